Source: an optimization exercise on an open RTL-to-GDS flow (aim: small area and a short achievable clock period). Production flows keep margins and buffers that such runs may drop. At most, simulation tests tie the RTL to the original design; equivalence was not proved. Runs are listed by start time; runs that overlapped did not see each other's results, and the first one shown may already differ from the original design. Some runs may be left out. An edit can pass the tests and still lose a function that they never use. No functional check of the RTL was part of run 4. Power and IR drop assume default switching activity.

`flow/run.sh`:
```
#!/bin/bash
# synth_recipe.tcl (not shown) runs the flow's synth.tcl, then flattens the netlist and writes it again
# the make line also repeats each setting of config.mk as NAME=value (left out here)
make -C /OpenROAD-flow-scripts/flow DESIGN_CONFIG=/design/flow/config.mk WORK_HOME=/design/flow/orfs CLKGATE_MAP_FILE= SYNTH_SCRIPT=/design/flow/synth_recipe.tcl finish
```
`flow/config.mk`:
```
export PLATFORM = sky130hd
export DESIGN_NAME = la_writeback
export DESIGN_NICKNAME = la_writeback
export VERILOG_FILES = /design/flow/design.v
export SDC_FILE = /design/flow/constraint.sdc
export NUM_CORES = 4
export LEC_CHECK = 0
export CAP_MARGIN = 20
export CELL_PAD_IN_SITES_DETAIL_PLACEMENT = 1
export CELL_PAD_IN_SITES_GLOBAL_PLACEMENT = 2
export CORE_MARGIN = 2
export CORE_UTILIZATION = 20
export GPL_ROUTABILITY_DRIVEN = 1
export SLEW_MARGIN = 20
```
`flow/constraint.sdc`:
```
create_clock -name core_clock -period 26.0 [get_ports {clk}]
set_input_delay 5.2000 -clock core_clock [delete_from_list [all_inputs] [get_ports {clk}]]
set_output_delay 5.2000 -clock core_clock [all_outputs]
set_load 0.01 [all_outputs]
```
`flow/design.v`:
```
module la_wb_round (
    input  wire [1:0]   cls,
    input  wire         sat,
    input  wire [127:0] v,
    input  wire [9:0]   g,
    input  wire [7:0]   oshift,
    input  wire [3:0]   dfmt,
    input  wire [1:0]   rnd,
    input  wire         ovf,
    input  wire [31:0]  r,
    output reg  [31:0]  d,
    output reg  [2:0]   flags      
);
    localparam CLS_FIN  = 2'd0;
    localparam CLS_NAN  = 2'd1;
    localparam CLS_PINF = 2'd2;
    localparam CLS_NINF = 2'd3;
    localparam RND_RNE = 2'd0;
    localparam RND_RTZ = 2'd1;
    localparam RND_SR  = 2'd2;
    reg        is_int;       
    reg        has_inf;      
    reg [4:0]  t;            
    reg [7:0]  bias;
    reg [31:0] sign_bit;     
    reg [31:0] big_bits;     
    reg [31:0] inf_bits;     
    reg [31:0] nan_bits;     
    always @(*) begin
        is_int  = 1'b0;
        has_inf = 1'b1;
        case (dfmt)
            4'h1: begin  
                t = 5'd7;  bias = 8'd127; sign_bit = 32'h0000_8000;
                big_bits = 32'h0000_7F7F; inf_bits = 32'h0000_7F80; nan_bits = 32'h0000_7FC0;
            end
            4'h2: begin  
                t = 5'd10; bias = 8'd15;  sign_bit = 32'h0000_8000;
                big_bits = 32'h0000_7BFF; inf_bits = 32'h0000_7C00; nan_bits = 32'h0000_7E00;
            end
            4'h3: begin  
                t = 5'd3;  bias = 8'd7;   sign_bit = 32'h0000_0080;
                big_bits = 32'h0000_007E; inf_bits = 32'h0000_007F; nan_bits = 32'h0000_007F;
                has_inf = 1'b0;
            end
            4'h4: begin  
                t = 5'd2;  bias = 8'd15;  sign_bit = 32'h0000_0080;
                big_bits = 32'h0000_007B; inf_bits = 32'h0000_007C; nan_bits = 32'h0000_007E;
            end
            4'h9: begin  
                t = 5'd0;  bias = 8'd0;   sign_bit = 32'h8000_0000;
                big_bits = 32'h7FFF_FFFF; inf_bits = 32'h7FFF_FFFF; nan_bits = 32'h8000_0000;
                is_int = 1'b1;
            end
            default: begin  
                t = 5'd23; bias = 8'd127; sign_bit = 32'h8000_0000;
                big_bits = 32'h7F7F_FFFF; inf_bits = 32'h7F80_0000; nan_bits = 32'h7FC0_0000;
            end
        endcase
    end
    wire         neg  = v[127];
    wire         zero = (v == 128'd0);
    wire [127:0] mag  = neg ? (~v + 128'd1) : v;
    reg [6:0] lz;
    integer i;
    always @(*) begin
        lz = 7'd0;
        for (i = 0; i < 128; i = i + 1)
            if (mag[i])
                lz = 7'd127 - i[6:0];
    end
    wire [127:0] nm = mag << lz;         
    wire signed [12:0] e_x = {{3{g[9]}}, g} + {{5{oshift[7]}}, oshift};
    wire signed [12:0] pe  = e_x + 13'sd127 - $signed({6'd0, lz});
    wire signed [12:0] emin = 13'sd1 - $signed({5'd0, bias});
    reg signed [13:0] sh_s;
    always @(*) begin
        if (is_int)
            sh_s = 14'sd127 - pe;
        else if (pe < emin)
            sh_s = 14'sd127 - $signed({9'd0, t}) + (emin - pe);
        else
            sh_s = 14'sd127 - $signed({9'd0, t});
    end
    reg [7:0] sh;
    always @(*) begin
        if (sh_s < 0)
            sh = 8'd0;
        else if (sh_s > 14'sd160)
            sh = 8'd160;
        else
            sh = sh_s[7:0];
    end
    wire [159:0] x160 = {nm, 32'd0};
    wire [159:0] y    = x160 >> sh;
    wire [159:0] lost_mask = ~({160{1'b1}} << sh);
    wire         lost = |(x160 & lost_mask);
    wire [32:0] lo      = y[64:32];      
    wire [31:0] frac    = y[31:0];       
    wire        rbit    = y[31];
    wire        sticky  = (|y[30:0]) | lost;
    wire        inexact = (|frac) | lost;
    reg up;
    always @(*) begin
        case (rnd)
            RND_RTZ: up = 1'b0;
            RND_SR:  up = (r < frac);
            default: up = rbit & (sticky | lo[0]);
        endcase
    end
    wire [33:0] q = {1'b0, lo} + {33'd0, up};
    wire signed [12:0] ef_s = (pe < emin) ? 13'sd0 : (pe + $signed({5'd0, bias}) - 13'sd1);
    wire [39:0] fp_mag = ({27'd0, ef_s} << t) + {6'd0, q};
    wire fp_at_big = (fp_mag == {8'd0, big_bits});
    wire fp_ovf = (fp_mag > {8'd0, big_bits}) ||
                  ((rnd == RND_RTZ) && fp_at_big && inexact) ||
                  ((rnd == RND_RNE) && fp_at_big && rbit && !up);
    wire int_ovf = (pe >= 13'sd32) ||
                   (!neg && (q > 34'h0_7FFF_FFFF)) ||
                   ( neg && (q > 34'h0_8000_0000));
    wire [31:0] int_val = neg ? (~q[31:0] + 32'd1) : q[31:0];
    wire        x_neg   = (cls == CLS_FIN) ? neg : (cls == CLS_NINF);
    wire [31:0] sgn     = x_neg ? sign_bit : 32'd0;
    wire [31:0] int_clamp = x_neg ? 32'h8000_0000 : 32'h7FFF_FFFF;
    always @(*) begin
        d     = 32'd0;
        flags = 3'b000;
        if (cls == CLS_NAN) begin
            d     = nan_bits;
            flags = is_int ? 3'b110 : 3'b100;
        end else if (sat) begin
            d     = is_int ? int_clamp : (sgn | big_bits);
            flags = 3'b001;
        end else if (cls != CLS_FIN) begin
            if (is_int) begin
                d     = int_clamp;
                flags = 3'b010;
            end else if (ovf) begin
                d     = sgn | big_bits;
                flags = 3'b001;
            end else if (has_inf) begin
                d     = sgn | inf_bits;
                flags = 3'b000;
            end else begin
                d     = nan_bits;
                flags = 3'b110;
            end
        end else if (zero) begin
            d     = 32'd0;
            flags = 3'b000;
        end else if (is_int) begin
            d     = int_ovf ? int_clamp : int_val;
            flags = {2'b00, int_ovf};
        end else if (fp_ovf) begin
            if (has_inf && (rnd != RND_RTZ) && !ovf)
                d = sgn | inf_bits;
            else
                d = sgn | big_bits;
            flags = 3'b001;
        end else begin
            d     = sgn | fp_mag[31:0];
            flags = 3'b000;
        end
    end
endmodule
module la_writeback (
    input  wire         clk,
    input  wire         rst,
    input  wire         in_valid,
    input  wire [1:0]   in_cls,      
    input  wire         in_sat,      
    input  wire [127:0] in_v,        
    input  wire [9:0]   in_g,        
    input  wire [7:0]   in_oshift,   
    input  wire [3:0]   in_dfmt,     
    input  wire [1:0]   in_rnd,      
    input  wire         in_ovf,      
    input  wire [31:0]  in_r,        
    output reg          out_valid,
    output reg  [31:0]  out_d,
    output reg  [2:0]   out_flags    
);
    reg         s1_valid;
    reg [1:0]   s1_cls;
    reg         s1_sat;
    reg [127:0] s1_v;
    reg [9:0]   s1_g;
    reg [7:0]   s1_oshift;
    reg [3:0]   s1_dfmt;
    reg [1:0]   s1_rnd;
    reg         s1_ovf;
    reg [31:0]  s1_r;
    always @(posedge clk) begin
        if (rst)
            s1_valid <= 1'b0;
        else
            s1_valid <= in_valid;
        s1_cls    <= in_cls;
        s1_sat    <= in_sat;
        s1_v      <= in_v;
        s1_g      <= in_g;
        s1_oshift <= in_oshift;
        s1_dfmt   <= in_dfmt;
        s1_rnd    <= in_rnd;
        s1_ovf    <= in_ovf;
        s1_r      <= in_r;
    end
    wire [31:0] wb_d;
    wire [2:0]  wb_flags;
    la_wb_round u_round (
        .cls    (s1_cls),
        .sat    (s1_sat),
        .v      (s1_v),
        .g      (s1_g),
        .oshift (s1_oshift),
        .dfmt   (s1_dfmt),
        .rnd    (s1_rnd),
        .ovf    (s1_ovf),
        .r      (s1_r),
        .d      (wb_d),
        .flags  (wb_flags)
    );
    always @(posedge clk) begin
        if (rst)
            out_valid <= 1'b0;
        else
            out_valid <= s1_valid;
        out_d     <= wb_d;
        out_flags <= wb_flags;
    end
endmodule
```
==> results of run 1 <==
-- Yosys cell counts (191+ instances only) --
cell and instances:
nor2_1 845, nor3_1 387, nand2_1 841, nand3_1 342, dfxtp_1 225, o21ai_0 507
clkbuf_1 449, a211oi_1 279, xnor2_1 191, o211ai_1 278, a21oi_1 569, o22ai_1 220
-- routing by layer --
layer  GRT usage, %  up-vias
li1               -    35800
met1           52.8    45700
met2           63.9     6346
met3           11.0     1944
met4           37.1       18
met5          0.233        -
-- path summary, 6_finish.rpt --
check / to / slack, ps / cells after the start
hold / removal: out_valid$_SDFF_PP0_ / 460 / 1
hold reg to reg: out_valid$_SDFF_PP0_ / 460 / 1
setup / recovery: out_d[10]$_DFF_P_ / 1150 / 110
setup reg to reg: out_d[10]$_DFF_P_ / 1150 / 110
-- state kept, by name, summed over array words and instances (netlist names), 2 cells and up --
| name | cells |
|---|---|
| s1_v | 128 |
| out_d | 32 |
| s1_r | 32 |
| s1_g | 10 |
| s1_oshift | 8 |
| s1_dfmt | 4 |
| out_flags | 3 |
| s1_cls | 2 |
| s1_rnd | 2 |
-- cell usage in the layout, fill, tap and decap left out, types with 111 or more instances in the layout --
cell type | synthesis | final
xnor2_1 | 191 | 189
a22oi_1 | 138 | 136
nor2_1 | 845 | 815
nand3_1 | 342 | 340
ha_1 | 180 | 180
buf_4 | 18 | 1292
inv_1 | 147 | 145
a21oi_1 | 569 | 562
dfxtp_1 | 225 | 223
clkdlybuf4s50_1 | 0 | 226
nor4_1 | 135 | 120
nor3_1 | 387 | 379
nand2_1 | 841 | 832
o31ai_1 | 115 | 111
o22ai_1 | 220 | 216
a211oi_1 | 279 | 267
nand4_1 | 165 | 165
o211ai_1 | 278 | 278
o21ai_0 | 507 | 494
-- cell type report --
class / count / area (µm²)
fill: 34100 / 206000
timing repair buffer: 1594 / 13400
multi-input combinational: 7489 / 49200
antenna: 48 / 120
clock buffer: 32 / 713
tap: 3724 / 4660
clock inverter: 16 / 195
sequential: 225 / 4510
inverter: 155 / 592
-- kinds of logic after synthesis --
logic type	count (synthesis)
AOI/OAI and AO/OA	3552
muxes	121
and+or+nand+nor	3349
DFF	225
adders and majority gates	189
xor gates and xnor gates	278
buffers and inverters	860
-- per-stage QoR --
step	util, %	cell area [µm²]
floorplan	-	56200
global placement	25.7	71700
detailed placement	25.7	71800
CTS	26.0	72700
global route	26.2	73300
finish	26.3	73400
-- timing repair --
action	in CTS	in global routing
endpoints found under the setup margin	0	32
setup buffers	0	15
resized for setup	0	59
==> flow_summary_export.csv, run 1 <==
group,metric,value,unit
logic_synthesis,synth_top_area_cell,"dfxtp_1",
logic_synthesis,netlist_area,56200,µm²
clocking,root_buffer,"clkbuf_16",
floorplan,die-area,285000,µm²
worst_hold_path,holdCritPathClass,"register to register",
floorplan,ios,227,
critical_path,cp.required,26550,ps
drt,dr.pass1.iters,9,
clocking,cts_max_path_buffers,3,
global_route,grt-ovfl-total,0,
critical_path,cp_slowest_cell,"or4_1",
status,outcome,"timing/DRC/antenna clean",
critical_path,critPathMaxFanout,20,
logic_synthesis,netlist_instances,8574,
logic_synthesis,synth_xor_area_share,4.34,%
floorplan,start_util,20.1,%
global_route,grt_max_degree,149,
sta,fin_crit,24850,ps
logic_synthesis,synth-compound-area-share,45.3,%
global_route,grt_util_all_layers,43.5,%
drt,met3_length,59500,µm
sta,setup_viol,0,
sta,timing.final.crit_share,95.6,%
sta,worstMarginPinSlew,1340,ps
logic_synthesis,synthMuxAreaShare,2.24,%
sta,hold_violations,0,
critical_path,cpPeakStageDelay,700,ps
drt,vias,89800,
critical_path,critPathBufInv,22,
run,maxCapViolations,0,
critical_path,cp-start-kind,"register",
floorplan,rows,194,
logic_synthesis,synth_top_area_share,8.02,%
critical_path,crit_path_start,"s1_v[25]$_DFF_P_",
drt,dr.first_iter.drc_count,12600,
global_route,grt_pass1_wl,848000,µm
logic_synthesis,ys_seq_area_share,8.02,%
drt,routed.top_layer,"met5",
clocking,h-tree-depth,1,
clocking,cts_buffers,26,
sta,slew_violations,0,
floorplan,die_h,534,µm
floorplan,dieWidth,534,µm
clocking,clock-sinks,225,
sta,max_freq,40.2,MHz
logic_synthesis,async_flop_share,0,%
clocking,cts.clk_slew.worst_paths,70,ps
place,dp_cells,13200,
logic_synthesis,yosysWarnings,2,
drt,route.detailed.drc,0,
critical_path,cpLargestDelayFamily,"compound AO/OA/AOI/OAI gates",
drt,avgRoutedWirePerCell,48.8,µm
sta,fin_skew,51.1,ps
floorplan,coreArea,279000,µm²
logic_synthesis,synth_area_per_cell,6.55,µm²
place,routabilityCongestion,1.09,
worst_hold_path,worstHoldStart,"s1_valid$_SDFF_PP0_",
clocking,cts_hold_repair.buffers,0,
critical_path,crit_top_cell,"buf_4",
drt,antenna_left,0,
sta,relSlewSlack,10.8,%
critical_path,path_class,"register to register",
global_route,first_global_vias,86200,
sta,final.setup.worst_slack,1150,ps
logic_synthesis,synth_cell_types,127,
critical_path,critPathArrivalTime,25410,ps
global_route,antenna_found_initial,62,
drt,dr_wl_met2,267000,µm
critical_path,worst_setup_path_end_kind,"register",
place,post-dp-hpwl,527000,µm
sta,fin_tns_setup,0,ps
logic_synthesis,synth_edf_count,0,
logic_synthesis,synth-simple-area-share,29.4,%
finish,synthToLayoutAreaGrowth,30.6,%
logic_synthesis,ys_ff_latch,225,
logic_synthesis,synth_comb_area_leader,"compound AO/OA/AOI/OAI gates",
finish,nets,9870,
clocking,clkLatencyLatePin,650,ps
logic_synthesis,ys_top_cells_by_area,"dfxtp_1, nor2_1, nand2_1",
logic_synthesis,synthFlopType,"dfxtp_1",
place,dp_slack,340,ps
finish,instances_no_fill,13300,
drt,routed_wl,648000,µm
clocking,cts_tree,"done",
sta,whs,461,ps
logic_synthesis,yosys.area_share.adder,4.31,%
critical_path,rr_startpoint,"s1_v[25]$_DFF_P_",
finish,drive_gt1_share,19.2,%
drt,wl_met1,255000,µm
place,io_buffers,226,
drt,viasPerCell,6.76,
Power of run 1 is not shown: default switching activity piles up to over one toggle a cycle in this logic, so the estimate is an artifact.
==> inputs of run 2 (changes only) <==
==> flow/design.v (replaced) <==
module la_wb_pos #(
    parameter HI = 1
) (
    input  wire [127:0] x,
    output wire [6:0]   pos,
    output wire         nz
);
    wire [127:0] vl [0:7];
    wire [895:0] pl [0:7];
    assign vl[0] = x;
    assign pl[0] = 896'd0;
    genvar k, j;
    generate
        for (k = 0; k < 7; k = k + 1) begin : lvl
            for (j = 0; j < (128 >> (k + 1)); j = j + 1) begin : node
                wire vh = vl[k][2*j+1];
                wire vo = vl[k][2*j];
                wire [6:0] ph = pl[k][(2*j+1)*7 +: 7];
                wire [6:0] po = pl[k][(2*j)*7 +: 7];
                assign vl[k+1][j] = vh | vo;
                if (HI) begin : hi
                    assign pl[k+1][j*7 +: 7] = vh ? (ph | (7'd1 << k)) : po;
                end else begin : lo
                    assign pl[k+1][j*7 +: 7] = vo ? po : (ph | (7'd1 << k));
                end
            end
            assign vl[k+1][127:(128 >> (k + 1))] = 0;
            assign pl[k+1][895:(128 >> (k + 1))*7] = 0;
        end
    endgenerate
    assign pos = pl[7][6:0];
    assign nz  = vl[7][0];
endmodule
module la_writeback (
    input  wire         clk,
    input  wire         rst,
    input  wire         in_valid,
    input  wire [1:0]   in_cls,      
    input  wire         in_sat,      
    input  wire [127:0] in_v,        
    input  wire [9:0]   in_g,        
    input  wire [7:0]   in_oshift,   
    input  wire [3:0]   in_dfmt,     
    input  wire [1:0]   in_rnd,      
    input  wire         in_ovf,      
    input  wire [31:0]  in_r,        
    output reg          out_valid,
    output reg  [31:0]  out_d,
    output reg  [2:0]   out_flags    
);
    localparam F_FP32 = 3'd0;
    localparam F_BF16 = 3'd1;
    localparam F_FP16 = 3'd2;
    localparam F_E4M3 = 3'd3;
    localparam F_E5M2 = 3'd4;
    localparam F_INT  = 3'd5;
    reg         s0_valid;
    reg [1:0]   s0_cls;
    reg         s0_sat;
    reg [127:0] s0_v;
    reg [9:0]   s0_g;
    reg [7:0]   s0_osh;
    reg [3:0]   s0_dfmt;
    reg [1:0]   s0_rnd;
    reg         s0_ovf;
    reg [31:0]  s0_r;
    always @(posedge clk) begin
        if (rst)
            s0_valid <= 1'b0;
        else
            s0_valid <= in_valid;
        s0_cls  <= in_cls;
        s0_sat  <= in_sat;
        s0_v    <= in_v;
        s0_g    <= in_g;
        s0_osh  <= in_oshift;
        s0_dfmt <= in_dfmt;
        s0_rnd  <= in_rnd;
        s0_ovf  <= in_ovf;
        s0_r    <= in_r;
    end
    reg  [2:0] fa;           
    reg  [4:0] ta;           
    reg  [7:0] biasa;
    reg  [8:0] eflim;        
    always @(*) begin
        case (s0_dfmt)
            4'h1:    begin fa = F_BF16; ta = 5'd7;  biasa = 8'd127; eflim = 9'd255; end
            4'h2:    begin fa = F_FP16; ta = 5'd10; biasa = 8'd15;  eflim = 9'd31;  end
            4'h3:    begin fa = F_E4M3; ta = 5'd3;  biasa = 8'd7;   eflim = 9'd16;  end
            4'h4:    begin fa = F_E5M2; ta = 5'd2;  biasa = 8'd15;  eflim = 9'd31;  end
            4'h9:    begin fa = F_INT;  ta = 5'd0;  biasa = 8'd0;   eflim = 9'd0;   end
            default: begin fa = F_FP32; ta = 5'd23; biasa = 8'd127; eflim = 9'd255; end
        endcase
    end
    wire ia = (fa == F_INT);
    wire         nega = s0_v[127];
    wire [127:0] ua   = s0_v ^ {128{nega}};
    wire [127:0] maga = nega ? (~s0_v + 128'd1) : s0_v;
    wire [6:0] pu, tz;
    wire       u_nz, v_nz;
    la_wb_pos #(.HI(1)) u_lead  (.x(ua),   .pos(pu), .nz(u_nz));
    la_wb_pos #(.HI(0)) u_trail (.x(s0_v), .pos(tz), .nz(v_nz));
    wire       pow2 = nega & u_nz & ((pu + 7'd1) == tz);
    wire [7:0] p    = {1'b0, pu} + {7'd0, pow2};
    wire signed [12:0] e_x  = {{3{s0_g[9]}}, s0_g} + {{5{s0_osh[7]}}, s0_osh};
    wire signed [12:0] kfl  = 13'sd1 - $signed({5'd0, biasa}) - e_x;    
    wire signed [12:0] kint = 13'sd32 - e_x;                            
    wire signed [12:0] kx   = ia ? kint : kfl;
    wire               cmp  = $signed({5'd0, p}) >= kx;
    wire signed [12:0] as_s = kfl - $signed({8'd0, ta}) + 13'sd32;
    wire [7:0] a_s   = (as_s > 13'sd192) ? 8'd192 : as_s[7:0];
    wire [7:0] a_int = (kint < 13'sd0) ? 8'd0 : (kint > 13'sd192) ? 8'd192 : kint[7:0];
    wire [7:0] a_n   = p + 8'd32 - {3'd0, ta};
    wire [7:0] a     = ia ? a_int : (cmp ? a_n : a_s);
    wire signed [12:0] efa  = $signed({5'd0, p}) + e_x + $signed({5'd0, biasa});
    wire               hga  = ia ? cmp : (cmp && (efa >= $signed({4'd0, eflim})));
    wire [7:0]         efr  = cmp ? efa[7:0] : 8'd0;
    wire [8:0] tz9 = {2'd0, tz};
    wire stka = (tz9 + 9'd33) < {1'b0, a};
    wire inxa = (tz9 + 9'd32) < {1'b0, a};
    wire [191:0] x0 = {maga, 64'd0};
    wire [191:0] x1 = a[7] ? {128'd0, x0[191:128]} : x0;
    wire [127:0] x2 = a[6] ? x1[191:64] : x1[127:0];
    wire [94:0]  x3 = a[5] ? x2[126:32] : x2[94:0];
    reg         sa_valid;
    reg [94:0]  sa_x;
    reg [4:0]   sa_a;
    reg         sa_stk, sa_inx;
    reg [7:0]   sa_ef;
    reg         sa_hg;
    reg [2:0]   sa_f;
    reg [1:0]   sa_cls;
    reg         sa_sat;
    reg         sa_zero;
    reg         sa_neg;
    reg [1:0]   sa_rnd;
    reg         sa_ovf;
    reg [31:0]  sa_r;
    always @(posedge clk) begin
        if (rst)
            sa_valid <= 1'b0;
        else
            sa_valid <= s0_valid;
        sa_x    <= x3;
        sa_a    <= a[4:0];
        sa_stk  <= stka;
        sa_inx  <= inxa;
        sa_ef   <= efr;
        sa_hg   <= hga;
        sa_f    <= fa;
        sa_cls  <= s0_cls;
        sa_sat  <= s0_sat;
        sa_zero <= ~v_nz;
        sa_neg  <= nega;
        sa_rnd  <= s0_rnd;
        sa_ovf  <= s0_ovf;
        sa_r    <= s0_r;
    end
    wire [78:0] x4 = sa_a[4] ? sa_x[94:16] : sa_x[78:0];
    wire [70:0] x5 = sa_a[3] ? x4[78:8]    : x4[70:0];
    wire [66:0] x6 = sa_a[2] ? x5[70:4]    : x5[66:0];
    wire [64:0] x7 = sa_a[1] ? x6[66:2]    : x6[64:0];
    wire [63:0] y  = sa_a[0] ? x7[64:1]    : x7[63:0];
    wire [31:0] kept = y[63:32];
    wire [31:0] frac = y[31:0];
    wire        rbit = y[31];
    wire        lsb  = y[32];
    reg up;
    always @(*) begin
        case (sa_rnd)
            2'd1:    up = 1'b0;
            2'd2:    up = (sa_r < frac);
            default: up = rbit & (sa_stk | lsb);
        endcase
    end
    wire ib = (sa_f == F_INT);
    reg [31:0] base;
    reg        eqb, gtb;     
    always @(*) begin
        case (sa_f)
            F_BF16: begin
                base = {17'd0, sa_ef, y[38:32]};
                eqb  = (sa_ef == 8'd254) && (&y[38:32]);
                gtb  = 1'b0;
            end
            F_FP16: begin
                base = {17'd0, sa_ef[4:0], y[41:32]};
                eqb  = (sa_ef[4:0] == 5'd30) && (&y[41:32]);
                gtb  = 1'b0;
            end
            F_E4M3: begin
                base = {25'd0, sa_ef[3:0], y[34:32]};
                eqb  = (sa_ef[3:0] == 4'd15) && (y[34:32] == 3'b110);
                gtb  = (sa_ef[3:0] == 4'd15) && (y[34:32] == 3'b111);
            end
            F_E5M2: begin
                base = {25'd0, sa_ef[4:0], y[33:32]};
                eqb  = (sa_ef[4:0] == 5'd30) && (&y[33:32]);
                gtb  = 1'b0;
            end
            F_INT: begin
                base = kept ^ {32{sa_neg}};
                eqb  = 1'b0;
                gtb  = 1'b0;
            end
            default: begin
                base = {1'b0, sa_ef, y[54:32]};
                eqb  = (sa_ef == 8'd254) && (&y[54:32]);
                gtb  = 1'b0;
            end
        endcase
    end
    wire [31:0] rsum = base + {31'd0, up ^ (ib & sa_neg)};
    wire fp_ovf = sa_hg || gtb || (eqb && up) ||
                  ((sa_rnd == 2'd1) && eqb && sa_inx) ||
                  ((sa_rnd == 2'd0) && eqb && rbit && !up);
    wire int_ovf = sa_hg ||
                   (!sa_neg && (kept[31] || ((&kept[30:0]) && up))) ||
                   ( sa_neg && kept[31] && ((|kept[30:0]) || up));
    reg        has_inf;
    reg [31:0] sign_bit, big_bits, inf_bits, nan_bits;
    always @(*) begin
        has_inf = 1'b1;
        case (sa_f)
            F_BF16: begin sign_bit = 32'h0000_8000; big_bits = 32'h0000_7F7F; inf_bits = 32'h0000_7F80; nan_bits = 32'h0000_7FC0; end
            F_FP16: begin sign_bit = 32'h0000_8000; big_bits = 32'h0000_7BFF; inf_bits = 32'h0000_7C00; nan_bits = 32'h0000_7E00; end
            F_E4M3: begin sign_bit = 32'h0000_0080; big_bits = 32'h0000_007E; inf_bits = 32'h0000_007F; nan_bits = 32'h0000_007F; has_inf = 1'b0; end
            F_E5M2: begin sign_bit = 32'h0000_0080; big_bits = 32'h0000_007B; inf_bits = 32'h0000_007C; nan_bits = 32'h0000_007E; end
            F_INT:  begin sign_bit = 32'h8000_0000; big_bits = 32'h7FFF_FFFF; inf_bits = 32'h7FFF_FFFF; nan_bits = 32'h8000_0000; end
            default: begin sign_bit = 32'h8000_0000; big_bits = 32'h7F7F_FFFF; inf_bits = 32'h7F80_0000; nan_bits = 32'h7FC0_0000; end
        endcase
    end
    wire        x_neg     = (sa_cls == 2'd0) ? sa_neg : (sa_cls == 2'd3);
    wire [31:0] sgn       = x_neg ? sign_bit : 32'd0;
    wire [31:0] int_clamp = x_neg ? 32'h8000_0000 : 32'h7FFF_FFFF;
    reg [31:0] d;
    reg [2:0]  flags;
    always @(*) begin
        d     = 32'd0;
        flags = 3'b000;
        if (sa_cls == 2'd1) begin
            d     = nan_bits;
            flags = ib ? 3'b110 : 3'b100;
        end else if (sa_sat) begin
            d     = ib ? int_clamp : (sgn | big_bits);
            flags = 3'b001;
        end else if (sa_cls != 2'd0) begin
            if (ib) begin
                d     = int_clamp;
                flags = 3'b010;
            end else if (sa_ovf) begin
                d     = sgn | big_bits;
                flags = 3'b001;
            end else if (has_inf) begin
                d     = sgn | inf_bits;
                flags = 3'b000;
            end else begin
                d     = nan_bits;
                flags = 3'b110;
            end
        end else if (sa_zero) begin
            d     = 32'd0;
            flags = 3'b000;
        end else if (ib) begin
            d     = int_ovf ? int_clamp : rsum;
            flags = {2'b00, int_ovf};
        end else if (fp_ovf) begin
            if (has_inf && (sa_rnd != 2'd1) && !sa_ovf)
                d = sgn | inf_bits;
            else
                d = sgn | big_bits;
            flags = 3'b001;
        end else begin
            d     = sgn | rsum;
            flags = 3'b000;
        end
    end
    always @(posedge clk) begin
        if (rst)
            out_valid <= 1'b0;
        else
            out_valid <= sa_valid;
        out_d     <= d;
        out_flags <= flags;
    end
endmodule
==> run 2 against run 1 <==
Critical endpoint is now sa_x[62]$_DFF_P_; worst setup slack improved by 14000 ps; critical path type unchanged; register-to-register slack improved by 14000 ps; synthesized area fell by 43%; non-clock buffer count fell by 1323; via count is 64% lower; still clean on timing, DRC and antenna; synthesized cell count is 54% lower; die area down 43%.
==> flow_summary_export.csv, run 2 <==
group,metric,value,unit
sta,fin_tns_setup,0,ps
logic_synthesis,synth_top_area_cell,"dfxtp_1",
floorplan,start_util,20.1,%
drt,route.detailed.drc,0,
sta,setup_viol,0,
clocking,clock-sinks,380,
drt,antenna_left,0,
sta,hold_violations,0,
logic_synthesis,synthMuxAreaShare,14.9,%
power_and_ir_drop,powerDensity,110,nW/µm²
clocking,cts_max_path_buffers,3,
floorplan,die-area,163000,µm²
logic_synthesis,post-synth-top-count-cell,"nand2_1",
sta,slew_violations,0,
drt,routed_wl,157000,µm
logic_synthesis,netlist_instances,3935,
sta,rsz0062_at_grt,"no",
critical_path,worst_setup_path_end_kind,"register",
critical_path,reg2reg_slack,15360,ps
critical_path,cp.required,26560,ps
clocking,clkLatencyLatePin,680,ps
clocking,cts_hold_repair.buffers,0,
global_route,grt_util_all_layers,18.7,%
power_and_ir_drop,peakVddDrop,0.0651,mV
place,io_buffers,226,
critical_path,path_class,"register to register",
worst_hold_path,holdCritPathClass,"register to register",
logic_synthesis,yosys.area_share.adder,6.03,%
finish,utilization,23.8,%
place,routabilityCongestion,0.988,
clocking,post_cts.repair.setup_buffers,0,
finish,top_register,"s0_v",
worst_hold_path,min_path_cells,0,
logic_synthesis,async_flop_share,0,%
critical_path,r2r-end,"sa_x[62]$_DFF_P_",
finish,synthToLayoutAreaGrowth,18.4,%
drt,avgRoutedWirePerCell,25.7,µm
place,post-dp-hpwl,124000,µm
critical_path,cpPeakStageDelay,720,ps
power_and_ir_drop,p_leak,13.7,nW
logic_synthesis,ys_top_cells_by_area,"dfxtp_1, mux4_2, ha_1",
clocking,cts_resized,0,
logic_synthesis,synth-compound-area-share,22.6,%
drt,dr.pass1.iters,5,
logic_synthesis,netlist_area,31900,µm²
finish,drive_gt1_share,10.3,%
place,dpl-instance-area,35800,µm²
global_route,grt_max_degree,84,
critical_path,reg2reg_depth,38,
sta,whs,319,ps
critical_path,rr_startpoint,"s0_v[127]$_DFF_P_",
logic_synthesis,synth_top_area_share,23.9,%
drt,viasPerCell,5.26,
logic_synthesis,synth_area_per_cell,8.10,µm²
logic_synthesis,synth_xor_area_share,5.93,%
sta,relSlewSlack,18.8,%
sta,max_freq,94.0,MHz
critical_path,critPathMaxFanout,83,
critical_path,critPathArrivalTime,11200,ps
finish,largest_reg_flops,128,
sta,timing.final.crit_share,40.9,%
status,outcome,"timing/DRC/antenna clean",
clocking,cts_buffers,51,
global_route,grt_pass1_wl,228000,µm
finish,final_cell_mix,"nand2_1, dfxtp_1, nor2_1",
critical_path,cp_slowest_cell,"nand2_1",
finish,reg.largest.list,"s0_v x128, sa_x x95",
finish,final_common_cell,"nand2_1",
global_route,antenna_found_initial,1,
drt,vias,32000,
clocking,h-tree-depth,2,
floorplan,ios,227,
logic_synthesis,synth_edf_count,0,
finish,diodes,0,
logic_synthesis,synthFlopType,"dfxtp_1",
logic_synthesis,yosysWarnings,3,
sta,fin_crit,10640,ps
floorplan,die_h,403,µm
global_route,grt-ovfl-total,0,
global_route,first_global_vias,32000,
worst_hold_path,min_to,"sa_r[14]$_DFF_P_",
sta,fin_skew,33.8,ps
logic_synthesis,synth_common_cells,"nand2_1, dfxtp_1, nor2_1",
floorplan,coreArea,158000,µm²
logic_synthesis,synth_cell_types,106,
logic_synthesis,ys_ff_latch,380,
logic_synthesis,ys_seq_area_share,23.9,%
clocking,root_buffer,"clkbuf_16",
clocking,cts.clk_slew.worst_paths,60,ps
worst_hold_path,worstHoldStart,"s0_r[14]$_DFF_P_",
finish,fin_area,37700,µm²
logic_synthesis,synth-simple-area-share,21.0,%
clocking,cts_tree,"done",
critical_path,cp-start-kind,"register",
run,maxCapViolations,0,
sta,worstMarginPinSlew,1210,ps
drt,dr.first_iter.drc_count,2923,
logic_synthesis,synth_comb_area_leader,"compound AO/OA/AOI/OAI gates",
floorplan,rows,146,
floorplan,dieWidth,403,µm
finish,nets,4304,
[run 2: metrics by stage]
stage	power, W	std cells	worst slack [ps]
2_1_floorplan	0.00254	3935	17570
3_3_place_gp	0.00333	5988	15620
3_5_place_dp	0.00335	5988	15380
4_1_cts	0.00417	6084	15340
5_1_grt	0.00444	6084	14610
6_report	0.00416	6084	15360
[run 2: cell families (layout without fill, tap and decap cells)]
family | count (synthesis) | in the layout
adder cells (fa/ha/maj) | 147 | 147
AO/OA/AOI/OAI | 1081 | 1081
AND/OR/NAND/NOR | 1375 | 1375
multiplexers | 310 | 310
buffers and inverters | 428 | 505
XOR/XNOR | 214 | 214
flip-flops | 380 | 380
[run 2: metal layers]
layer  GRT usage, %  vias up  routed length (µm)  share of wire (%)
li1               -    14700                   -                  -
met1           25.9    16000               72500                 46
met2           29.1     1036               69200                 44
met3           2.91      225                9030                5.8
met4           6.72        2                5920                3.8
met5              0        -                  13             0.0083
[run 2: area by class of cell]
cell class              count  area, µm²
well taps                2072       2590
repair buffers            271       2600
fillers                 18600     121000
clock inverters            36        507
flip-flops and latches    380       7630
clock buffers              60       1380
inverters                 138        518
multi-input cells        3127      22500
[run 2: where the power goes]
group / internal (W) / switching, W / leakage (nW)
Clock: 0.000477 / 0.000319 / 0.918
Sequential: 0.000687 / 0.000233 / 3.19
Combinational: 0.000950 / 0.00150 / 9.57
Total: 0.00211 / 0.00205 / 13.7
[run 2: worst max-delay path: cells and delay by family (launching register included)]
kind | cells | cell delay, ps
DFF | 1 | 420
AOI/OAI and AO/OA | 15 | 3950
and+or+nand+nor | 14 | 3040
xor gates and xnor gates | 1 | 200
buffers and inverters | 4 | 1670
muxes | 1 | 220
adders and majority gates | 3 | 890
[run 2: how the worst max path moves through the flow]
stage / startpoint / end / slack (ps) / cells after the start
2_1_floorplan: s0_v[127]$_DFF_P_ / sa_inx$_DFF_P_ / 17570 / 44
3_3_place_gp: s0_v[127]$_DFF_P_ / sa_x[40]$_DFF_P_ / 15620 / 33
3_5_place_dp: s0_v[127]$_DFF_P_ / sa_x[40]$_DFF_P_ / 15380 / 33
4_1_cts: s0_v[127]$_DFF_P_ / sa_x[40]$_DFF_P_ / 15340 / 38
6_report: s0_v[127]$_DFF_P_ / sa_x[62]$_DFF_P_ / 15360 / 38
5_1_grt: s0_v[127]$_DFF_P_ / sa_x[62]$_DFF_P_ / 14610 / 38
==> inputs of run 3 (changes only) <==
--- a/flow/design.v
+++ b/flow/design.v
@@ -96,5 +96,5 @@
     wire ia = (fa == F_INT);
     wire         nega = s0_v[127];
-    wire [127:0] ua   = s0_v ^ {128{nega}};
+    wire [127:0] ua   = (s0_v ^ {128{nega}}) | {127'd0, nega};
     wire [127:0] maga = nega ? (~s0_v + 128'd1) : s0_v;
     wire [6:0] pu, tz;
@@ -102,30 +102,24 @@
     la_wb_pos #(.HI(1)) u_lead  (.x(ua),   .pos(pu), .nz(u_nz));
     la_wb_pos #(.HI(0)) u_trail (.x(s0_v), .pos(tz), .nz(v_nz));
-    wire       pow2 = nega & u_nz & ((pu + 7'd1) == tz);
-    wire [7:0] p    = {1'b0, pu} + {7'd0, pow2};
+    wire       pow2 = nega & ((pu + 7'd1) == tz);
     wire signed [12:0] e_x  = {{3{s0_g[9]}}, s0_g} + {{5{s0_osh[7]}}, s0_osh};
     wire signed [12:0] kfl  = 13'sd1 - $signed({5'd0, biasa}) - e_x;    
     wire signed [12:0] kint = 13'sd32 - e_x;                            
-    wire signed [12:0] kx   = ia ? kint : kfl;
-    wire               cmp  = $signed({5'd0, p}) >= kx;
+    wire signed [12:0] ebs  = e_x + $signed({5'd0, biasa});
+    wire               nrm  = $signed({6'd0, pu}) >= kfl;
     wire signed [12:0] as_s = kfl - $signed({8'd0, ta}) + 13'sd32;
     wire [7:0] a_s   = (as_s > 13'sd192) ? 8'd192 : as_s[7:0];
     wire [7:0] a_int = (kint < 13'sd0) ? 8'd0 : (kint > 13'sd192) ? 8'd192 : kint[7:0];
-    wire [7:0] a_n   = p + 8'd32 - {3'd0, ta};
-    wire [7:0] a     = ia ? a_int : (cmp ? a_n : a_s);
-    wire signed [12:0] efa  = $signed({5'd0, p}) + e_x + $signed({5'd0, biasa});
-    wire               hga  = ia ? cmp : (cmp && (efa >= $signed({4'd0, eflim})));
-    wire [7:0]         efr  = cmp ? efa[7:0] : 8'd0;
-    wire [8:0] tz9 = {2'd0, tz};
-    wire stka = (tz9 + 9'd33) < {1'b0, a};
-    wire inxa = (tz9 + 9'd32) < {1'b0, a};
-    wire [191:0] x0 = {maga, 64'd0};
-    wire [191:0] x1 = a[7] ? {128'd0, x0[191:128]} : x0;
-    wire [127:0] x2 = a[6] ? x1[191:64] : x1[127:0];
-    wire [94:0]  x3 = a[5] ? x2[126:32] : x2[94:0];
+    wire [7:0] a_n   = {1'b0, pu} + (8'd32 - {3'd0, ta});
+    wire [7:0] a     = ia ? a_int : (nrm ? a_n : a_s);
+    wire signed [12:0] p13  = $signed({6'd0, pu}) + $signed({12'd0, pow2});
+    wire signed [12:0] efa  = p13 + ebs;
+    wire               nrm2 = p13 >= kfl;    
+    wire               hga  = ia ? (p13 >= kint) : (nrm2 && (efa >= $signed({4'd0, eflim})));
+    wire [7:0]         efr  = nrm2 ? efa[7:0] : 8'd0;
     reg         sa_valid;
-    reg [94:0]  sa_x;
-    reg [4:0]   sa_a;
-    reg         sa_stk, sa_inx;
+    reg [127:0] sa_mag;
+    reg [7:0]   sa_a;
+    reg [6:0]   sa_tz;
     reg [7:0]   sa_ef;
     reg         sa_hg;
@@ -143,8 +137,7 @@
         else
             sa_valid <= s0_valid;
-        sa_x    <= x3;
-        sa_a    <= a[4:0];
-        sa_stk  <= stka;
-        sa_inx  <= inxa;
+        sa_mag  <= maga;
+        sa_a    <= a;
+        sa_tz   <= tz;
         sa_ef   <= efr;
         sa_hg   <= hga;
@@ -158,13 +151,20 @@
         sa_r    <= s0_r;
     end
-    wire [78:0] x4 = sa_a[4] ? sa_x[94:16] : sa_x[78:0];
-    wire [70:0] x5 = sa_a[3] ? x4[78:8]    : x4[70:0];
-    wire [66:0] x6 = sa_a[2] ? x5[70:4]    : x5[66:0];
-    wire [64:0] x7 = sa_a[1] ? x6[66:2]    : x6[64:0];
-    wire [63:0] y  = sa_a[0] ? x7[64:1]    : x7[63:0];
+    wire [191:0] x0 = {sa_mag, 64'd0};
+    wire [191:0] x1 = sa_a[7] ? {128'd0, x0[191:128]} : x0;
+    wire [126:0] x2 = sa_a[6] ? x1[190:64] : x1[126:0];
+    wire [94:0]  x3 = sa_a[5] ? x2[126:32] : x2[94:0];
+    wire [78:0]  x4 = sa_a[4] ? x3[94:16]  : x3[78:0];
+    wire [70:0]  x5 = sa_a[3] ? x4[78:8]   : x4[70:0];
+    wire [66:0]  x6 = sa_a[2] ? x5[70:4]   : x5[66:0];
+    wire [64:0]  x7 = sa_a[1] ? x6[66:2]   : x6[64:0];
+    wire [63:0]  y  = sa_a[0] ? x7[64:1]   : x7[63:0];
     wire [31:0] kept = y[63:32];
     wire [31:0] frac = y[31:0];
     wire        rbit = y[31];
     wire        lsb  = y[32];
+    wire [8:0] tz9  = {2'd0, sa_tz};
+    wire       stk  = (tz9 + 9'd33) < {1'b0, sa_a};
+    wire       inx  = (tz9 + 9'd32) < {1'b0, sa_a};
     reg up;
     always @(*) begin
@@ -172,8 +172,8 @@
             2'd1:    up = 1'b0;
             2'd2:    up = (sa_r < frac);
-            default: up = rbit & (sa_stk | lsb);
+            default: up = rbit & (stk | lsb);
         endcase
     end
-    wire ib = (sa_f == F_INT);
+    wire ibb = (sa_f == F_INT);
     reg [31:0] base;
     reg        eqb, gtb;     
@@ -212,16 +212,52 @@
         endcase
     end
-    wire [31:0] rsum = base + {31'd0, up ^ (ib & sa_neg)};
-    wire fp_ovf = sa_hg || gtb || (eqb && up) ||
-                  ((sa_rnd == 2'd1) && eqb && sa_inx) ||
-                  ((sa_rnd == 2'd0) && eqb && rbit && !up);
-    wire int_ovf = sa_hg ||
-                   (!sa_neg && (kept[31] || ((&kept[30:0]) && up))) ||
-                   ( sa_neg && kept[31] && ((|kept[30:0]) || up));
+    reg         sb_valid;
+    reg [31:0]  sb_base;
+    reg         sb_up, sb_rbit, sb_inx, sb_eqb, sb_gtb;
+    reg         sb_k31, sb_kall, sb_kany;
+    reg         sb_hg;
+    reg [2:0]   sb_f;
+    reg [1:0]   sb_cls;
+    reg         sb_sat;
+    reg         sb_zero;
+    reg         sb_neg;
+    reg [1:0]   sb_rnd;
+    reg         sb_ovf;
+    always @(posedge clk) begin
+        if (rst)
+            sb_valid <= 1'b0;
+        else
+            sb_valid <= sa_valid;
+        sb_base <= base;
+        sb_up   <= up;
+        sb_rbit <= rbit;
+        sb_inx  <= inx;
+        sb_eqb  <= eqb;
+        sb_gtb  <= gtb;
+        sb_k31  <= kept[31];
+        sb_kall <= &kept[30:0];
+        sb_kany <= |kept[30:0];
+        sb_hg   <= sa_hg;
+        sb_f    <= sa_f;
+        sb_cls  <= sa_cls;
+        sb_sat  <= sa_sat;
+        sb_zero <= sa_zero;
+        sb_neg  <= sa_neg;
+        sb_rnd  <= sa_rnd;
+        sb_ovf  <= sa_ovf;
+    end
+    wire ib = (sb_f == F_INT);
+    wire [31:0] rsum = sb_base + {31'd0, sb_up ^ (ib & sb_neg)};
+    wire fp_ovf = sb_hg || sb_gtb || (sb_eqb && sb_up) ||
+                  ((sb_rnd == 2'd1) && sb_eqb && sb_inx) ||
+                  ((sb_rnd == 2'd0) && sb_eqb && sb_rbit && !sb_up);
+    wire int_ovf = sb_hg ||
+                   (!sb_neg && (sb_k31 || (sb_kall && sb_up))) ||
+                   ( sb_neg && sb_k31 && (sb_kany || sb_up));
     reg        has_inf;
     reg [31:0] sign_bit, big_bits, inf_bits, nan_bits;
     always @(*) begin
         has_inf = 1'b1;
-        case (sa_f)
+        case (sb_f)
             F_BF16: begin sign_bit = 32'h0000_8000; big_bits = 32'h0000_7F7F; inf_bits = 32'h0000_7F80; nan_bits = 32'h0000_7FC0; end
             F_FP16: begin sign_bit = 32'h0000_8000; big_bits = 32'h0000_7BFF; inf_bits = 32'h0000_7C00; nan_bits = 32'h0000_7E00; end
@@ -232,5 +268,5 @@
         endcase
     end
-    wire        x_neg     = (sa_cls == 2'd0) ? sa_neg : (sa_cls == 2'd3);
+    wire        x_neg     = (sb_cls == 2'd0) ? sb_neg : (sb_cls == 2'd3);
     wire [31:0] sgn       = x_neg ? sign_bit : 32'd0;
     wire [31:0] int_clamp = x_neg ? 32'h8000_0000 : 32'h7FFF_FFFF;
@@ -240,15 +276,15 @@
         d     = 32'd0;
         flags = 3'b000;
-        if (sa_cls == 2'd1) begin
+        if (sb_cls == 2'd1) begin
             d     = nan_bits;
             flags = ib ? 3'b110 : 3'b100;
-        end else if (sa_sat) begin
+        end else if (sb_sat) begin
             d     = ib ? int_clamp : (sgn | big_bits);
             flags = 3'b001;
-        end else if (sa_cls != 2'd0) begin
+        end else if (sb_cls != 2'd0) begin
             if (ib) begin
                 d     = int_clamp;
                 flags = 3'b010;
-            end else if (sa_ovf) begin
+            end else if (sb_ovf) begin
                 d     = sgn | big_bits;
                 flags = 3'b001;
@@ -260,5 +296,5 @@
                 flags = 3'b110;
             end
-        end else if (sa_zero) begin
+        end else if (sb_zero) begin
             d     = 32'd0;
             flags = 3'b000;
@@ -267,5 +303,5 @@
             flags = {2'b00, int_ovf};
         end else if (fp_ovf) begin
-            if (has_inf && (sa_rnd != 2'd1) && !sa_ovf)
+            if (has_inf && (sb_rnd != 2'd1) && !sb_ovf)
                 d = sgn | inf_bits;
             else
@@ -281,5 +317,5 @@
             out_valid <= 1'b0;
         else
-            out_valid <= sa_valid;
+            out_valid <= sb_valid;
         out_d     <= d;
         out_flags <= flags;
==> run 3 against run 2 <==
Design area increased by 1.7%; core utilization increased by 0.077 points; first-iteration DRC count decreased by 24%; cell count decreased by 0.74%; worst setup slack improved by 1300 ps; register-to-register slack improved by 1300 ps; synthesized cell count decreased by 3.3%; via count decreased by 8.2%; clock power increased by 6.4%; clock skew increased by 39 ps; highest routed layer unchanged.
==> flow_summary_export.csv, run 3 <==
group,metric,value,unit
clocking,clkLatencyLatePin,690,ps
sta,slew_violations,0,
clocking,cts_hold_repair.buffers,0,
critical_path,reg2reg_depth,33,
sta,max_freq,107,MHz
global_route,grt_pass1_wl,203000,µm
floorplan,die_h,406,µm
logic_synthesis,ys_top_cells_by_area,"dfxtp_1, mux2i_1, mux4_2",
logic_synthesis,netlist_instances,3804,
logic_synthesis,post-synth-top-count-cell,"dfxtp_1",
clocking,cts_resized,0,
finish,utilization,23.9,%
worst_hold_path,worstHoldStart,"s0_r[9]$_DFF_P_",
global_route,antenna_found_initial,10,
logic_synthesis,async_flop_share,0,%
logic_synthesis,yosysWarnings,3,
logic_synthesis,synthFlopType,"dfxtp_1",
drt,routed_wl,137000,µm
sta,fin_crit,9340,ps
critical_path,cpPeakStageDelay,730,ps
clocking,h-tree-depth,2,
critical_path,cp_slowest_cell,"buf_4",
drt,vias,29300,
clocking,root_buffer,"clkbuf_16",
sta,timing.final.crit_share,35.9,%
place,io_buffers,226,
critical_path,reg2reg_slack,16660,ps
drt,route.detailed.drc,0,
worst_hold_path,min_to,"sa_r[9]$_DFF_P_",
logic_synthesis,synth_area_per_cell,8.51,µm²
floorplan,rows,147,
logic_synthesis,synth_top_area_cell,"dfxtp_1",
finish,synthToLayoutAreaGrowth,18.6,%
clocking,cts.clk_slew.worst_paths,70,ps
global_route,first_global_vias,30100,
critical_path,cp.required,26520,ps
power_and_ir_drop,p_leak,14.6,nW
clocking,cts_max_path_buffers,3,
drt,viasPerCell,4.86,
floorplan,ios,227,
status,outcome,"timing/DRC/antenna clean",
drt,avgRoutedWirePerCell,22.7,µm
critical_path,cp-start-kind,"register",
critical_path,critPathMaxFanout,73,
sta,rsz0062_at_grt,"no",
floorplan,die-area,165000,µm²
clocking,cts_buffers,56,
clocking,cts_tree,"done",
logic_synthesis,ys_seq_area_share,29.3,%
logic_synthesis,ys_ff_latch,474,
worst_hold_path,min_path_cells,0,
worst_hold_path,holdCritPathClass,"register to register",
drt,dr.first_iter.drc_count,2211,
sta,worstMarginPinSlew,1120,ps
finish,nets,4178,
floorplan,dieWidth,406,µm
sta,fin_skew,73.2,ps
place,post-dp-hpwl,111000,µm
sta,fin_tns_setup,0,ps
logic_synthesis,synth_top_area_share,29.3,%
clocking,post_cts.repair.setup_buffers,0,
critical_path,critPathArrivalTime,9850,ps
run,maxCapViolations,0,
critical_path,crit_top_cell,"ha_1",
finish,drive_gt1_share,8.87,%
logic_synthesis,netlist_area,32400,µm²
floorplan,start_util,20.2,%
power_and_ir_drop,peakVddDrop,0.0672,mV
floorplan,coreArea,161000,µm²
critical_path,worst_setup_path_end_kind,"register",
logic_synthesis,synth_cell_types,106,
global_route,grt_util_all_layers,16.2,%
power_and_ir_drop,powerDensity,107,nW/µm²
logic_synthesis,synth_common_cells,"dfxtp_1, nor2_1, nand2_1",
finish,final_cell_mix,"dfxtp_1, nor2_1, nand2_1",
critical_path,path_class,"register to register",
critical_path,rr_startpoint,"s0_v[127]$_DFF_P_",
drt,antenna_left,0,
sta,relSlewSlack,25.0,%
sta,setup_viol,0,
clocking,clock-sinks,474,
global_route,grt-ovfl-total,0,
global_route,grt_max_degree,74,
finish,final_common_cell,"dfxtp_1",
place,routabilityCongestion,0.902,
sta,hold_violations,0,
drt,dr.pass1.iters,6,
finish,reg.largest.list,"s0_v x128, sa_mag x128",
critical_path,r2r-end,"sa_hg$_DFF_P_",
logic_synthesis,synth_edf_count,0,
-- run 3: cell families after synthesis --
group / share of synthesized area (%)
AOI/OAI and AO/OA: 21.3
xor gates and xnor gates: 6.23
adders and majority gates: 6.29
buffers and inverters: 5.80
DFF: 29.3
muxes: 13.4
and+or+nand+nor: 17.7
-- run 3: metrics by stage --
step / hold slack (ps) / std cells / instance area (µm²) / worst slack, ps / power [W]
6_report: 260 / 6039 / 38400 / 16660 / 0.00409
5_1_grt: 283 / 6037 / 38400 / 15960 / 0.00437
4_1_cts: 272 / 6037 / 38400 / 16730 / 0.00413
3_5_place_dp: 313 / 5933 / 36300 / 16760 / 0.00325
3_3_place_gp: 313 / 5933 / 36300 / 16950 / 0.00324
2_1_floorplan: 310 / 3804 / 32400 / 18120 / 0.00252
-- run 3: how the worst max path moves through the flow --
| stage | endpoint | startpoint | slack (ps) | depth (start not counted) |
|---|---|---|---|---|
| 2_1_floorplan | sa_hg$_DFF_P_ | s0_v[127]$_DFF_P_ | 18120 | 38 |
| 3_3_place_gp | sa_hg$_DFF_P_ | s0_v[127]$_DFF_P_ | 16950 | 33 |
| 3_5_place_dp | sa_hg$_DFF_P_ | s0_v[127]$_DFF_P_ | 16760 | 33 |
| 4_1_cts | sa_hg$_DFF_P_ | s0_v[127]$_DFF_P_ | 16730 | 34 |
| 5_1_grt | sa_hg$_DFF_P_ | s0_v[127]$_DFF_P_ | 15960 | 33 |
| 6_report | sa_hg$_DFF_P_ | s0_v[127]$_DFF_P_ | 16660 | 33 |
-- run 3: power breakdown --
part / internal [W] / leakage, nW / switching, W
Sequential: 0.000816 / 3.99 / 0.000105
Combinational: 0.000922 / 9.62 / 0.00140
Clock: 0.000504 / 0.988 / 0.000342
-- run 3: final cells by class --
| type | instances | area (µm²) |
|---|---|---|
| inverters | 151 | 574 |
| diodes | 2 | 5.00 |
| repair buffers | 262 | 2530 |
| fillers | 18800 | 122000 |
| flip-flops and latches | 474 | 9500 |
| clock inverters | 32 | 460 |
| well taps | 2160 | 2700 |
| clock buffers | 72 | 1580 |
| multi-input cells | 2886 | 21000 |
-- run 3: per-layer routing --
layer | wire, µm | track usage [%]
met5 | 9 | 0
met4 | 3670 | 4.36
met3 | 5790 | 1.96
met2 | 61300 | 26.0
met1 | 66600 | 22.8
-- run 3: critical path: cells and delay by family (launching register included) --
kind | cells | cell delay (ps)
AOI/OAI and AO/OA | 17 | 3920
adders and majority gates | 7 | 2160
buffers and inverters | 5 | 1730
DFF | 1 | 630
and+or+nand+nor | 4 | 610
==> inputs of run 4 (changes only) <==
--- a/flow/design.v
+++ b/flow/design.v
@@ -96,31 +96,29 @@
     wire ia = (fa == F_INT);
     wire         nega = s0_v[127];
-    wire [127:0] ua   = (s0_v ^ {128{nega}}) | {127'd0, nega};
-    wire [127:0] maga = nega ? (~s0_v + 128'd1) : s0_v;
+    wire [127:0] ua   = s0_v ^ {128{nega}};      
     wire [6:0] pu, tz;
     wire       u_nz, v_nz;
-    la_wb_pos #(.HI(1)) u_lead  (.x(ua),   .pos(pu), .nz(u_nz));
+    la_wb_pos #(.HI(1)) u_lead  (.x(ua), .pos(pu), .nz(u_nz));
     la_wb_pos #(.HI(0)) u_trail (.x(s0_v), .pos(tz), .nz(v_nz));
-    wire       pow2 = nega & ((pu + 7'd1) == tz);
     wire signed [12:0] e_x  = {{3{s0_g[9]}}, s0_g} + {{5{s0_osh[7]}}, s0_osh};
     wire signed [12:0] kfl  = 13'sd1 - $signed({5'd0, biasa}) - e_x;    
     wire signed [12:0] kint = 13'sd32 - e_x;                            
+    wire signed [12:0] khg  = $signed({4'd0, eflim}) - $signed({5'd0, biasa}) - e_x;
     wire signed [12:0] ebs  = e_x + $signed({5'd0, biasa});
     wire               nrm  = $signed({6'd0, pu}) >= kfl;
-    wire signed [12:0] as_s = kfl - $signed({8'd0, ta}) + 13'sd32;
-    wire [7:0] a_s   = (as_s > 13'sd192) ? 8'd192 : as_s[7:0];
+    wire               m1   = nega & ~u_nz;    
+    wire [7:0] a_s   = (kfl > 13'sd192) ? 8'd192 : kfl[7:0];
     wire [7:0] a_int = (kint < 13'sd0) ? 8'd0 : (kint > 13'sd192) ? 8'd192 : kint[7:0];
-    wire [7:0] a_n   = {1'b0, pu} + (8'd32 - {3'd0, ta});
-    wire [7:0] a     = ia ? a_int : (nrm ? a_n : a_s);
-    wire signed [12:0] p13  = $signed({6'd0, pu}) + $signed({12'd0, pow2});
-    wire signed [12:0] efa  = p13 + ebs;
-    wire               nrm2 = p13 >= kfl;    
-    wire               hga  = ia ? (p13 >= kint) : (nrm2 && (efa >= $signed({4'd0, eflim})));
-    wire [7:0]         efr  = nrm2 ? efa[7:0] : 8'd0;
+    wire [7:0] a1    = ia ? a_int : (nrm ? {1'b0, pu} : a_s);
+    wire hga = ia ? ($signed({6'd0, pu}) >= kint) :
+               (nrm && (m1 ? (khg < 13'sd0) : ($signed({6'd0, pu}) >= khg)));
     reg         sa_valid;
-    reg [127:0] sa_mag;
-    reg [7:0]   sa_a;
+    reg [127:0] sa_u;
+    reg [7:0]   sa_a1;
     reg [6:0]   sa_tz;
-    reg [7:0]   sa_ef;
+    reg [6:0]   sa_pu;
+    reg [7:0]   sa_ebs;
+    reg         sa_m1;
+    reg         sa_nrm;
     reg         sa_hg;
     reg [2:0]   sa_f;
@@ -137,8 +135,11 @@
         else
             sa_valid <= s0_valid;
-        sa_mag  <= maga;
-        sa_a    <= a;
+        sa_u    <= ua;
+        sa_a1   <= a1;
         sa_tz   <= tz;
-        sa_ef   <= efr;
+        sa_pu   <= pu;
+        sa_ebs  <= ebs[7:0];
+        sa_m1   <= m1;
+        sa_nrm  <= nrm;
         sa_hg   <= hga;
         sa_f    <= fa;
@@ -151,25 +152,45 @@
         sa_r    <= s0_r;
     end
-    wire [191:0] x0 = {sa_mag, 64'd0};
-    wire [191:0] x1 = sa_a[7] ? {128'd0, x0[191:128]} : x0;
-    wire [126:0] x2 = sa_a[6] ? x1[190:64] : x1[126:0];
-    wire [94:0]  x3 = sa_a[5] ? x2[126:32] : x2[94:0];
-    wire [78:0]  x4 = sa_a[4] ? x3[94:16]  : x3[78:0];
-    wire [70:0]  x5 = sa_a[3] ? x4[78:8]   : x4[70:0];
-    wire [66:0]  x6 = sa_a[2] ? x5[70:4]   : x5[66:0];
-    wire [64:0]  x7 = sa_a[1] ? x6[66:2]   : x6[64:0];
-    wire [63:0]  y  = sa_a[0] ? x7[64:1]   : x7[63:0];
+    wire [191:0] x0 = {sa_u, {64{sa_neg}}};
+    wire [191:0] x1 = sa_a1[7] ? {128'd0, x0[191:128]} : x0;
+    wire [157:0] x2 = sa_a1[6] ? x1[191:64] : x1[157:0];
+    wire [125:0] x3 = sa_a1[5] ? x2[157:32] : x2[125:0];
+    wire [109:0] x4 = sa_a1[4] ? x3[125:16] : x3[109:0];
+    wire [101:0] x5 = sa_a1[3] ? x4[109:8]  : x4[101:0];
+    wire [97:0]  x6 = sa_a1[2] ? x5[101:4]  : x5[97:0];
+    wire [95:0]  x7 = sa_a1[1] ? x6[97:2]   : x6[95:0];
+    wire [93:0]  z  = sa_a1[0] ? x7[94:1]   : x7[93:0];
+    reg  [63:0]  y;
+    reg  [4:0]   a2;
+    always @(*) begin
+        case (sa_f)
+            F_BF16:  begin y = z[88:25]; a2 = 5'd25; end
+            F_FP16:  begin y = z[85:22]; a2 = 5'd22; end
+            F_E4M3:  begin y = z[92:29]; a2 = 5'd29; end
+            F_E5M2:  begin y = z[93:30]; a2 = 5'd30; end
+            F_INT:   begin y = z[63:0];  a2 = 5'd0;  end
+            default: begin y = z[72:9];  a2 = 5'd9;  end
+        endcase
+    end
+    wire [8:0] sa_a = {1'b0, sa_a1} + {4'd0, a2};
+    wire [7:0] efa   = {1'b0, sa_pu} + sa_ebs - {7'd0, sa_m1};
+    wire [7:0] sa_ef = sa_nrm ? efa : 8'd0;
     wire [31:0] kept = y[63:32];
     wire [31:0] frac = y[31:0];
-    wire        rbit = y[31];
-    wire        lsb  = y[32];
     wire [8:0] tz9  = {2'd0, sa_tz};
-    wire       stk  = (tz9 + 9'd33) < {1'b0, sa_a};
-    wire       inx  = (tz9 + 9'd32) < {1'b0, sa_a};
+    wire       cw   = sa_neg & ({1'b0, tz9} + 10'd64 >= {1'b0, sa_a});
+    wire       stk  = ({1'b0, tz9} + 10'd33) < {1'b0, sa_a};
+    wire       inx  = ({1'b0, tz9} + 10'd32) < {1'b0, sa_a};
+    wire       f31  = &frac[30:0];
+    wire       cy   = cw & f31 & frac[31];       
+    wire       rbit = frac[31] ^ (cw & f31);
+    wire       lsb  = y[32] ^ cy;
+    wire [32:0] srd = {1'b0, frac} - {1'b0, sa_r} + {32'd0, cw};
+    wire        srup = ~srd[32] & (srd[31:0] != 32'd0) & ~cy;
     reg up;
     always @(*) begin
         case (sa_rnd)
             2'd1:    up = 1'b0;
-            2'd2:    up = (sa_r < frac);
+            2'd2:    up = srup;
             default: up = rbit & (stk | lsb);
         endcase
@@ -214,5 +235,5 @@
     reg         sb_valid;
     reg [31:0]  sb_base;
-    reg         sb_up, sb_rbit, sb_inx, sb_eqb, sb_gtb;
+    reg         sb_up, sb_cy, sb_rbit, sb_inx, sb_eqb, sb_gtb;
     reg         sb_k31, sb_kall, sb_kany;
     reg         sb_hg;
@@ -230,5 +251,6 @@
             sb_valid <= sa_valid;
         sb_base <= base;
-        sb_up   <= up;
+        sb_up   <= up | cy;
+        sb_cy   <= cy;
         sb_rbit <= rbit;
         sb_inx  <= inx;
@@ -250,6 +272,6 @@
     wire [31:0] rsum = sb_base + {31'd0, sb_up ^ (ib & sb_neg)};
     wire fp_ovf = sb_hg || sb_gtb || (sb_eqb && sb_up) ||
-                  ((sb_rnd == 2'd1) && sb_eqb && sb_inx) ||
-                  ((sb_rnd == 2'd0) && sb_eqb && sb_rbit && !sb_up);
+                  (!sb_cy && (sb_rnd == 2'd1) && sb_eqb && sb_inx) ||
+                  (!sb_cy && (sb_rnd == 2'd0) && sb_eqb && sb_rbit && !sb_up);
     wire int_ovf = sb_hg ||
                    (!sb_neg && (sb_k31 || (sb_kall && sb_up))) ||
==> flow/flow/run.sh (new file) <==
#!/bin/bash
set -euo pipefail
bash standard.sh \
    SETUP_SLACK_MARGIN=19.7 \
    "BUFFER_PORTS_ARGS=-buffer_cell sky130_fd_sc_hd__buf_1" \
    finish > flow.log 2>&1
==> flow/standard.sh (new file) <==
#!/bin/bash
# synth_recipe.tcl (not shown) runs the flow's synth.tcl, then flattens the netlist and writes it again
# the make line also repeats each setting of config.mk as NAME=value (left out here)
make -C /OpenROAD-flow-scripts/flow DESIGN_CONFIG=/design/flow/config.mk WORK_HOME=/design/flow/orfs CLKGATE_MAP_FILE= SYNTH_SCRIPT=/design/flow/synth_recipe.tcl "${@:-finish}"
removed: flow/run.sh
==> run 4 against run 3 <==
Still clean on timing, DRC and antenna; synthesized cell count increased by 30%; register-to-register slack improved by 1900 ps; count of clock-buffer cells in the layout increased by 3; maximum frequency increased by 25%; design area increased by 26%; critical endpoint is now sb_up$_DFF_P_; largest power group unchanged.
==> flow_summary_export.csv, run 4 <==
group,metric,value,unit
status,outcome,"timing/DRC/antenna clean",
logic_synthesis,netlist_area,40200,µm²
floorplan,ios,227,
sta,hold_violations,0,
logic_synthesis,synth_area_per_cell,8.10,µm²
logic_synthesis,post-synth-top-count-cell,"dfxtp_1",
finish,synthToLayoutAreaGrowth,20.0,%
power_and_ir_drop,netSwitchingPower,0.00306,W
logic_synthesis,yosysWarnings,3,
critical_path,path_class,"register to register",
power_and_ir_drop,powerDensity,117,nW/µm²
critical_path,reg2reg_slack,18520,ps
sta,slew_violations,0,
sta,timing.final.crit_share,28.8,%
logic_synthesis,ys_top_cells_by_area,"dfxtp_1, ha_1, mux2i_1",
finish,nets,5493,
worst_hold_path,min_path_cells,0,
critical_path,worst_setup_path_end_kind,"register",
place,dp_cells,7651,
run,maxCapViolations,0,
floorplan,dieWidth,452,µm
finish,reg.largest.list,"s0_v x128, sa_u x127",
power_and_ir_drop,p_int,0.00256,W
place,io_buffers,226,
logic_synthesis,synth_cell_types,112,
critical_path,critPathMaxFanout,40,
clocking,clock-sinks,483,
clocking,h-tree-depth,2,
logic_synthesis,synth_top_area_share,24.1,%
finish,final_common_cell,"dfxtp_1",
place,post-dp-hpwl,190000,µm
floorplan,rows,164,
sta,rsz0062_at_grt,"yes",
finish,final_cell_mix,"dfxtp_1, nor2_1, nand2_1",
floorplan,start_util,20.1,%
drt,avgRoutedWirePerCell,31.3,µm
logic_synthesis,netlist_instances,4960,
power_and_ir_drop,switching_share,54.5,%
logic_synthesis,synthFlopType,"dfxtp_1",
sta,relSlewSlack,22.3,%
drt,vias,44500,
power_and_ir_drop,peakVddDrop,0.0581,mV
logic_synthesis,synth_edf_count,0,
global_route,grt_max_degree,87,
drt,dr.first_iter.drc_count,5084,
critical_path,cp.required,26580,ps
global_route,first_global_vias,43700,
clocking,cts_max_path_buffers,3,
sta,setup_viol,0,
sta,max_freq,134,MHz
drt,route.detailed.drc,0,
clocking,cts_buffers,56,
clocking,clkLatencyLatePin,710,ps
logic_synthesis,async_flop_share,0,%
power_and_ir_drop,seqPwrFrac,17.1,%
finish,instances_no_fill,7830,
sta,worstMarginPinSlew,1160,ps
power_and_ir_drop,clkPwrFrac,14.2,%
power_and_ir_drop,p_leak,18.3,nW
clocking,cts.clk_slew.worst_paths,60,ps
logic_synthesis,ys_seq_area_share,24.1,%
finish,top_register,"s0_v",
clocking,root_buffer,"clkbuf_16",
floorplan,coreArea,200000,µm²
floorplan,die-area,205000,µm²
critical_path,critPathArrivalTime,8060,ps
drt,dr.pass1.iters,6,
global_route,grt-ovfl-total,0,
sta,fin_crit,7480,ps
logic_synthesis,ys_ff_latch,483,
power_and_ir_drop,comb_power_share,68.7,%
logic_synthesis,synth_common_cells,"dfxtp_1, nor2_1, nand2_1",
finish,largest_reg_flops,128,
drt,antenna_left,0,
sta,fin_skew,37.1,ps
floorplan,die_h,452,µm
worst_hold_path,holdCritPathClass,"register to register",
global_route,grt_util_all_layers,23.0,%
global_route,grt_pass1_wl,343000,µm
clocking,cts_tree,"done",
place,routabilityCongestion,1.05,
critical_path,cp-start-kind,"register",
finish,drive_gt1_share,15.5,%
critical_path,reg2reg_depth,26,
drt,viasPerCell,5.69,
global_route,antenna_found_initial,11,
logic_synthesis,synth_top_area_cell,"dfxtp_1",
drt,routed_wl,245000,µm
sta,fin_tns_setup,0,ps
==> run 4: what timing repair did <==
| item | 4_1_cts | 5_1_grt |
|---|---|---|
| setup buffers | 38 | 27 |
| hold buffers | 0 | 0 |
| gates resized for setup | 214 | 105 |
| setup endpoints to repair | 51 | 46 |
| pin swaps | 22 | 21 |
| cloned | 4 | 4 |
==> run 4: metrics by stage <==
| stage | total power, W | setup WS (ps) | utilization, % | cell area (µm²) | hold WS, ps |
|---|---|---|---|---|---|
| after floorplan | 0.00301 | 19050 | - | 40400 | 310 |
| after global placement | 0.00443 | 16080 | 22.1 | 44100 | 312 |
| after detailed placement | 0.00443 | 16650 | 22.1 | 44100 | 314 |
| after CTS | 0.00540 | 18430 | 23.7 | 47400 | 315 |
| after global routing | 0.00581 | 18330 | 24.1 | 48200 | 328 |
| final | 0.00562 | 18520 | 24.1 | 48200 | 319 |
==> run 4: power groups by stage <==
stage | clock network (W) | registers [W] | logic (W)
after global routing | 0.000857 | 0.000967 | 0.00398
after detailed placement | 0 | 0.000985 | 0.00344
after CTS | 0.000826 | 0.000954 | 0.00362
after global placement | 0 | 0.000983 | 0.00345
after floorplan | 0 | 0.000894 | 0.00211
final | 0.000798 | 0.000961 | 0.00386
==> run 4: final timing paths <==
check | startpoint | to
setup / recovery | sa_a1[5]$_DFF_P_ | sb_up$_DFF_P_
hold / removal | s0_r[17]$_DFF_P_ | sa_r[17]$_DFF_P_
setup reg to reg | sa_a1[5]$_DFF_P_ | sb_up$_DFF_P_
hold reg to reg | s0_r[17]$_DFF_P_ | sa_r[17]$_DFF_P_
==> run 4: layer usage <==
metal | vias up | global-route usage [%] | routed length [µm]
li1 | 19200 | - | -
met5 | - | 0 | 24
met4 | 4 | 10.7 | 13600
met2 | 2437 | 35.2 | 106000
met3 | 530 | 4.26 | 21000
met1 | 22400 | 31.0 | 105000
==> run 4: cell families after synthesis <==
group / share of synthesized area (%)
AO/OA/AOI/OAI: 29.3
adder cells (fa/ha/maj): 5.66
buffers and inverters: 5.71
XOR/XNOR: 5.10
multiplexers: 12.0
AND/OR/NAND/NOR: 18.2
other: 0.00933
flip-flops: 24.1
==> run 4: layout make-up <==
cell class | count | area (µm²)
fillers | 23600 | 151000
multi-input cells | 3942 | 29300
repair buffers | 430 | 3160
well taps | 2656 | 3320
flip-flops and latches | 483 | 9730
clock buffers | 75 | 1570
diodes | 1 | 2.50
clock inverters | 30 | 318
inverters | 213 | 823
==> run 4: worst max-delay path, stage by stage, from the launching register on <==
cell	delay (ps)
dfxtp_4	480
inv_2	110
buf_6	400
buf_6	420
nand2_2	310
o221ai_4	360
a2bb2oi_1	220
o221ai_1	420
o221a_2	570
nand2_1	190
o21ai_0	210
a21oi_1	330
nor2_1	120
ha_1	300
ha_1	420
a21oi_1	220
o22ai_1	190
a2111oi_1	370
nand4_1	150
nor4_1	190
o2111a_1	230
nand4_1	170
nor4_2	240
nand4_1	170
nor3_2	140
nand3_1	120
a311o_1	270
==> inputs of run 5 (changes only) <==
--- a/flow/design.v
+++ b/flow/design.v
@@ -108,12 +108,14 @@
     wire               nrm  = $signed({6'd0, pu}) >= kfl;
     wire               m1   = nega & ~u_nz;    
-    wire [7:0] a_s   = (kfl > 13'sd192) ? 8'd192 : kfl[7:0];
+    wire signed [12:0] as_s = kfl - $signed({8'd0, ta}) + 13'sd32;
+    wire [7:0] a_s   = (as_s > 13'sd192) ? 8'd192 : as_s[7:0];
     wire [7:0] a_int = (kint < 13'sd0) ? 8'd0 : (kint > 13'sd192) ? 8'd192 : kint[7:0];
-    wire [7:0] a1    = ia ? a_int : (nrm ? {1'b0, pu} : a_s);
+    wire [7:0] a_n   = {1'b0, pu} + (8'd32 - {3'd0, ta});
+    wire [7:0] a     = ia ? a_int : (nrm ? a_n : a_s);
     wire hga = ia ? ($signed({6'd0, pu}) >= kint) :
                (nrm && (m1 ? (khg < 13'sd0) : ($signed({6'd0, pu}) >= khg)));
     reg         sa_valid;
     reg [127:0] sa_u;
-    reg [7:0]   sa_a1;
+    reg [7:0]   sa_a;
     reg [6:0]   sa_tz;
     reg [6:0]   sa_pu;
@@ -136,5 +138,5 @@
             sa_valid <= s0_valid;
         sa_u    <= ua;
-        sa_a1   <= a1;
+        sa_a    <= a;
         sa_tz   <= tz;
         sa_pu   <= pu;
@@ -153,25 +155,12 @@
     end
     wire [191:0] x0 = {sa_u, {64{sa_neg}}};
-    wire [191:0] x1 = sa_a1[7] ? {128'd0, x0[191:128]} : x0;
-    wire [157:0] x2 = sa_a1[6] ? x1[191:64] : x1[157:0];
-    wire [125:0] x3 = sa_a1[5] ? x2[157:32] : x2[125:0];
-    wire [109:0] x4 = sa_a1[4] ? x3[125:16] : x3[109:0];
-    wire [101:0] x5 = sa_a1[3] ? x4[109:8]  : x4[101:0];
-    wire [97:0]  x6 = sa_a1[2] ? x5[101:4]  : x5[97:0];
-    wire [95:0]  x7 = sa_a1[1] ? x6[97:2]   : x6[95:0];
-    wire [93:0]  z  = sa_a1[0] ? x7[94:1]   : x7[93:0];
-    reg  [63:0]  y;
-    reg  [4:0]   a2;
-    always @(*) begin
-        case (sa_f)
-            F_BF16:  begin y = z[88:25]; a2 = 5'd25; end
-            F_FP16:  begin y = z[85:22]; a2 = 5'd22; end
-            F_E4M3:  begin y = z[92:29]; a2 = 5'd29; end
-            F_E5M2:  begin y = z[93:30]; a2 = 5'd30; end
-            F_INT:   begin y = z[63:0];  a2 = 5'd0;  end
-            default: begin y = z[72:9];  a2 = 5'd9;  end
-        endcase
-    end
-    wire [8:0] sa_a = {1'b0, sa_a1} + {4'd0, a2};
+    wire [191:0] x1 = sa_a[7] ? {128'd0, x0[191:128]} : x0;
+    wire [126:0] x2 = sa_a[6] ? x1[190:64] : x1[126:0];
+    wire [94:0]  x3 = sa_a[5] ? x2[126:32] : x2[94:0];
+    wire [78:0]  x4 = sa_a[4] ? x3[94:16]  : x3[78:0];
+    wire [70:0]  x5 = sa_a[3] ? x4[78:8]   : x4[70:0];
+    wire [66:0]  x6 = sa_a[2] ? x5[70:4]   : x5[66:0];
+    wire [64:0]  x7 = sa_a[1] ? x6[66:2]   : x6[64:0];
+    wire [63:0]  y  = sa_a[0] ? x7[64:1]   : x7[63:0];
     wire [7:0] efa   = {1'b0, sa_pu} + sa_ebs - {7'd0, sa_m1};
     wire [7:0] sa_ef = sa_nrm ? efa : 8'd0;
@@ -179,7 +168,7 @@
     wire [31:0] frac = y[31:0];
     wire [8:0] tz9  = {2'd0, sa_tz};
-    wire       cw   = sa_neg & ({1'b0, tz9} + 10'd64 >= {1'b0, sa_a});
-    wire       stk  = ({1'b0, tz9} + 10'd33) < {1'b0, sa_a};
-    wire       inx  = ({1'b0, tz9} + 10'd32) < {1'b0, sa_a};
+    wire       cw   = sa_neg & ((tz9 + 9'd64) >= {1'b0, sa_a});
+    wire       stk  = (tz9 + 9'd33) < {1'b0, sa_a};
+    wire       inx  = (tz9 + 9'd32) < {1'b0, sa_a};
     wire       f31  = &frac[30:0];
     wire       cy   = cw & f31 & frac[31];       
==> run 5 against run 4 <==
Still clean on timing, DRC and antenna; die area shrank 16%; critical path type is now register to primary output; maximum frequency grew 18%; via count shrank 26%.
==> flow_summary_export.csv, run 5 <==
group,metric,value,unit
sta,max_freq,158,MHz
drt,dr.pass1.iters,6,
floorplan,start_util,20.2,%
floorplan,rows,150,
sta,fin_tns_setup,0,ps
finish,drive_gt1_share,15.7,%
run,maxCapViolations,0,
finish,synthToLayoutAreaGrowth,23.4,%
sta,worstMarginPinSlew,1100,ps
critical_path,cp-start-kind,"register",
clocking,cts_max_path_buffers,3,
drt,viasPerCell,5.10,
place,routabilityCongestion,0.944,
finish,final_common_cell,"dfxtp_1",
critical_path,cpPeakStageDelay,320,ps
sta,fin_crit,6330,ps
drt,antenna_left,0,
finish,top_register,"s0_v",
critical_path,path_class,"register to primary output",
sta,setup_viol,0,
global_route,first_global_vias,32800,
logic_synthesis,synth_cell_types,91,
finish,final_cell_mix,"dfxtp_1, nand2_1, nor2_1",
logic_synthesis,netlist_area,33700,µm²
logic_synthesis,yosysWarnings,3,
critical_path,crit_chain,"buf_6",
critical_path,critPathArrivalTime,1130,ps
drt,avgRoutedWirePerCell,24.5,µm
logic_synthesis,async_flop_share,0,%
logic_synthesis,synth_top_area_share,28.7,%
logic_synthesis,synth_top_area_cell,"dfxtp_1",
floorplan,ios,227,
sta,rsz0062_at_grt,"yes",
floorplan,die-area,172000,µm²
finish,diodes,0,
clocking,clock-sinks,483,
critical_path,worst_setup_path_end_kind,"primary output",
finish,nets,4579,
logic_synthesis,netlist_instances,3984,
critical_path,cp.required,20800,ps
drt,route.detailed.drc,0,
critical_path,cp_slowest_cell,"dfxtp_2",
floorplan,coreArea,167000,µm²
sta,hold_violations,0,
sta,relSlewSlack,25.8,%
clocking,root_buffer,"clkbuf_16",
logic_synthesis,ys_seq_area_share,28.7,%
finish,reg.largest.list,"s0_v x128, sa_u x127",
place,post-dp-hpwl,121000,µm
sta,timing.final.crit_share,24.4,%
critical_path,reg2reg_depth,22,
place,dp_slack,17700,ps
logic_synthesis,ys_top_cells_by_area,"dfxtp_1, ha_1, mux4_2",
worst_hold_path,holdCritPathClass,"register to register",
global_route,grt_util_all_layers,17.3,%
critical_path,critPathBufInv,1,
critical_path,critPathMaxFanout,1,
critical_path,crit_cells,1,
sta,fin_skew,84.9,ps
floorplan,dieWidth,415,µm
logic_synthesis,post-synth-top-count-cell,"dfxtp_1",
clocking,h-tree-depth,2,
global_route,grt_max_degree,68,
drt,dr.first_iter.drc_count,2525,
clocking,cts_tree,"done",
status,outcome,"timing/DRC/antenna clean",
drt,vias,32800,
logic_synthesis,synthFlopType,"dfxtp_1",
logic_synthesis,synth_common_cells,"dfxtp_1, nand2_1, nor2_1",
clocking,cts_hold_repair.buffers,0,
logic_synthesis,synth_edf_count,0,
sta,slew_violations,0,
clocking,cts_buffers,58,
worst_hold_path,min_path_cells,0,
critical_path,cpLargestDelayFamily,"flip-flops",
logic_synthesis,ys_ff_latch,483,
finish,largest_reg_flops,128,
sta,final.setup.worst_slack,19670,ps
global_route,antenna_found_initial,2,
global_route,grt_pass1_wl,227000,µm
place,io_buffers,226,
floorplan,die_h,415,µm
drt,routed_wl,157000,µm
logic_synthesis,synth_area_per_cell,8.47,µm²
global_route,grt-ovfl-total,0,
clocking,cts.clk_slew.worst_paths,60,ps
clocking,clkLatencyLatePin,740,ps
==> run 5: area by class of cell <==
cell class,count,area (µm²)
multi-input combinational,3031,23400
tap,2204,2760
timing repair buffer,360,2660
fill,19700,126000
clock inverter,33,470
sequential,483,9720
inverter,254,968
clock buffer,75,1630
==> run 5: final timing paths <==
path,start,to,slack [ps]
worst max-delay path,out_valid$_SDFF_PP0_,out_valid,19670
worst min-delay path,s0_r[11]$_DFF_P_,sa_r[11]$_DFF_P_,320
worst max register to register,sa_a[6]$_DFF_P_,sb_up$_DFF_P_,19670
worst min register to register,s0_r[11]$_DFF_P_,sa_r[11]$_DFF_P_,320
==> run 5: cells by family after synthesis <==
logic type / synth area share, %
XOR/XNOR: 5.89
AO/OA/AOI/OAI: 23.5
other: 0.0111
flip-flops: 28.7
multiplexers: 11.9
adder cells (fa/ha/maj): 7.59
buffers and inverters: 5.62
AND/OR/NAND/NOR: 16.8
==> run 5: routing by layer <==
layer,GRT usage (%),vias to the layer above,wire length (µm)
li1,-,15100,-
met1,23.5,16300,71000
met2,27.7,1146,70600
met3,2.52,283,9510
met4,6.36,2,6380
met5,0,-,7
==> run 5: stage by stage <==
| step | cell area, µm² | utilization (%) | std cells | hold slack, ps |
|---|---|---|---|---|
| after floorplan | 33800 | - | 3991 | 310 |
| after global placement | 36800 | 22.0 | 6239 | 312 |
| after detailed placement | 36800 | 22.0 | 6240 | 313 |
| after CTS | 39900 | 23.9 | 6382 | 318 |
| after global routing | 41600 | 24.9 | 6440 | 320 |
| final | 41600 | 24.9 | 6440 | 323 |
==> run 5: what timing repair did <==
action | in CTS | in global routing
setup endpoints to repair | 47 | 46
setup buffers | 30 | 48
gates resized for setup | 177 | 192
cloned | 4 | 10
pin swaps | 10 | 42
Power of run 5 is not shown: the default activity estimate is doubtful for this run.
==> inputs of run 6 (changes only) <==
--- a/flow/design.v
+++ b/flow/design.v
@@ -32,4 +32,28 @@
     assign nz  = vl[7][0];
 endmodule
+module la_wb_cmp (
+    input  wire [31:0] a,
+    input  wire [31:0] b,
+    output wire        lt,
+    output wire        eq
+);
+    wire [31:0] l [0:5];
+    wire [31:0] e [0:5];
+    assign l[0] = ~a & b;
+    assign e[0] = ~(a ^ b);
+    genvar k, j;
+    generate
+        for (k = 0; k < 5; k = k + 1) begin : lvl
+            for (j = 0; j < (32 >> (k + 1)); j = j + 1) begin : node
+                assign l[k+1][j] = l[k][2*j+1] | (e[k][2*j+1] & l[k][2*j]);
+                assign e[k+1][j] = e[k][2*j+1] & e[k][2*j];
+            end
+            assign l[k+1][31:(32 >> (k + 1))] = 0;
+            assign e[k+1][31:(32 >> (k + 1))] = 0;
+        end
+    endgenerate
+    assign lt = l[5][0];
+    assign eq = e[5][0];
+endmodule
 module la_writeback (
     input  wire         clk,
@@ -175,6 +199,7 @@
     wire       rbit = frac[31] ^ (cw & f31);
     wire       lsb  = y[32] ^ cy;
-    wire [32:0] srd = {1'b0, frac} - {1'b0, sa_r} + {32'd0, cw};
-    wire        srup = ~srd[32] & (srd[31:0] != 32'd0) & ~cy;
+    wire        sr_lt, sr_eq;
+    la_wb_cmp u_srcmp (.a(sa_r), .b(frac), .lt(sr_lt), .eq(sr_eq));
+    wire        srup = (sr_lt | (cw & sr_eq)) & ~cy;
     reg up;
     always @(*) begin
--- a/flow/config.mk
+++ b/flow/config.mk
@@ -6,9 +6,10 @@
 export NUM_CORES = 4
 export LEC_CHECK = 0
+export ABC_AREA = 1
 export CAP_MARGIN = 20
 export CELL_PAD_IN_SITES_DETAIL_PLACEMENT = 1
 export CELL_PAD_IN_SITES_GLOBAL_PLACEMENT = 2
 export CORE_MARGIN = 2
-export CORE_UTILIZATION = 20
+export CORE_UTILIZATION = 40
 export GPL_ROUTABILITY_DRIVEN = 1
 export SLEW_MARGIN = 20
==> run 6 against run 5 <==
Maximum frequency rose by 1.0%; highest routed layer is now met4; core utilization grew 21 points; global-route usage increased by 14 points; count of clock-buffer cells in the layout fell by 10; via count shrank 6.9%; critical endpoint is now out_d[19]; first-iteration DRC count fell by 12%; worst hold slack barely moved.
==> flow_summary_export.csv, run 6 <==
group,metric,value,unit
finish,final_common_cell,"nand2_1",
global_route,grt_pass1_wl,189000,µm
floorplan,dieWidth,279,µm
finish,utilization,45.4,%
critical_path,critPathBufInv,1,
finish,regArea,9700,µm²
sta,rsz0062_at_grt,"yes",
floorplan,coreArea,74700,µm²
logic_synthesis,synth_top_area_share,31.9,%
sta,whs,323,ps
drt,vias,30600,
logic_synthesis,post-synth-top-count-cell,"nand2_1",
critical_path,cp-start-kind,"register",
sta,timing.final.crit_share,24.1,%
drt,antenna_left,0,
power_and_ir_drop,finalPower,0.00418,W
critical_path,cpLargestDelayFamily,"flip-flops",
logic_synthesis,netlist_area,30300,µm²
finish,drive_gt1_share,6.77,%
critical_path,critPathArrivalTime,1070,ps
critical_path,reg2reg_slack,20110,ps
finish,multi_input_area,18100,µm²
clocking,cts.clk_slew.worst_paths,60,ps
clocking,h-tree-depth,2,
clocking,root_buffer,"clkbuf_16",
drt,dr.pass1.iters,5,
worst_hold_path,holdCritPathClass,"register to register",
status,outcome,"timing/DRC/antenna clean",
logic_synthesis,synthFlopType,"dfxtp_1",
drt,route.detailed.drc,0,
critical_path,crit_path_start,"out_d[19]$_SDFF_PP0_",
sta,slew_violations,0,
sta,worstMarginPinSlew,1140,ps
power_and_ir_drop,powerDensity,123,nW/µm²
logic_synthesis,ys_ff_latch,483,
finish,diodes,0,
clocking,clkLatencyLatePin,650,ps
sta,hold_violations,0,
finish,fin_area,33900,µm²
power_and_ir_drop,p_leak,15.8,nW
floorplan,die-area,78100,µm²
run,maxCapViolations,0,
logic_synthesis,ys_seq_area_share,31.9,%
clocking,cts_hold_repair.buffers,0,
logic_synthesis,synth_area_per_cell,6.86,µm²
drt,viasPerCell,5.48,
place,dpl-instance-area,31800,µm²
critical_path,crit_chain,"buf_2",
clocking,cts_tree,"done",
power_and_ir_drop,peakVddDrop,0.0808,mV
finish,reg.largest.list,"s0_v x128, sa_u x127",
clocking,cts_max_path_buffers,3,
critical_path,path_class,"register to primary output",
finish,largest_reg_flops,128,
global_route,first_global_vias,30500,
drt,avgRoutedWirePerCell,22.6,µm
sta,setup_viol,0,
place,io_buffers,226,
finish,nets,4930,
global_route,grt_max_degree,75,
global_route,grt-ovfl-total,0,
floorplan,rows,100,
floorplan,die_h,279,µm
sta,max_freq,160,MHz
sta,fin_tns_setup,0,ps
critical_path,rr_startpoint,"sa_a[7]$_DFF_P_",
critical_path,cpPeakStageDelay,310,ps
critical_path,cp.required,20800,ps
logic_synthesis,async_flop_share,0,%
critical_path,critPathMaxFanout,1,
worst_hold_path,worstHoldStart,"s0_r[4]$_DFF_P_",
logic_synthesis,synth_edf_count,0,
sta,fin_skew,50.8,ps
global_route,grt_util_all_layers,31.8,%
finish,top_register,"s0_v",
logic_synthesis,synth_cell_types,73,
logic_synthesis,netlist_instances,4423,
sta,relSlewSlack,23.3,%
logic_synthesis,synth_common_cells,"nand2_1, nand3_1, dfxtp_1",
global_route,antenna_found_initial,1,
logic_synthesis,yosysWarnings,4,
floorplan,ios,227,
critical_path,worst_setup_path_end_kind,"primary output",
place,routabilityCongestion,0.971,
logic_synthesis,ys_top_cells_by_area,"dfxtp_1, nand3_1, nand2_1",
clocking,cts_buffers,53,
critical_path,cp_slowest_cell,"dfxtp_1",
floorplan,start_util,40.6,%
finish,final_cell_mix,"nand2_1, nand3_1, dfxtp_1",
finish,fillers,9755,
drt,dr.first_iter.drc_count,2232,
clocking,clock-sinks,483,
drt,routed_wl,126000,µm
logic_synthesis,synth_top_area_cell,"dfxtp_1",
finish,synthToLayoutAreaGrowth,11.8,%
sta,fin_crit,6270,ps
place,post-dp-hpwl,104000,µm
[run 6: routing by layer]
metal,track usage [%],up-vias,routed length (µm)
met3,3.08,149,5950
li1,-,15000,-
met4,8.98,0,3660
met1,43.3,14700,58200
met5,0,-,0
met2,53.4,782,58600
[run 6: repair_timing]
item	4_1_cts	5_1_grt
setup endpoints to repair	46	26
resized for setup	46	25
gates cloned	0	0
setup buffers	0	1
[run 6: power breakdown]
group / leakage, nW / internal (W) / total, W / switching (W)
clock: 0.931 / 0.000481 / 0.000815 / 0.000334
combinational: 10.8 / 0.000696 / 0.00245 / 0.00175
sequential: 4.06 / 0.000834 / 0.000922 / 0.0000872
[run 6: final cells by class]
| class | instances | area share, % |
|---|---|---|
| multi-input combinational | 3302 | 53.2 |
| sequential | 483 | 28.6 |
| timing repair buffer | 260 | 3.72 |
| clock inverter | 33 | 1.41 |
| clock buffer | 65 | 4.25 |
| tap | 969 | 3.58 |
| inverter | 467 | 5.18 |
[run 6: kinds of logic (layout without fill, tap and decap cells)]
logic type | count (synthesis) | after routing | synth area share (%)
multiplexers | 2 | 2 | 0.0660
XOR/XNOR | 200 | 200 | 6.33
flip-flops | 483 | 483 | 31.9
buffers and inverters | 639 | 825 | 8.67
other | 1 | 2 | 0.0124
AO/OA/AOI/OAI | 610 | 610 | 11.8
adder cells (fa/ha/maj) | 172 | 172 | 7.27
AND/OR/NAND/NOR | 2316 | 2316 | 33.9
[run 6: final timing paths]
kind	end	depth (start not counted)
worst min-delay path	sa_r[4]$_DFF_P_	0
worst max register to register	sb_up$_DFF_P_	22
worst min register to register	sa_r[4]$_DFF_P_	0
worst max-delay path	out_d[19]	1
[run 6: stage by stage]
step | instances | worst slack [ps]
after floorplan | 4424 | 20470
after detailed placement | 5480 | 19230
final | 5579 | 19730
after CTS | 5578 | 19690
after global routing | 5579 | 19700
after global placement | 5480 | 19330
==> inputs of run 7 (changes only) <==
--- a/flow/design.v
+++ b/flow/design.v
@@ -107,13 +107,12 @@
     reg  [4:0] ta;           
     reg  [7:0] biasa;
-    reg  [8:0] eflim;        
     always @(*) begin
         case (s0_dfmt)
-            4'h1:    begin fa = F_BF16; ta = 5'd7;  biasa = 8'd127; eflim = 9'd255; end
-            4'h2:    begin fa = F_FP16; ta = 5'd10; biasa = 8'd15;  eflim = 9'd31;  end
-            4'h3:    begin fa = F_E4M3; ta = 5'd3;  biasa = 8'd7;   eflim = 9'd16;  end
-            4'h4:    begin fa = F_E5M2; ta = 5'd2;  biasa = 8'd15;  eflim = 9'd31;  end
-            4'h9:    begin fa = F_INT;  ta = 5'd0;  biasa = 8'd0;   eflim = 9'd0;   end
-            default: begin fa = F_FP32; ta = 5'd23; biasa = 8'd127; eflim = 9'd255; end
+            4'h1:    begin fa = F_BF16; ta = 5'd7;  biasa = 8'd127; end
+            4'h2:    begin fa = F_FP16; ta = 5'd10; biasa = 8'd15;  end
+            4'h3:    begin fa = F_E4M3; ta = 5'd3;  biasa = 8'd7;   end
+            4'h4:    begin fa = F_E5M2; ta = 5'd2;  biasa = 8'd15;  end
+            4'h9:    begin fa = F_INT;  ta = 5'd0;  biasa = 8'd0;   end
+            default: begin fa = F_FP32; ta = 5'd23; biasa = 8'd127; end
         endcase
     end
@@ -128,15 +127,12 @@
     wire signed [12:0] kfl  = 13'sd1 - $signed({5'd0, biasa}) - e_x;    
     wire signed [12:0] kint = 13'sd32 - e_x;                            
-    wire signed [12:0] khg  = $signed({4'd0, eflim}) - $signed({5'd0, biasa}) - e_x;
     wire signed [12:0] ebs  = e_x + $signed({5'd0, biasa});
     wire               nrm  = $signed({6'd0, pu}) >= kfl;
     wire               m1   = nega & ~u_nz;    
     wire signed [12:0] as_s = kfl - $signed({8'd0, ta}) + 13'sd32;
-    wire [7:0] a_s   = (as_s > 13'sd192) ? 8'd192 : as_s[7:0];
-    wire [7:0] a_int = (kint < 13'sd0) ? 8'd0 : (kint > 13'sd192) ? 8'd192 : kint[7:0];
+    wire [7:0] a_s   = (|as_s[12:8]) ? 8'hFF : as_s[7:0];
+    wire [7:0] a_int = (|kint[12:8]) ? 8'hFF : kint[7:0];
     wire [7:0] a_n   = {1'b0, pu} + (8'd32 - {3'd0, ta});
     wire [7:0] a     = ia ? a_int : (nrm ? a_n : a_s);
-    wire hga = ia ? ($signed({6'd0, pu}) >= kint) :
-               (nrm && (m1 ? (khg < 13'sd0) : ($signed({6'd0, pu}) >= khg)));
     reg         sa_valid;
     reg [127:0] sa_u;
@@ -144,8 +140,7 @@
     reg [6:0]   sa_tz;
     reg [6:0]   sa_pu;
-    reg [7:0]   sa_ebs;
+    reg [10:0]  sa_ebs;
     reg         sa_m1;
     reg         sa_nrm;
-    reg         sa_hg;
     reg [2:0]   sa_f;
     reg [1:0]   sa_cls;
@@ -165,8 +160,7 @@
         sa_tz   <= tz;
         sa_pu   <= pu;
-        sa_ebs  <= ebs[7:0];
+        sa_ebs  <= ebs[10:0];
         sa_m1   <= m1;
         sa_nrm  <= nrm;
-        sa_hg   <= hga;
         sa_f    <= fa;
         sa_cls  <= s0_cls;
@@ -187,6 +181,16 @@
     wire [64:0]  x7 = sa_a[1] ? x6[66:2]   : x6[64:0];
     wire [63:0]  y  = sa_a[0] ? x7[64:1]   : x7[63:0];
-    wire [7:0] efa   = {1'b0, sa_pu} + sa_ebs - {7'd0, sa_m1};
-    wire [7:0] sa_ef = sa_nrm ? efa : 8'd0;
+    wire signed [11:0] efa = $signed({5'd0, sa_pu}) + $signed({sa_ebs[10], sa_ebs}) - $signed({11'd0, sa_m1});
+    wire [7:0]         sa_ef = sa_nrm ? efa[7:0] : 8'd0;
+    reg [8:0] eflim;
+    always @(*) begin
+        case (sa_f)
+            F_FP16, F_E5M2: eflim = 9'd31;
+            F_E4M3:         eflim = 9'd16;
+            default:        eflim = 9'd255;
+        endcase
+    end
+    wire sa_hg = (sa_f == F_INT) ? (efa + $signed({11'd0, sa_m1}) >= 12'sd32) :
+                 (sa_nrm && (efa >= $signed({3'd0, eflim})));
     wire [31:0] kept = y[63:32];
     wire [31:0] frac = y[31:0];
--- a/flow/config.mk
+++ b/flow/config.mk
@@ -12,4 +12,6 @@
 export CORE_MARGIN = 2
 export CORE_UTILIZATION = 40
+export CTS_CLUSTER_DIAMETER = 120
+export CTS_CLUSTER_SIZE = 24
 export GPL_ROUTABILITY_DRIVEN = 1
 export SLEW_MARGIN = 20
==> run 7 against run 6 <==
Synthesized cell count is 2.4% lower; flip-flop and latch count is 2 higher; total power down 13%; worst setup slack worse by 9.3 ps; cell count decreased by 3.2%; count of clock-buffer cells in the layout down 37; via count shrank 2.1%; routed wire length down 2.6%; synthesized area down 3.1%; register-to-register slack better by 180 ps.
==> flow_summary_export.csv, run 7 <==
group,metric,value,unit
finish,multi_input_area,17100,µm²
critical_path,reg2reg_slack,20290,ps
logic_synthesis,netlist_area,29400,µm²
critical_path,critPathBufInv,1,
finish,diodes,0,
sta,rsz0062_at_grt,"yes",
logic_synthesis,synth_area_per_cell,6.81,µm²
sta,timing.final.crit_share,24.1,%
critical_path,cp_slowest_cell,"dfxtp_1",
finish,synthToLayoutAreaGrowth,8.06,%
critical_path,endpoint,"out_d[14]",
critical_path,crit_cells,1,
place,post-dp-hpwl,101000,µm
logic_synthesis,ys_top_cells_by_area,"dfxtp_1, nand3_1, nand2_1",
global_route,grt_pass1_wl,184000,µm
drt,dr.first_iter.drc_count,2262,
logic_synthesis,synthFlopType,"dfxtp_1",
power_and_ir_drop,clkPwrFrac,12.8,%
clocking,clock-sinks,485,
clocking,cts_resized,44,
power_and_ir_drop,netSwitchingPower,0.00197,W
power_and_ir_drop,comb_power_share,61.8,%
power_and_ir_drop,switching_share,53.9,%
critical_path,rr_startpoint,"s0_v[127]$_DFF_P_",
global_route,grt_util_all_layers,31.9,%
finish,drive_gt1_share,4.30,%
floorplan,coreArea,72800,µm²
critical_path,cpPeakStageDelay,330,ps
critical_path,cpLargestDelayFamily,"flip-flops",
drt,antenna_left,0,
finish,final_cell_mix,"nand2_1, nand3_1, dfxtp_1",
logic_synthesis,async_flop_share,0,%
global_route,first_global_vias,29300,
global_route,grt-ovfl-total,0,
critical_path,crit_path_start,"out_d[14]$_DFF_P_",
drt,vias,29900,
place,io_buffers,226,
sta,fin_skew,43.0,ps
global_route,grt_max_degree,76,
logic_synthesis,post-synth-top-count-cell,"nand2_1",
drt,dr.pass1.iters,6,
place,routabilityCongestion,1.02,
floorplan,die-area,75600,µm²
logic_synthesis,yosysWarnings,4,
power_and_ir_drop,peakVddDrop,0.0902,mV
critical_path,worst_setup_path_end_kind,"primary output",
power_and_ir_drop,p_int,0.00168,W
logic_synthesis,ys_seq_area_share,33.0,%
sta,max_freq,159,MHz
clocking,h-tree-depth,1,
drt,route.detailed.drc,0,
worst_hold_path,holdCritPathClass,"register to register",
critical_path,crit_chain,"buf_2",
critical_path,critPathArrivalTime,1080,ps
floorplan,ios,227,
finish,largest_reg_flops,128,
logic_synthesis,ys_ff_latch,485,
critical_path,r2r-end,"sa_a[6]$_DFF_P_",
drt,avgRoutedWirePerCell,22.8,µm
sta,slew_violations,0,
critical_path,critPathMaxFanout,1,
critical_path,cp-start-kind,"register",
finish,nets,4771,
clocking,cts.clk_slew.worst_paths,100,ps
logic_synthesis,netlist_instances,4317,
sta,relSlewSlack,16.9,%
sta,hold_violations,0,
sta,fin_crit,6280,ps
drt,routed_wl,123000,µm
clocking,cts_buffers,26,
logic_synthesis,synth_top_area_cell,"dfxtp_1",
finish,utilization,43.6,%
status,outcome,"timing/DRC/antenna clean",
logic_synthesis,synth_cell_types,65,
drt,viasPerCell,5.55,
floorplan,start_util,40.3,%
finish,regArea,9740,µm²
critical_path,reg2reg_depth,25,
sta,setup_viol,0,
clocking,cts_hold_repair.buffers,0,
logic_synthesis,synth_top_area_share,33.0,%
sta,fin_tns_setup,0,ps
power_and_ir_drop,powerDensity,115,nW/µm²
clocking,cts_tree,"done",
logic_synthesis,synth_edf_count,0,
floorplan,dieWidth,275,µm
finish,fillers,9534,
critical_path,path_class,"register to primary output",
power_and_ir_drop,p_leak,14.7,nW
clocking,cts_max_path_buffers,3,
finish,top_register,"s0_v",
floorplan,die_h,275,µm
finish,final_common_cell,"nand2_1",
run,maxCapViolations,0,
clocking,clkLatencyLatePin,650,ps
finish,reg.largest.list,"s0_v x128, sa_u x127",
global_route,antenna_found_initial,6,
critical_path,cp.required,20800,ps
clocking,root_buffer,"clkbuf_16",
sta,worstMarginPinSlew,1240,ps
clocking,post_cts.repair.setup_buffers,0,
floorplan,rows,99,
logic_synthesis,synth_common_cells,"nand2_1, nand3_1, dfxtp_1",
power_and_ir_drop,seqPwrFrac,25.5,%
==> run 7: changes by cell type in the layout (fill, tap and decap cells not counted), moves of 10 or more <==
cell	change
nand3_1	+46
xor2_1	-25
nor2_1	-13
o21ai_0	+11
nand2_1	-24
ha_1	-23
o21ai_1	-25
xnor2_1	+32
nor2_2	-10
a21oi_1	-11
clkbuf_16	-27
xnor2_2	-15
inv_2	-10
==> run 7: how the worst min path moves through the flow <==
stage | startpoint | to | slack [ps] | cells past startpoint
6_report | s0_r[0]$_DFF_P_ | sa_r[0]$_DFF_P_ | 330 | 0
5_1_grt | sa_cls[0]$_DFF_P_ | sb_cls[0]$_DFF_P_ | 330 | 0
4_1_cts | sa_cls[0]$_DFF_P_ | sb_cls[0]$_DFF_P_ | 310 | 0
3_5_place_dp | s0_r[18]$_DFF_P_ | sa_r[18]$_DFF_P_ | 310 | 0
3_3_place_gp | s0_cls[1]$_DFF_P_ | sa_cls[1]$_DFF_P_ | 310 | 0
2_1_floorplan | s0_cls[0]$_DFF_P_ | sa_cls[0]$_DFF_P_ | 310 | 0
==> run 7: power groups by stage <==
| stage | combinational, W | sequential (W) | clock, W |
|---|---|---|---|
| 4_1_cts | 0.00221 | 0.000927 | 0.000479 |
| 3_3_place_gp | 0.00218 | 0.000943 | 0 |
| 5_1_grt | 0.00249 | 0.000936 | 0.000502 |
| 3_5_place_dp | 0.00220 | 0.000945 | 0 |
| 6_report | 0.00225 | 0.000930 | 0.000465 |
| 2_1_floorplan | 0.00153 | 0.000897 | 0 |
==> run 7: final cells by class <==
type,count,share of cell area [%]
inverter,468,5.56
clock inverter,7,0.437
sequential,485,30.7
multi-input combinational,3199,53.8
clock buffer,28,2.07
timing repair buffer,252,3.70
tap,959,3.78
==> run 7: cell families after synthesis <==
family                   count (synthesis)  synth area share (%)
buffers and inverters                  633                  8.87
AO/OA/AOI/OAI                          562                  11.3
XOR/XNOR                               189                  5.71
adder cells (fa/ha/maj)                148                  6.46
flip-flops                             485                  33.0
AND/OR/NAND/NOR                       2300                  34.7
==> run 7: metrics by stage <==
step / instances / cell area, µm² / power (W) / hold slack [ps] / setup WS (ps)
2_1_floorplan: 4317 / 29400 / 0.00243 / 310 / 20470
3_3_place_gp: 5362 / 30800 / 0.00312 / 312 / 20250
3_5_place_dp: 5362 / 30800 / 0.00315 / 313 / 20090
4_1_cts: 5397 / 31700 / 0.00362 / 314 / 19680
5_1_grt: 5398 / 31800 / 0.00393 / 330 / 19670
6_report: 5398 / 31800 / 0.00365 / 326 / 19720
==> run 7: layer usage <==
| metal | share of wire, % | global-route usage [%] |
|---|---|---|
| met5 | 0 | 0 |
| met3 | 5.1 | 2.97 |
| met2 | 43 | 49.5 |
| met1 | 47 | 45.1 |
| met4 | 5.0 | 13.4 |
==> inputs of run 8 (changes only) <==
--- a/flow/config.mk
+++ b/flow/config.mk
@@ -8,8 +8,8 @@
 export ABC_AREA = 1
 export CAP_MARGIN = 20
-export CELL_PAD_IN_SITES_DETAIL_PLACEMENT = 1
-export CELL_PAD_IN_SITES_GLOBAL_PLACEMENT = 2
+export CELL_PAD_IN_SITES_DETAIL_PLACEMENT = 0
+export CELL_PAD_IN_SITES_GLOBAL_PLACEMENT = 1
 export CORE_MARGIN = 2
-export CORE_UTILIZATION = 40
+export CORE_UTILIZATION = 50
 export CTS_CLUSTER_DIAMETER = 120
 export CTS_CLUSTER_SIZE = 24
==> run 8 against run 7 <==
Largest power group unchanged; still clean on timing, DRC and antenna; routed wire length fell by 16%; cell count fell by 3.7%; register-to-register slack improved by 80 ps; non-clock buffer count rose by 1; highest routed layer is now met5; via count fell by 1.8%; synthesized area did not move; critical endpoint is now out_d[1].
==> flow_summary_export.csv, run 8 <==
group,metric,value,unit
status,outcome,"timing/DRC/antenna clean",
finish,utilization,54.0,%
finish,final_cell_mix,"nand2_1, nand3_1, dfxtp_1",
critical_path,critPathMaxFanout,1,
clocking,cts.clk_slew.worst_paths,100,ps
clocking,h-tree-depth,1,
critical_path,critPathArrivalTime,1060,ps
floorplan,rows,88,
sta,timing.final.crit_share,24.1,%
logic_synthesis,synth_area_per_cell,6.81,µm²
global_route,antenna_found_initial,1,
finish,final_common_cell,"nand2_1",
critical_path,path_class,"register to primary output",
critical_path,worst_setup_path_end_kind,"primary output",
finish,reg.largest.list,"s0_v x128, sa_u x127",
sta,worstMarginPinSlew,1090,ps
floorplan,dieWidth,246,µm
logic_synthesis,synth_edf_count,0,
logic_synthesis,yosysWarnings,4,
drt,dr.first_iter.drc_count,3302,
critical_path,cpPeakStageDelay,330,ps
drt,routed_wl,104000,µm
logic_synthesis,post-synth-top-count-cell,"nand2_1",
logic_synthesis,synth_top_area_share,33.0,%
drt,route.detailed.drc,0,
floorplan,ios,227,
drt,antenna_left,0,
sta,setup_viol,0,
logic_synthesis,synth_top_area_cell,"dfxtp_1",
finish,diodes,0,
place,io_buffers,226,
sta,fin_crit,6260,ps
floorplan,coreArea,57900,µm²
power_and_ir_drop,powerDensity,111,nW/µm²
run,maxCapViolations,0,
clocking,cts_max_path_buffers,3,
clocking,clkLatencyLatePin,610,ps
power_and_ir_drop,p_leak,14.7,nW
clocking,cts_tree,"done",
global_route,grt_util_all_layers,33.6,%
critical_path,cp-start-kind,"register",
sta,fin_tns_setup,0,ps
critical_path,cp_slowest_cell,"dfxtp_2",
drt,vias,29400,
finish,fin_area,31300,µm²
logic_synthesis,synth_cell_types,65,
critical_path,crit_chain,"buf_2",
drt,dr.pass1.iters,6,
sta,fin_skew,16.0,ps
floorplan,die-area,60700,µm²
logic_synthesis,synth_common_cells,"nand2_1, nand3_1, dfxtp_1",
place,dpl-instance-area,30600,µm²
logic_synthesis,ys_top_cells_by_area,"dfxtp_1, nand3_1, nand2_1",
critical_path,critPathBufInv,1,
finish,top_register,"s0_v",
finish,drive_gt1_share,3.99,%
logic_synthesis,netlist_instances,4317,
place,routabilityCongestion,1.02,
floorplan,die_h,246,µm
sta,rsz0062_at_grt,"no",
global_route,grt_max_degree,77,
worst_hold_path,holdCritPathClass,"register to register",
place,dp_slack,20030,ps
place,post-dp-hpwl,84400,µm
sta,final.setup.worst_slack,19740,ps
drt,avgRoutedWirePerCell,19.9,µm
logic_synthesis,ys_ff_latch,485,
critical_path,reg2reg_depth,26,
clocking,root_buffer,"clkbuf_16",
global_route,grt_pass1_wl,158000,µm
drt,viasPerCell,5.65,
sta,max_freq,160,MHz
logic_synthesis,ys_seq_area_share,33.0,%
sta,slew_violations,0,
floorplan,start_util,50.7,%
logic_synthesis,async_flop_share,0,%
finish,synthToLayoutAreaGrowth,6.49,%
critical_path,cpLargestDelayFamily,"flip-flops",
power_and_ir_drop,peakVddDrop,0.0850,mV
sta,relSlewSlack,26.5,%
critical_path,crit_cells,1,
finish,nets,4770,
logic_synthesis,netlist_area,29400,µm²
global_route,first_global_vias,27100,
finish,largest_reg_flops,128,
worst_hold_path,min_path_cells,0,
power_and_ir_drop,finalPower,0.00348,W
logic_synthesis,synthFlopType,"dfxtp_1",
clocking,cts_buffers,24,
critical_path,cp.required,20800,ps
clocking,cts_hold_repair.buffers,0,
sta,hold_violations,0,
global_route,grt-ovfl-total,0,
clocking,clock-sinks,485,
run 8: logic make-up after synthesis:
group           share of synthesized area, %
buf+inv                                 8.87
xor+xnor                                5.71
flops                                   33.0
compound gates                          11.3
simple gates                            34.7
fa+ha+maj                               6.46
run 8: what timing repair did:
item                       in CTS  in global routing
setup buffers                   0                  0
cloned                          0                  0
hold endpoints to repair        0                  0
setup endpoints to repair      11                 37
resized for setup              11                 33
run 8: metrics by stage:
step                      hold WS (ps)  std cells
after global placement             310       5170
after global routing               330       5199
final                              322       5199
after floorplan                    310       4317
after detailed placement           312       5170
after CTS                          333       5199
run 8: report_power, final:
| part | internal [W] | switching (W) |
|---|---|---|
| clock network | 0.000173 | 0.000244 |
| registers | 0.000835 | 0.0000827 |
| logic | 0.000640 | 0.00150 |
run 8: final timing paths:
kind	from	to	slack, ps
worst min register to register	s0_r[17]$_DFF_P_	sa_r[17]$_DFF_P_	320
worst max-delay path	out_d[1]$_DFF_P_	out_d[1]	19740
worst min-delay path	s0_r[17]$_DFF_P_	sa_r[17]$_DFF_P_	320
worst max register to register	s0_v[127]$_DFF_P_	sa_a[2]$_DFF_P_	20370
run 8: metal layers:
layer	GRT usage, %	up-vias	part of all wire, %
li1	-	14600	-
met1	48.4	13500	45
met2	50.4	1195	42
met3	6.38	176	9.4
met4	10.4	2	3.5
met5	0	-	0.013
run 8: cell type report:
class / instances / area (µm²)
inverters: 468 / 1760
repair buffers: 253 / 1100
well taps: 765 / 957
clock inverters: 3 / 51.3
clock buffers: 26 / 618
multi-input cells: 3199 / 17100
fillers: 5987 / 26600
flip-flops and latches: 485 / 9730
==> inputs of run 9 (changes only) <==
--- a/flow/design.v
+++ b/flow/design.v
@@ -251,9 +251,15 @@
         endcase
     end
+    wire upc = up | cy;
+    wire fp_ovf = sa_hg || gtb || (eqb && upc) ||
+                  (!cy && (sa_rnd == 2'd1) && eqb && inx) ||
+                  (!cy && (sa_rnd == 2'd0) && eqb && rbit && !upc);
+    wire int_ovf = sa_hg ||
+                   (!sa_neg && (kept[31] || ((&kept[30:0]) && upc))) ||
+                   ( sa_neg && kept[31] && ((|kept[30:0]) || upc));
     reg         sb_valid;
     reg [31:0]  sb_base;
-    reg         sb_up, sb_cy, sb_rbit, sb_inx, sb_eqb, sb_gtb;
-    reg         sb_k31, sb_kall, sb_kany;
-    reg         sb_hg;
+    reg         sb_cin;      
+    reg         sb_wov;      
     reg [2:0]   sb_f;
     reg [1:0]   sb_cls;
@@ -261,5 +267,5 @@
     reg         sb_zero;
     reg         sb_neg;
-    reg [1:0]   sb_rnd;
+    reg         sb_rtz;
     reg         sb_ovf;
     always @(posedge clk) begin
@@ -269,14 +275,6 @@
             sb_valid <= sa_valid;
         sb_base <= base;
-        sb_up   <= up | cy;
-        sb_cy   <= cy;
-        sb_rbit <= rbit;
-        sb_inx  <= inx;
-        sb_eqb  <= eqb;
-        sb_gtb  <= gtb;
-        sb_k31  <= kept[31];
-        sb_kall <= &kept[30:0];
-        sb_kany <= |kept[30:0];
-        sb_hg   <= sa_hg;
+        sb_cin  <= upc ^ (ibb & sa_neg);
+        sb_wov  <= ibb ? int_ovf : fp_ovf;
         sb_f    <= sa_f;
         sb_cls  <= sa_cls;
@@ -284,15 +282,9 @@
         sb_zero <= sa_zero;
         sb_neg  <= sa_neg;
-        sb_rnd  <= sa_rnd;
+        sb_rtz  <= (sa_rnd == 2'd1);
         sb_ovf  <= sa_ovf;
     end
     wire ib = (sb_f == F_INT);
-    wire [31:0] rsum = sb_base + {31'd0, sb_up ^ (ib & sb_neg)};
-    wire fp_ovf = sb_hg || sb_gtb || (sb_eqb && sb_up) ||
-                  (!sb_cy && (sb_rnd == 2'd1) && sb_eqb && sb_inx) ||
-                  (!sb_cy && (sb_rnd == 2'd0) && sb_eqb && sb_rbit && !sb_up);
-    wire int_ovf = sb_hg ||
-                   (!sb_neg && (sb_k31 || (sb_kall && sb_up))) ||
-                   ( sb_neg && sb_k31 && (sb_kany || sb_up));
+    wire [31:0] rsum = sb_base + {31'd0, sb_cin};
     reg        has_inf;
     reg [31:0] sign_bit, big_bits, inf_bits, nan_bits;
@@ -340,8 +332,8 @@
             flags = 3'b000;
         end else if (ib) begin
-            d     = int_ovf ? int_clamp : rsum;
-            flags = {2'b00, int_ovf};
-        end else if (fp_ovf) begin
-            if (has_inf && (sb_rnd != 2'd1) && !sb_ovf)
+            d     = sb_wov ? int_clamp : rsum;
+            flags = {2'b00, sb_wov};
+        end else if (sb_wov) begin
+            if (has_inf && !sb_rtz && !sb_ovf)
                 d = sgn | inf_bits;
             else
==> run 9 against run 8 <==
Routed wire length decreased by 2.5%; flip-flop and latch count down 9; clock power down 2%; critical endpoint is now out_d[0].
==> flow_summary_export.csv, run 9 <==
group,metric,value,unit
floorplan,dieWidth,246,µm
power_and_ir_drop,clkPwrFrac,11.3,%
critical_path,rr_startpoint,"s0_v[127]$_DFF_P_",
critical_path,critPathArrivalTime,1060,ps
sta,max_freq,160,MHz
critical_path,cp_slowest_cell,"dfxtp_2",
critical_path,crit_path_start,"out_d[0]$_DFF_P_",
run,maxCapViolations,0,
sta,setup_viol,0,
finish,top_register,"s0_v",
drt,dr.pass1.iters,6,
logic_synthesis,synthFlopType,"dfxtp_1",
logic_synthesis,synth_top_area_share,32.6,%
power_and_ir_drop,switching_share,53.6,%
floorplan,die-area,60400,µm²
drt,routed_wl,101000,µm
critical_path,reg2reg_slack,20190,ps
drt,vias,29200,
critical_path,cp-start-kind,"register",
global_route,first_global_vias,26500,
power_and_ir_drop,p_leak,14.4,nW
clocking,cts_hold_repair.buffers,0,
worst_hold_path,worstHoldStart,"s0_r[11]$_DFF_P_",
critical_path,cpLargestDelayFamily,"flip-flops",
logic_synthesis,ys_seq_area_share,32.6,%
logic_synthesis,synth_common_cells,"nand2_1, nand3_1, dfxtp_1",
power_and_ir_drop,powerDensity,116,nW/µm²
power_and_ir_drop,p_int,0.00168,W
power_and_ir_drop,comb_power_share,63.5,%
logic_synthesis,async_flop_share,0,%
critical_path,critPathBufInv,1,
sta,rsz0062_at_grt,"no",
finish,fillers,6071,
power_and_ir_drop,peakVddDrop,0.0819,mV
clocking,h-tree-depth,1,
logic_synthesis,synth_cell_types,71,
global_route,grt_pass1_wl,154000,µm
finish,multi_input_area,17000,µm²
logic_synthesis,netlist_area,29200,µm²
sta,relSlewSlack,33.4,%
place,dpl-instance-area,30300,µm²
floorplan,coreArea,57700,µm²
floorplan,ios,227,
clocking,cts.clk_slew.worst_paths,100,ps
finish,final_cell_mix,"nand2_1, nand3_1, dfxtp_1",
critical_path,cpPeakStageDelay,340,ps
logic_synthesis,synth_area_per_cell,6.80,µm²
sta,whs,332,ps
place,io_buffers,226,
logic_synthesis,synth_top_area_cell,"dfxtp_1",
clocking,clock-sinks,476,
clocking,clkLatencyLatePin,620,ps
logic_synthesis,ys_top_cells_by_area,"dfxtp_1, nand2_1, nand3_1",
finish,nets,4745,
finish,final_common_cell,"nand2_1",
place,routabilityCongestion,0.996,
sta,fin_crit,6260,ps
logic_synthesis,post-synth-top-count-cell,"nand2_1",
floorplan,start_util,50.6,%
status,outcome,"timing/DRC/antenna clean",
logic_synthesis,yosysWarnings,4,
drt,viasPerCell,5.64,
logic_synthesis,netlist_instances,4296,
critical_path,crit_chain,"buf_6",
critical_path,worst_setup_path_end_kind,"primary output",
place,post-dp-hpwl,81400,µm
drt,dr.first_iter.drc_count,3412,
clocking,cts_tree,"done",
critical_path,cp.required,20800,ps
clocking,root_buffer,"clkbuf_16",
sta,worstMarginPinSlew,985,ps
clocking,cts_max_path_buffers,3,
finish,largest_reg_flops,128,
global_route,grt-ovfl-total,0,
sta,slew_violations,0,
sta,fin_skew,20.8,ps
worst_hold_path,holdCritPathClass,"register to register",
finish,diodes,0,
drt,route.detailed.drc,0,
power_and_ir_drop,seqPwrFrac,25.2,%
critical_path,path_class,"register to primary output",
finish,drive_gt1_share,3.50,%
drt,antenna_left,0,
critical_path,critPathMaxFanout,1,
floorplan,rows,88,
sta,timing.final.crit_share,24.1,%
global_route,antenna_found_initial,4,
floorplan,die_h,246,µm
global_route,grt_max_degree,88,
drt,avgRoutedWirePerCell,19.6,µm
finish,fin_area,31100,µm²
clocking,cts_buffers,24,
logic_synthesis,synth_edf_count,0,
power_and_ir_drop,netSwitchingPower,0.00194,W
finish,regArea,9550,µm²
sta,fin_tns_setup,0,ps
logic_synthesis,ys_ff_latch,476,
finish,synthToLayoutAreaGrowth,6.43,%
finish,reg.largest.list,"s0_v x128, sa_u x127",
global_route,grt_util_all_layers,32.7,%
sta,hold_violations,0,
run 9: cell count changes in the layout (fill, tap and decap cells not counted), sizes merged, moves of 9 or more:
cell    delta
nand3    -132
o21ai     +77
clkbuf    -19
buf       +17
o211ai    -15
dfxtp      -9
nor2       +9
run 9: kinds of logic after synthesis:
logic type               synth area share (%)
AND/OR/NAND/NOR                          32.8
buffers and inverters                    9.31
multiplexers                            0.171
XOR/XNOR                                 5.57
AO/OA/AOI/OAI                            12.8
flip-flops                               32.6
adder cells (fa/ha/maj)                  6.79
run 9: stage by stage:
stage	setup slack, ps	total power [W]	std cells	utilization, %
floorplan	20470	0.00254	4296	-
global placement	19430	0.00315	5138	52.5
detailed placement	19440	0.00316	5138	52.5
CTS	19700	0.00358	5167	53.7
global route	19700	0.00392	5167	53.9
finish	19740	0.00362	5167	53.9
run 9: final cells by class:
cell class / count / share of cell area, %
clock inverters: 4 / 0.209
well taps: 765 / 3.08
clock buffers: 25 / 1.94
inverters: 470 / 5.70
repair buffers: 252 / 3.70
flip-flops and latches: 476 / 30.7
multi-input cells: 3175 / 54.6
run 9: worst paths after layout:
path	to	depth (start not counted)
hold reg to reg	sa_r[11]$_DFF_P_	0
setup / recovery	out_d[0]	1
hold / removal	sa_r[11]$_DFF_P_	0
setup reg to reg	sa_a[5]$_DFF_P_	30
run 9: per-layer routing:
metal / track usage (%) / vias up / wire, µm
met5: 0 / - / 0
met4: 15.0 / 0 / 5260
met3: 4.93 / 191 / 8360
met2: 48.5 / 1261 / 42100
met1: 46.4 / 13300 / 45300
li1: - / 14400 / -
run 9: power by group through the flow:
| stage | logic, W | clock network [W] | registers (W) |
|---|---|---|---|
| floorplan | 0.00167 | 0 | 0.000879 |
| global placement | 0.00223 | 0 | 0.000927 |
| detailed placement | 0.00223 | 0 | 0.000927 |
| CTS | 0.00224 | 0.000421 | 0.000910 |
| global route | 0.00255 | 0.000447 | 0.000922 |
| finish | 0.00230 | 0.000409 | 0.000912 |
run 9: timing repair:
action,CTS,global route
setup buffers,0,0
resized for setup,34,27
endpoints found under the setup margin,38,25
==> inputs of run 10 (changes only) <==
==> flow/run.sh (new file) <==
#!/bin/bash
# synth_recipe.tcl (not shown) runs the flow's synth.tcl, then flattens the netlist and writes it again
# the make line also repeats each setting of config.mk as NAME=value (left out here)
make -C /OpenROAD-flow-scripts/flow DESIGN_CONFIG=/design/flow/config.mk WORK_HOME=/design/flow/orfs CLKGATE_MAP_FILE= SYNTH_SCRIPT=/design/flow/synth_recipe.tcl finish
--- a/flow/config.mk
+++ b/flow/config.mk
@@ -15,3 +15,4 @@
 export CTS_CLUSTER_SIZE = 24
 export GPL_ROUTABILITY_DRIVEN = 1
+export SETUP_SLACK_MARGIN = 5
 export SLEW_MARGIN = 20
removed: flow/flow/run.sh
removed: flow/standard.sh
==> run 10 against run 9 <==
Critical endpoint is now out_d[8]; still clean; core utilization increased by 2.2 points; via count about the same; count of clock-buffer cells in the layout unchanged.
==> flow_summary_export.csv, run 10 <==
group,metric,value,unit
global_route,grt-ovfl-total,0,
sta,slew_violations,0,
logic_synthesis,synth_edf_count,0,
global_route,grt_util_all_layers,32.6,%
critical_path,crit_chain,"clkdlybuf4s50_1",
critical_path,cp_slowest_cell,"clkdlybuf4s50_1",
clocking,cts_resized,0,
sta,fin_crit,6680,ps
finish,diodes,0,
place,routabilityCongestion,1.05,
drt,viasPerCell,5.64,
floorplan,rows,88,
global_route,first_global_vias,26400,
clocking,root_buffer,"clkbuf_16",
finish,final_cell_mix,"nand2_1, nand3_1, dfxtp_1",
finish,drive_gt1_share,2.50,%
power_and_ir_drop,p_int,0.00171,W
global_route,grt_pass1_wl,154000,µm
power_and_ir_drop,clkPwrFrac,11.2,%
clocking,cts_tree,"done",
clocking,cts.clk_slew.worst_paths,90,ps
floorplan,start_util,50.6,%
clocking,clock-sinks,476,
worst_hold_path,holdCritPathClass,"register to register",
drt,route.detailed.drc,0,
floorplan,coreArea,57700,µm²
logic_synthesis,synth_area_per_cell,6.80,µm²
drt,dr.pass1.iters,6,
logic_synthesis,post-synth-top-count-cell,"nand2_1",
place,post-dp-hpwl,81000,µm
power_and_ir_drop,peakVddDrop,0.0763,mV
critical_path,worst_setup_path_end_kind,"primary output",
clocking,post_cts.repair.setup_buffers,0,
floorplan,die_h,246,µm
power_and_ir_drop,netSwitchingPower,0.00193,W
critical_path,cp-start-kind,"register",
logic_synthesis,synth_common_cells,"nand2_1, nand3_1, dfxtp_1",
sta,fin_skew,26.7,ps
power_and_ir_drop,p_leak,14.9,nW
global_route,grt_max_degree,84,
power_and_ir_drop,switching_share,53.1,%
power_and_ir_drop,powerDensity,112,nW/µm²
drt,vias,29200,
critical_path,cp.required,20800,ps
logic_synthesis,synth_top_area_share,32.6,%
logic_synthesis,synth_top_area_cell,"dfxtp_1",
floorplan,dieWidth,246,µm
critical_path,critPathMaxFanout,1,
drt,avgRoutedWirePerCell,19.5,µm
drt,dr.first_iter.drc_count,3343,
critical_path,critPathArrivalTime,1480,ps
logic_synthesis,netlist_instances,4296,
finish,synthToLayoutAreaGrowth,10.8,%
floorplan,die-area,60400,µm²
clocking,cts_max_path_buffers,3,
clocking,cts_buffers,24,
logic_synthesis,synthFlopType,"dfxtp_1",
drt,antenna_left,0,
run,maxCapViolations,0,
power_and_ir_drop,seqPwrFrac,25.0,%
finish,final_common_cell,"nand2_1",
logic_synthesis,ys_ff_latch,476,
floorplan,ios,227,
logic_synthesis,netlist_area,29200,µm²
clocking,h-tree-depth,1,
finish,reg.largest.list,"s0_v x128, sa_u x127",
sta,max_freq,150,MHz
critical_path,cpPeakStageDelay,530,ps
sta,setup_viol,0,
critical_path,critPathBufInv,1,
sta,rsz0062_at_grt,"no",
power_and_ir_drop,comb_power_share,63.9,%
logic_synthesis,ys_seq_area_share,32.6,%
sta,relSlewSlack,30.3,%
critical_path,cpLargestDelayFamily,"buffers and inverters",
finish,top_register,"s0_v",
sta,fin_tns_setup,0,ps
status,outcome,"timing/DRC/antenna clean",
sta,hold_violations,0,
logic_synthesis,async_flop_share,0,%
logic_synthesis,synth_cell_types,71,
sta,timing.final.crit_share,25.7,%
clocking,clkLatencyLatePin,610,ps
clocking,cts_hold_repair.buffers,0,
place,io_buffers,226,
power_and_ir_drop,finalPower,0.00364,W
finish,nets,4746,
critical_path,path_class,"register to primary output",
drt,routed_wl,101000,µm
logic_synthesis,ys_top_cells_by_area,"dfxtp_1, nand2_1, nand3_1",
global_route,antenna_found_initial,0,
finish,largest_reg_flops,128,
logic_synthesis,yosysWarnings,4,
sta,worstMarginPinSlew,1050,ps
run 10: cell type report:
type	count	area (µm²)
Fill cell	5797	25300
Multi-Input combinational cell	3175	17000
Sequential cell	476	9540
Timing Repair Buffer	253	2460
Inverter	470	1770
Tap cell	765	957
Clock buffer	25	604
Clock inverter	4	63.8
run 10: worst paths after layout:
kind | slack (ps) | endpoint | depth (start not counted) | from
worst max-delay path | 19320 | out_d[8] | 1 | out_d[8]$_DFF_P_
worst min-delay path | 320 | sa_r[12]$_DFF_P_ | 0 | s0_r[12]$_DFF_P_
worst max register to register | 19460 | sa_a[4]$_DFF_P_ | 22 | s0_v[127]$_DFF_P_
worst min register to register | 320 | sa_r[12]$_DFF_P_ | 0 | s0_r[12]$_DFF_P_
run 10: cells by family (layout without fill, tap and decap cells):
logic type,after synthesis,count (layout),synth area share (%)
and+or+nand+nor,2183,2183,32.8
AOI/OAI and AO/OA,647,647,12.8
buffers and inverters,645,752,9.31
DFF,476,476,32.6
xor gates and xnor gates,185,185,5.57
adders and majority gates,155,155,6.79
muxes,5,5,0.171
run 10: through the flow:
step                      area [µm²]  hold slack [ps]  setup slack (ps)  std cells  util [%]
after floorplan                29200              310             20470       4296         -
after global placement         31700              311             19660       5139      55.0
after detailed placement       31700              312             19560       5139      55.0
after CTS                      32400              326             19300       5168      56.1
after global routing           32400              327             18870       5168      56.1
final                          32400              322             19320       5168      56.1
run 10: power groups by stage:
stage / Sequential [W] / Combinational [W] / Clock (W)
global placement: 0.000922 / 0.00225 / 0
finish: 0.000908 / 0.00232 / 0.000407
CTS: 0.000905 / 0.00227 / 0.000420
detailed placement: 0.000922 / 0.00226 / 0
global route: 0.000915 / 0.00258 / 0.000445
floorplan: 0.000879 / 0.00167 / 0
run 10: metal layers:
layer	track usage, %	up-vias	wire length [µm]
met4	12.3	0	4550
li1	-	14500	-
met2	49.4	1313	42600
met3	4.56	223	8380
met1	46.8	13200	45300
met5	0	-	0

## port drivers added, routing unchanged
The results above use ideal ports. As a check the final layouts listed here were re-extracted and re-timed, cells and wires unchanged. Step 1 assumes that a clkbuf_16 drives the clock port and a buf_2 every other input. Step 2 also shifts input and output timing later by t, the mid clock arrival at the registers, as if the neighbouring blocks saw the same clock. a / b / c = ideal / step 1 / step 2; a / b = the first two.
run	shift t [ns]	setup slack, ns	hold slack, ns	worst data-port slew with drivers (ns)	pins driven straight from the clock port
run 1	0.726	1.147 / 1.147 / 1.147	0.461 / 0.461 / 0.461	0.11	1
run 2	0.732	15.365 / 15.365 / 15.365	0.319 / 0.319 / 0.319	0.06	1
run 3	0.728	16.664 / 16.664 / 16.664	0.260 / 0.260 / 0.260	0.09	1
run 4	0.774	18.521 / 18.521 / 18.521	0.319 / 0.319 / 0.319	0.12	1
run 5	0.771	19.666 / 19.589 / 19.673	0.323 / 0.323 / 0.323	0.09	1
run 6	0.699	19.731 / 19.660 / 20.113	0.323 / 0.323 / 0.323	0.07	1
run 7	0.697	19.722 / 19.653 / 20.286	0.326 / 0.326 / 0.326	0.06	1
run 8	0.659	19.743 / 19.682 / 20.341	0.322 / 0.322 / 0.322	0.07	1
run 9	0.669	19.735 / 19.674 / 20.186	0.332 / 0.332 / 0.332	0.06	1
run 10	0.663	19.324 / 19.262 / 19.464	0.322 / 0.322 / 0.322	0.07	1
After both steps setup and hold are still met in every run listed.
